What follows belongs to an exercise in optimizing a design on an open flow for small area and a short achievable clock period; a production flow would make more cautious choices.
Where RTL was checked, it was by simulation tests only, not by an equivalence proof against the original.
Runs are listed by start time; runs that overlapped did not see each other's results, and the first one shown may already differ from the original design.
The series may have gaps, and a smaller design here may also do less where the tests do not look.
Only the layout flow was run in runs 7 and 8; the RTL was not checked for function there.

[design/flow/run.sh]
#!/bin/bash
# synth_recipe.tcl (not shown) runs the flow's synth.tcl, then flattens the netlist and writes it again
# the make line also repeats each setting of config.mk as NAME=value (left out here)
make -C /OpenROAD-flow-scripts/flow DESIGN_CONFIG=/design/flow/config.mk WORK_HOME=/design/flow/orfs CLKGATE_MAP_FILE= SYNTH_SCRIPT=/design/flow/synth_recipe.tcl finish
[design/flow/config.mk]
export PLATFORM = sky130hd
export DESIGN_NAME = ce_agu
export DESIGN_NICKNAME = ce_agu
export VERILOG_FILES = /design/flow/design.v
export SDC_FILE = /design/flow/constraint.sdc
export NUM_CORES = 4
export LEC_CHECK = 0
export CAP_MARGIN = 20
export CORE_MARGIN = 2
export CORE_UTILIZATION = 40
export SLEW_MARGIN = 20
[design/flow/constraint.sdc]
create_clock -name core_clock -period 60.0 [get_ports {clk}]
set_input_delay 12.0000 -clock core_clock [delete_from_list [all_inputs] [get_ports {clk}]]
set_output_delay 12.0000 -clock core_clock [all_outputs]
set_load 0.01 [all_outputs]
[design/flow/design.v]
module ce_agu (
    input  wire        clk,
    input  wire        rst,         
    input  wire        wr_en,
    input  wire [4:0]  wr_sel,
    input  wire [15:0] wr_data,
    input  wire [4:0]  rd_sel,
    output reg  [15:0] rd_data,
    input  wire        x_en,
    input  wire [1:0]  x_k,
    input  wire [15:0] x_disp,
    input  wire        x_upd,
    output wire [15:0] x_ea,
    output wire        x_fault,
    input  wire        y_en,
    input  wire [1:0]  y_k,
    input  wire [15:0] y_disp,
    input  wire        y_upd,
    output wire [15:0] y_ea,
    output wire        y_fault
);
    reg [15:0] xa [0:3];
    reg [15:0] ya [0:3];
    reg [15:0] xn [0:3];
    reg [15:0] yn [0:3];
    reg [15:0] xm [0:3];
    reg [15:0] ym [0:3];
    function [15:0] rev_m;
        input [15:0] v;
        input [3:0]  m;
        reg   [15:0] r;
        integer      i;
        begin
            for (i = 0; i < 16; i = i + 1)
                r[i] = v[15 - i];
            rev_m = r >> (16 - m);
        end
    endfunction
    function bad_mode;
        input [15:0] mr;
        begin
            bad_mode = (mr[15:14] == 2'd3) ||
                       (mr[15:14] == 2'd2 && (mr[3:0] == 4'd0 || mr[3:0] == 4'd15));
        end
    endfunction
    function [15:0] addr_update;
        input [15:0] a;
        input [15:0] n;
        input [15:0] mr;
        reg   [14:0] len1;       
        reg   [15:0] pmask;      
        reg   [15:0] base;
        reg signed [17:0] x;     
        reg signed [17:0] r;
        reg   [15:0] mmask;      
        reg   [15:0] off;
        reg   [15:0] sum;
        integer      i;
        begin
            addr_update = a;
            case (mr[15:14])
                2'd0: addr_update = a + n;
                2'd1: begin
                    len1  = {1'b0, mr[13:0]} + 15'd1;
                    pmask = 16'd0;
                    for (i = 0; i < 15; i = i + 1)
                        if (({1'b0, mr[13:0]} >> i) != 15'd0)
                            pmask[i] = 1'b1;
                    base = a & ~pmask;
                    x = $signed({2'b00, a & pmask}) + $signed({{2{n[15]}}, n});
                    r = x % $signed({3'b000, len1});
                    if (r < 0)
                        r = r + $signed({3'b000, len1});
                    addr_update = base + r[15:0];
                end
                2'd2: begin
                    mmask = (16'd1 << mr[3:0]) - 16'd1;
                    off   = a & mmask;
                    sum   = (rev_m(off, mr[3:0]) + rev_m(n & mmask, mr[3:0])) & mmask;
                    addr_update = (a & ~mmask) | rev_m(sum, mr[3:0]);
                end
                default: addr_update = a;
            endcase
        end
    endfunction
    assign x_ea = xa[x_k] + x_disp;
    assign y_ea = ya[y_k] + y_disp;
    assign x_fault = x_en && x_upd && bad_mode(xm[x_k]);
    assign y_fault = y_en && y_upd && bad_mode(ym[y_k]);
    wire any_fault = x_fault || y_fault;
    wire x_do_upd  = x_en && x_upd && !any_fault;
    wire y_do_upd  = y_en && y_upd && !any_fault;
    wire [15:0] x_next = addr_update(xa[x_k], xn[x_k], xm[x_k]);
    wire [15:0] y_next = addr_update(ya[y_k], yn[y_k], ym[y_k]);
    always @(*) begin
        case (rd_sel[4:2])
            3'd0: rd_data = xa[rd_sel[1:0]];
            3'd1: rd_data = ya[rd_sel[1:0]];
            3'd2: rd_data = xn[rd_sel[1:0]];
            3'd3: rd_data = yn[rd_sel[1:0]];
            3'd4: rd_data = xm[rd_sel[1:0]];
            3'd5: rd_data = ym[rd_sel[1:0]];
            default: rd_data = 16'd0;
        endcase
    end
    integer j;
    always @(posedge clk) begin
        if (rst) begin
            for (j = 0; j < 4; j = j + 1) begin
                xa[j] <= 16'd0;
                ya[j] <= 16'd0;
                xn[j] <= 16'd0;
                yn[j] <= 16'd0;
                xm[j] <= 16'd0;
                ym[j] <= 16'd0;
            end
        end else begin
            if (x_do_upd)
                xa[x_k] <= x_next;
            if (y_do_upd)
                ya[y_k] <= y_next;
            if (wr_en) begin
                case (wr_sel[4:2])
                    3'd0: xa[wr_sel[1:0]] <= wr_data;
                    3'd1: ya[wr_sel[1:0]] <= wr_data;
                    3'd2: xn[wr_sel[1:0]] <= wr_data;
                    3'd3: yn[wr_sel[1:0]] <= wr_data;
                    3'd4: xm[wr_sel[1:0]] <= wr_data;
                    3'd5: ym[wr_sel[1:0]] <= wr_data;
                    default: ;
                endcase
            end
        end
    end
endmodule
==> impl_results.md, run 1 <==
* TritonRoute pass-1 iters at 7
* Skew-Pair Late Insertion Delay at 590 ps
* Sequential cell area fraction in the yosys report at 0.207
* Post-synth EDFFs at 384
* Min Tclk post-route at 57590 ps
* RR Startpoint: ym[3][13]$_DFFE_PP_
* TritonCTS Buffers at 42
* Reg clk slew, reported paths at 60 ps
* Avg Inst Size Synth at 8.20 um2
* Port Buffers at 118
* Vias in the first global route at 50944
* Hold path cells at 4
* Initial Utilization at 0.401
* CTS Hold Bufs at 0
* Die H at 377 um
* Synth cell types at 115
* Final Cycle Share at 0.960
* Pre-CTS setup slack at -3270 ps
* Total gr overflow at 0
* Vias per cell at 6.30
* Cell area after synthesis at 55800 um2
* Setup-failing EPs final at 0
* M1 GR Usage at 0.432
* Io pins at 119
* GPL Wtd Cong at 1.01
* Final hold vios at 0
* Detailed Route Iter0 Violations at 7344
* Site Rows at 137
* Hold path start: ya[0][2]$_DFFE_PP_
* Post-layout worst setup margin at 2410 ps
* Fin nets at 7491
* Flops & latches, synth at 384
* Worst Hold Class: flop to flop
* # Max-Cap Violations at 0
* Slowest stage delay, CP at 620 ps
* Startpoint type of the worst setup path: input port
* Synth top area share at 0.207
* Worst hold path endpoint: ya[2][2]$_DFFE_PP_
* Top cells by area, synth: edfxtp_1 21%, ha_1 12%, mux4_2 7.8%
* Grt met2 use at 0.425
* Leading area contributor after synthesis: edfxtp_1
* WP data arrival at 57900 ps
* Area grow syn2layout at 11.0%
* Routing usage on met3 at 0.0577
* CP Max Fanout at 19
* CTS tree: done
* Worst r2r path cells at 215
* Cell with the most instances after synthesis: nor2_1
* Width of the die at 377 um
* Clk root buf: clkbuf_16
* Final number of max-transition violations at 0
* Post-DP HPWL at 165000 um
* Total die area at 142000 um2
* First-pass GRT wire length at 319000 um
* # DRC at 0
* Crit Reg-Reg Endpoint: ya[2][15]$_DFFE_PP_
* Clk_skew at 20.9 ps
* Worst Tran Pin Value at 1260 ps
* ANT nets after route at 0
* GR peak layer: met1
* Status: complete, no violations
* Top_reg_cell synth: edfxtp_1
* Vias at 55361
* Post-synthesis instance total at 6805
* WL final at 217000 um
* Total track usage at 0.292
* Drt wl/cell at 24.7 um
* Critical path capture point type: flop
* Worst path most repeated cell: o21a_1
* Largest net degree at the start of global routing at 58
* TritonCTS Sinks at 384
* Top post-synthesis cells by count: 701 x nor2_1, 643 x nand2_1, 534 x ha_1
* Ys async rst share at 0
* CP max stage cell: mux4_2
* Htree depth at 2
* Initial antenna violation count at 6
* CTS max path bufs at 3
* Synth warnings at 1
* Fraction of layout cells with a size suffix above 1 at 0.121
* Core Region at 139000 um2
* Critical Path RT at 60310 ps
* Critical path type: input port to flop
* Peak Freq at 0.0174 GHz
* Max-slew headroom at 0.155
* FF-to-FF setup slack at 13670 ps
==> logic make-up (layout without fill, tap and decap cells) <==
logic type      count (synthesis)  after routing  synth area share
fa+ha+maj                     548            548             0.125
buf+inv                       655            752            0.0458
compound gates               1928           1929             0.227
flops                         384            384             0.207
simple gates                 2480           2480             0.214
mux                           391            391             0.115
other cells                     1              4         0.0000672
xor+xnor                      418            418            0.0663
==> critical path: cells and delay by family <==
family                     cells  cell delay [ps]
and+or+nand+nor               61            12910
AOI/OAI and AO/OA            108            21830
xor gates and xnor gates       3              700
adders and majority gates     19             5680
buffers and inverters         20             3120
muxes                          5             1630
==> routing by layer <==
metal  routed length (um)  part of all wire
met5                   30           0.00014
met4                 6630             0.031
met3                25000              0.12
met2                90000              0.41
met1                95400              0.44
==> how the worst max path moves through the flow <==
stage / startpoint / endpoint / slack (ps) / cells after the start
after floorplan: x_k[0] / xa[1][15]$_DFFE_PP_ / 3150 / 221
after global placement: y_k[1] / ya[0][15]$_DFFE_PP_ / -2830 / 207
after detailed placement: y_k[1] / ya[2][15]$_DFFE_PP_ / -3270 / 209
after CTS: y_k[1] / ya[2][15]$_DFFE_PP_ / 7 / 215
after global routing: y_k[0] / ya[2][15]$_DFFE_PP_ / -170 / 220
final: y_k[0] / ya[2][15]$_DFFE_PP_ / 2410 / 216
==> area by class of cell <==
class / instances / area [um2]
repair buffers: 346 / 2920
multi-input cells: 5768 / 42500
clock inverters: 25 / 269
well taps: 1876 / 2350
fillers: 13730 / 77100
diodes: 2 / 5.00
clock buffers: 49 / 1080
inverters: 332 / 1250
flip-flops and latches: 384 / 11500
==> timing repair <==
item / 4_1_cts / 5_1_grt
endpoints found under the setup margin: 84 / 128
resized for setup: 22 / 136
pin swaps: 3 / 16
endpoints found under the hold margin: 0 / 0
gates cloned: 0 / 2
setup buffers: 6 / 38
==> cell usage in the layout (no fill, tap or decap), types with 73 or more instances in the layout <==
cell type and count:
o21a_1 119, mux2i_1 108, nor2b_1 74, nand2_1 639
nor3_1 158, o21ai_0 421, xnor2_1 274, a21oi_1 448
and2_1 202, and3_1 120, nor2_1 691, buf_4 223
clkdlybuf4s50_1 104, ha_1 534, o21bai_1 96, a21o_1 125
edfxtp_1 384, nand3_1 194, mux4_2 193, inv_1 319
xor2_1 131, a31oi_1 73
==> sequential cells by signal (all words and copies together) (netlist names) <==
signal  count
ya         64
yn         64
ym         64
xn         64
xa         64
xm         64
==> metrics by stage <==
step	setup TNS [ps]	std cells	util	hold WS, ps	cell area (um2)
floorplan	0	6806	-	1040	55800
global placement	-96350	8659	0.428	1310	59500
detailed placement	-140750	8660	0.428	1290	59500
CTS	0	8740	0.439	1310	61000
global route	-1300	8781	0.445	1380	61900
finish	0	8782	0.445	1360	61900
Power of run 1 is left out: the tool's default activity adds up to more than one toggle a clock period on the data nets, which glitch-free logic cannot reach.
==> run 2: changes to the inputs <==
==> design/flow/design.v (replaced) <==
module ce_agu (
    input  wire        clk,
    input  wire        rst,         
    input  wire        wr_en,
    input  wire [4:0]  wr_sel,
    input  wire [15:0] wr_data,
    input  wire [4:0]  rd_sel,
    output reg  [15:0] rd_data,
    input  wire        x_en,
    input  wire [1:0]  x_k,
    input  wire [15:0] x_disp,
    input  wire        x_upd,
    output wire [15:0] x_ea,
    output wire        x_fault,
    input  wire        y_en,
    input  wire [1:0]  y_k,
    input  wire [15:0] y_disp,
    input  wire        y_upd,
    output wire [15:0] y_ea,
    output wire        y_fault
);
    reg [15:0] xa [0:3];
    reg [15:0] ya [0:3];
    reg [15:0] xn [0:3];
    reg [15:0] yn [0:3];
    reg [15:0] xm [0:3];
    reg [15:0] ym [0:3];
    reg [16:0] pr [0:7];
    localparam DS = 8;
    wire [2:0]  wr_p   = {wr_sel[2], wr_sel[1:0]};
    wire [15:0] wn_old = wr_p[2] ? yn[wr_p[1:0]] : xn[wr_p[1:0]];
    wire [15:0] wm_old = wr_p[2] ? ym[wr_p[1:0]] : xm[wr_p[1:0]];
    wire [15:0] f_n    = wr_sel[4] ? wn_old : wr_data;          
    wire [13:0] f_len  = wr_sel[4] ? wr_data[13:0] : wm_old[13:0];
    wire [14:0] f_v    = f_n[14:0] ^ {15{f_n[15]}};
    wire [7:0]  pend;
    genvar g;
    generate
        for (g = 0; g < 8; g = g + 1) begin : pend_flags
            assign pend[g] = pr[g][16];
        end
    endgenerate
    wire        dv_busy = |pend;
    wire [2:0]  dv_p    = {|pend[7:4], |{pend[7:6], pend[3:2]}, |{pend[7], pend[5], pend[3], pend[1]}};
    wire [15:0] dv_st   = pr[dv_p][15:0];
    wire [15:0] dv_m    = dv_p[2] ? ym[dv_p[1:0]] : xm[dv_p[1:0]];
    wire [DS-1:0]  dv_r0  = dv_st[15:16-DS];
    wire [14-DS:0] dv_vlo = dv_st[14-DS:0];
    wire           dv_neg = dv_st[15-DS];
    wire [13:0]    dv_len = dv_m[13:0];
    function [14:0] dv_step;
        input [14:0] sh;
        input [13:0] len;
        input integer w;
        reg   [15:0] df;
        reg   [14:0] mk;
        begin
            mk = (15'd1 << w) - 15'd1;
            df = {1'b0, sh & mk} + {1'b0, ~{1'b0, len} & mk};
            if (df[w] && ({1'b0, len} >> w) == 15'd0)
                dv_step = df[14:0] & mk;
            else
                dv_step = sh & mk;
        end
    endfunction
    wire [14:0] f_r [0:DS];
    wire [14:0] b_r [DS:15];
    assign f_r[0] = 15'd0;
    genvar s;
    generate
        for (s = 0; s < DS; s = s + 1) begin : dv_front
            assign f_r[s+1] = dv_step({f_r[s][13:0], f_v[14 - s]}, f_len, s + 1);
        end
        assign b_r[DS] = {{(15-DS){1'b0}}, dv_r0};
        for (s = DS; s < 15; s = s + 1) begin : dv_back
            assign b_r[s+1] = dv_step({b_r[s][13:0], dv_vlo[14 - s]}, dv_len, s + 1);
        end
    endgenerate
    wire [13:0] dv_q   = b_r[15][13:0];
    wire [13:0] dv_rem = dv_neg ? dv_len - dv_q : dv_q;
    function bad_mode;
        input [15:0] mr;
        begin
            bad_mode = (mr[15:14] == 2'd3) ||
                       (mr[15:14] == 2'd2 && (mr[3:0] == 4'd0 || mr[3:0] == 4'd15));
        end
    endfunction
    function [15:0] rev16;
        input [15:0] v;
        integer i;
        begin
            for (i = 0; i < 16; i = i + 1)
                rev16[i] = v[15 - i];
        end
    endfunction
    function [15:0] addr_update;
        input [15:0] a;
        input [15:0] n;
        input [15:0] mr;
        input [13:0] r;
        reg   [13:0] pmask;      
        reg   [13:0] off;
        reg   [14:0] l1;         
        reg   [15:0] s0, s1, s2;
        reg   [13:0] res;
        reg   [15:0] mmask;      
        reg   [15:0] bsum;
        integer      i;
        begin
            for (i = 0; i < 14; i = i + 1)
                pmask[i] = |(mr[13:0] >> i);
            off = a[13:0] & pmask;
            l1  = {1'b0, mr[13:0]} + 15'd1;
            s0  = {2'b00, off} + {2'b00, r};                 
            s1  = s0 - {1'b0, l1};
            s2  = s0 - {l1, 1'b0};
            res = !s2[15] ? s2[13:0] : !s1[15] ? s1[13:0] : s0[13:0];
            for (i = 0; i < 16; i = i + 1)
                mmask[i] = (i < mr[3:0]);
            bsum = rev16(rev16(a & mmask) + rev16(n & mmask));
            case (mr[15:14])
                2'd0:    addr_update = a + n;
                2'd1:    addr_update = {a[15:14], (a[13:0] & ~pmask) | res};
                default: addr_update = (a & ~mmask) | bsum;
            endcase
        end
    endfunction
    wire [15:0] xa_s = xa[x_k];
    wire [15:0] ya_s = ya[y_k];
    wire [15:0] xm_s = xm[x_k];
    wire [15:0] ym_s = ym[y_k];
    assign x_ea = xa_s + x_disp;
    assign y_ea = ya_s + y_disp;
    assign x_fault = x_en && x_upd && bad_mode(xm_s);
    assign y_fault = y_en && y_upd && bad_mode(ym_s);
    wire any_fault = x_fault || y_fault;
    wire x_do_upd  = x_en && x_upd && !any_fault;
    wire y_do_upd  = y_en && y_upd && !any_fault;
    wire [16:0] xr_e = pr[{1'b0, x_k}];
    wire [16:0] yr_e = pr[{1'b1, y_k}];
    wire [13:0] xr_s = xr_e[16] ? dv_rem : xr_e[13:0];
    wire [13:0] yr_s = yr_e[16] ? dv_rem : yr_e[13:0];
    wire [15:0] x_next = addr_update(xa_s, xn[x_k], xm_s, xr_s);
    wire [15:0] y_next = addr_update(ya_s, yn[y_k], ym_s, yr_s);
    always @(*) begin
        case (rd_sel[4:2])
            3'd0: rd_data = xa[rd_sel[1:0]];
            3'd1: rd_data = ya[rd_sel[1:0]];
            3'd2: rd_data = xn[rd_sel[1:0]];
            3'd3: rd_data = yn[rd_sel[1:0]];
            3'd4: rd_data = xm[rd_sel[1:0]];
            3'd5: rd_data = ym[rd_sel[1:0]];
            default: rd_data = 16'd0;
        endcase
    end
    wire wr_nm = wr_en && (wr_sel[4:3] == 2'b01 || wr_sel[4:3] == 2'b10);
    integer j;
    always @(posedge clk) begin
        if (rst) begin
            for (j = 0; j < 4; j = j + 1) begin
                xa[j] <= 16'd0;
                ya[j] <= 16'd0;
                xn[j] <= 16'd0;
                yn[j] <= 16'd0;
                xm[j] <= 16'd0;
                ym[j] <= 16'd0;
            end
            for (j = 0; j < 8; j = j + 1)
                pr[j] <= 17'd0;
        end else begin
            if (x_do_upd)
                xa[x_k] <= x_next;
            if (y_do_upd)
                ya[y_k] <= y_next;
            if (dv_busy)
                pr[dv_p] <= {3'b000, dv_rem};
            if (wr_nm)
                pr[wr_p] <= {1'b1, f_r[DS][DS-1:0], f_n[15], f_v[14-DS:0]};
            if (wr_en) begin
                case (wr_sel[4:2])
                    3'd0: xa[wr_sel[1:0]] <= wr_data;
                    3'd1: ya[wr_sel[1:0]] <= wr_data;
                    3'd2: xn[wr_sel[1:0]] <= wr_data;
                    3'd3: yn[wr_sel[1:0]] <= wr_data;
                    3'd4: xm[wr_sel[1:0]] <= wr_data;
                    3'd5: ym[wr_sel[1:0]] <= wr_data;
                    default: ;
                endcase
            end
        end
    end
endmodule
==> run 2 against run 1 <==
Net effect: wire length down 15%; clock-buffer cell count up 24; synthesized cell count down 30%; flip-flop and latch count up 136; design area down 16%; die area down 15%; critical path type is now input port to primary output; largest cell class unchanged.
==> impl_results.md, run 2 <==
* # fillers at 11182
* Setup-failing EPs final at 0
* Avg Inst Size Synth at 9.96 um2
* Status: complete, no violations
* Synth warnings at 1
* Total die area at 121000 um2
* CP Max Fanout at 26
* Largest net degree at the start of global routing at 56
* Clk_skew at 63.1 ps
* Peak Freq at 0.0348 GHz
* Total gr overflow at 0
* # Max-Cap Violations at 0
* Htree depth at 2
* Io pins at 119
* Vias per cell at 6.57
* Synth top area share at 0.325
* CTS max path bufs at 3
* Post-layout worst setup margin at 31300 ps
* Max reg flops at 136
* Crit. Startpoint: y_k[0]
* Area grow syn2layout at 10.1%
* Width of the die at 348 um
* Total track usage at 0.298
* Final hold vios at 0
* Cell area after synthesis at 47300 um2
* Post-CTS Setup Bufs at 0
* Synth cell types at 97
* Fraction of layout cells with a size suffix above 1 at 0.129
* CTS tree: done
* CTS Hold Bufs at 0
* Vias at 41626
* Reg clk slew, reported paths at 70 ps
* Site Rows at 126
* Drt wl/cell at 29.1 um
* Critical path capture point type: primary output
* Die H at 348 um
* TritonCTS Buffers at 57
* Sequential cell area fraction in the yosys report at 0.329
* Top cells by area, synth: edfxtp_1 33%, mux4_2 13%, ha_1 8.2%
* Cell with the most instances after synthesis: edfxtp_1
* Vias in the first global route at 39486
* First-pass GRT wire length at 270000 um
* Max-slew headroom at 0.188
* Largest register by flop count: pr
* Reg area at 15500 um2
* Skew-Pair Late Insertion Delay at 690 ps
* Port Buffers at 118
* Pre-CTS setup slack at 31420 ps
* Post-DP HPWL at 134000 um
* TritonRoute pass-1 iters at 6
* Final number of max-transition violations at 0
* Ys async rst share at 0
* Worst Tran Pin Value at 1210 ps
* ANT nets after route at 0
* WP data arrival at 16700 ps
* Area of the multi-input gates at 29900 um2
* Detailed Route Iter0 Violations at 5552
* RSZ-0062 raised after global routing: no
* # DRC at 0
* Commonest cells after routing, fill and taps aside: 512 x edfxtp_1, 447 x nand2_1, 311 x ha_1, 282 x nor2_1, 273 x mux4_2
* Fin nets at 5153
* Hold path start: pr[0][16]$_SDFFE_PP1P_
* Top post-synthesis cells by count: 512 x edfxtp_1, 447 x nand2_1, 311 x ha_1
* TritonCTS Sinks at 520
* WL final at 184000 um
* Initial Utilization at 0.402
* Critical Path RT at 48000 ps
* Most common cell after layout, fill and taps aside: edfxtp_1
* Min Tclk post-route at 28700 ps
* Startpoint type of the worst setup path: input port
* Flops & latches, synth at 520
* Worst Hold Class: flop to flop
* Top_reg_cell synth: edfxtp_1
* RR Startpoint: pr[6][16]$_SDFFE_PP1P_
* Clk root buf: clkbuf_16
* Core Region at 118000 um2
* Initial antenna violation count at 14
* Final Cycle Share at 0.478
* Resized Gates After CTS at 0
* Critical path type: input port to primary output
* Leading area contributor after synthesis: edfxtp_1
* Worst Hold Margin at 514 ps
* Fin Setup TNS at 0 ps
* Post-synthesis instance total at 4745
* Post-synth EDFFs at 512
* GPL Wtd Cong at 0.981
run 2: cells by family (layout without fill, tap and decap cells):
logic type | Yosys count | after routing | synth area share
xor+xnor | 245 | 245 | 0.0458
buf+inv | 519 | 565 | 0.0418
flops | 520 | 520 | 0.329
mux | 387 | 387 | 0.157
compound gates | 1272 | 1272 | 0.180
other cells | 0 | 4 | 0
simple gates | 1460 | 1460 | 0.153
fa+ha+maj | 342 | 342 | 0.0946
run 2: critical path: stages:
cell and delay [ps]:
buf_4 450, buf_4 590, buf_4 510, mux4_2 780
nor3_1 500, nor3_1 110, nor3_1 990, clkdlybuf4s50_1 720
run 2: worst paths after layout:
kind / slack [ps] / to / cells past startpoint
max: 31300 / y_fault / 8
min: 510 / pr[0][16]$_SDFFE_PP1P_ / 2
max reg2reg: 32530 / ya[2][0]$_DFFE_PP_ / 86
min reg2reg: 510 / pr[0][16]$_SDFFE_PP1P_ / 2
run 2: cell type report:
class                      instances  share of cell area
antenna                            4            0.000192
inverter                         239              0.0173
sequential                       520               0.299
timing repair buffer             222              0.0372
clock buffer                      73              0.0290
clock inverter                    31             0.00496
tap                             1536              0.0370
multi-input combinational       3706               0.576
run 2: metrics by stage:
step	util	area, um2	instances
after CTS	0.442	52000	6327
final	0.442	52000	6331
after global placement	0.427	50200	6223
after detailed placement	0.427	50200	6223
after floorplan	-	47300	4745
after global routing	0.442	52000	6328
run 2: layer usage:
| layer | routed length, um | part of all wire | vias to the layer above | global-route usage |
|---|---|---|---|---|
| met4 | 10500 | 0.057 | 14 | 0.149 |
| met5 | 100 | 0.00054 | - | 0 |
| met1 | 71500 | 0.39 | 20520 | 0.400 |
| met3 | 21100 | 0.11 | 418 | 0.0636 |
| li1 | - | - | 18097 | - |
| met2 | 81200 | 0.44 | 2577 | 0.456 |
Power of run 2 is not shown: the default activity estimate is doubtful for this run.
==> run 3: changes to the inputs <==
==> design/flow/design.v (replaced) <==
module ce_agu (
    input  wire        clk,
    input  wire        rst,         
    input  wire        wr_en,
    input  wire [4:0]  wr_sel,
    input  wire [15:0] wr_data,
    input  wire [4:0]  rd_sel,
    output wire [15:0] rd_data,
    input  wire        x_en,
    input  wire [1:0]  x_k,
    input  wire [15:0] x_disp,
    input  wire        x_upd,
    output wire [15:0] x_ea,
    output wire        x_fault,
    input  wire        y_en,
    input  wire [1:0]  y_k,
    input  wire [15:0] y_disp,
    input  wire        y_upd,
    output wire [15:0] y_ea,
    output wire        y_fault
);
    localparam DS = 8;           
    reg [15:0] xa [0:3];
    reg [15:0] ya [0:3];
    reg [15:0] xn [0:3];
    reg [15:0] yn [0:3];
    reg [15:0] xm [0:3];
    reg [15:0] ym [0:3];
    reg [32:0] pr [0:8];
    function [15:0] radd;
        input [15:0] x;
        input [15:0] y;
        input        ci;
        reg          c;
        integer      i;
        begin
            c = ci;
            for (i = 0; i < 16; i = i + 1) begin
                radd[i] = x[i] ^ y[i] ^ c;
                c = (x[i] & y[i]) | (x[i] & c) | (y[i] & c);
            end
        end
    endfunction
    function [15:0] radd3;
        input [15:0] x;
        input [15:0] y;
        input [15:0] z;
        reg   [15:0] sv;
        reg   [15:0] cv;
        integer      i;
        begin
            for (i = 0; i < 16; i = i + 1) begin
                sv[i] = x[i] ^ y[i] ^ z[i];
                cv[i] = (x[i] & y[i]) | (x[i] & z[i]) | (y[i] & z[i]);
            end
            radd3 = radd(sv, {cv[14:0], 1'b0}, 1'b0);
        end
    endfunction
    function [15:0] rev16;
        input [15:0] v;
        integer i;
        begin
            for (i = 0; i < 16; i = i + 1)
                rev16[i] = v[15 - i];
        end
    endfunction
    function [14:0] dv_step;
        input [14:0] sh;
        input [13:0] len;
        input integer w;
        reg   [15:0] df;
        reg   [14:0] mk;
        begin
            mk = (15'd1 << w) - 15'd1;
            df = {1'b0, sh & mk} + {1'b0, ~{1'b0, len} & mk};
            if (df[w] && ({1'b0, len} >> w) == 15'd0)
                dv_step = df[14:0] & mk;
            else
                dv_step = sh & mk;
        end
    endfunction
    wire [2:0]  wr_p   = {wr_sel[2], wr_sel[1:0]};
    wire [15:0] wn_old = wr_p[2] ? yn[wr_p[1:0]] : xn[wr_p[1:0]];
    wire [15:0] wm_old = wr_p[2] ? ym[wr_p[1:0]] : xm[wr_p[1:0]];
    wire [15:0] f_n    = wr_sel[4] ? wn_old : wr_data;          
    wire [13:0] f_len  = wr_sel[4] ? wr_data[13:0] : wm_old[13:0];
    wire [14:0] f_v    = f_n[14:0] ^ {15{f_n[15]}};
    wire [14:0] f_r [0:DS];
    assign f_r[0] = 15'd0;
    genvar s;
    generate
        for (s = 0; s < DS; s = s + 1) begin : dv_front
            assign f_r[s+1] = dv_step({f_r[s][13:0], f_v[14 - s]}, f_len, s + 1);
        end
    endgenerate
    wire [32:0]    dv_st  = pr[8];
    wire [2:0]     dp     = dv_st[32:30];
    wire [13:0]    dv_len = dv_st[29:16];
    wire [DS-1:0]  dv_r0  = dv_st[15:16-DS];
    wire           dv_neg = dv_st[15-DS];
    wire [14-DS:0] dv_vlo = dv_st[14-DS:0];
    wire [14:0] b_r [DS:15];
    assign b_r[DS] = {{(15-DS){1'b0}}, dv_r0};
    generate
        for (s = DS; s < 15; s = s + 1) begin : dv_back
            assign b_r[s+1] = dv_step({b_r[s][13:0], dv_vlo[14 - s]}, dv_len, s + 1);
        end
    endgenerate
    wire [13:0] dv_q   = b_r[15][13:0];
    wire [13:0] dv_rem = dv_neg ? dv_len - dv_q : dv_q;
    function bad_mode;
        input [15:0] mr;
        begin
            bad_mode = (mr[15:14] == 2'd3) ||
                       (mr[15:14] == 2'd2 && (mr[3:0] == 4'd0 || mr[3:0] == 4'd15));
        end
    endfunction
    function [15:0] addr_update;
        input [15:0] a;
        input [15:0] n;
        input [15:0] mr;
        input [13:0] r;
        reg   [13:0] pmask;      
        reg   [13:0] off;
        reg   [15:0] s0, s1, s2;
        reg   [13:0] res;
        reg   [15:0] mmask;      
        reg   [15:0] bsum;
        integer      i;
        begin
            for (i = 0; i < 14; i = i + 1)
                pmask[i] = |(mr[13:0] >> i);
            off = a[13:0] & pmask;
            s0  = radd({2'b00, off}, {2'b00, r}, 1'b0);
            s1  = radd3({2'b00, off}, {2'b00, r}, ~{2'b00, mr[13:0]});           
            s2  = radd3({2'b00, off}, {2'b00, r}, {~{2'b00, mr[13:0]}, 1'b0} | 16'd0);  
            res = !s2[15] ? s2[13:0] : !s1[15] ? s1[13:0] : s0[13:0];
            for (i = 0; i < 16; i = i + 1)
                mmask[i] = (i < mr[3:0]);
            bsum = rev16(radd(rev16(a & mmask), rev16(n & mmask), 1'b0));
            case (mr[15:14])
                2'd0:    addr_update = radd(a, n, 1'b0);
                2'd1:    addr_update = {a[15:14], (a[13:0] & ~pmask) | res};
                default: addr_update = (a & ~mmask) | bsum;
            endcase
        end
    endfunction
    wire [15:0] xa_s = xa[x_k];
    wire [15:0] ya_s = ya[y_k];
    wire [15:0] xm_s = xm[x_k];
    wire [15:0] ym_s = ym[y_k];
    assign x_ea = xa_s + x_disp;
    assign y_ea = ya_s + y_disp;
    assign x_fault = x_en && x_upd && bad_mode(xm_s);
    assign y_fault = y_en && y_upd && bad_mode(ym_s);
    wire any_fault = x_fault || y_fault;
    wire x_do_upd  = x_en && x_upd && !any_fault;
    wire y_do_upd  = y_en && y_upd && !any_fault;
    wire [32:0] xr_e = pr[{1'b0, x_k}];
    wire [32:0] yr_e = pr[{1'b1, y_k}];
    wire [13:0] xr_s = (dp == {1'b0, x_k}) ? dv_rem : xr_e[13:0];
    wire [13:0] yr_s = (dp == {1'b1, y_k}) ? dv_rem : yr_e[13:0];
    wire [15:0] x_next = addr_update(xa_s, xn[x_k], xm_s, xr_s);
    wire [15:0] y_next = addr_update(ya_s, yn[y_k], ym_s, yr_s);
    wire [383:0] rd_all;
    genvar g;
    generate
        for (g = 0; g < 4; g = g + 1) begin : rd_words
            assign rd_all[      g * 16 +: 16] = xa[g];
            assign rd_all[ 64 + g * 16 +: 16] = ya[g];
            assign rd_all[128 + g * 16 +: 16] = xn[g];
            assign rd_all[192 + g * 16 +: 16] = yn[g];
            assign rd_all[256 + g * 16 +: 16] = xm[g];
            assign rd_all[320 + g * 16 +: 16] = ym[g];
        end
    endgenerate
    assign rd_data = (rd_sel[4:3] == 2'b11) ? 16'd0 : rd_all[rd_sel * 16 +: 16];
    wire [15:0] wd     = wr_data & {16{!rst}};
    wire [15:0] x_nd   = x_next & {16{!rst}};
    wire [15:0] y_nd   = y_next & {16{!rst}};
    wire        wr_nm  = wr_en && (wr_sel[4:3] == 2'b01 || wr_sel[4:3] == 2'b10);
    wire [32:0] dv_new = {wr_p, f_len, f_r[DS][DS-1:0], f_n[15], f_v[14-DS:0]} & {33{!rst}};
    wire [32:0] rem_d  = {19'd0, dv_rem & {14{!rst}}};
    integer j;
    always @(posedge clk) begin
        if (rst) begin
            for (j = 0; j < 4; j = j + 1) begin
                xa[j] <= wd;
                ya[j] <= wd;
                xn[j] <= wd;
                yn[j] <= wd;
                xm[j] <= wd;
                ym[j] <= wd;
            end
            for (j = 0; j < 9; j = j + 1)
                pr[j] <= rem_d;
        end
        if (x_do_upd)
            xa[x_k] <= x_nd;
        if (y_do_upd)
            ya[y_k] <= y_nd;
        pr[dp] <= rem_d;
        if (wr_nm)
            pr[8] <= dv_new;
        if (wr_en) begin
            case (wr_sel[4:2])
                3'd0: xa[wr_sel[1:0]] <= wd;
                3'd1: ya[wr_sel[1:0]] <= wd;
                3'd2: xn[wr_sel[1:0]] <= wd;
                3'd3: yn[wr_sel[1:0]] <= wd;
                3'd4: xm[wr_sel[1:0]] <= wd;
                3'd5: ym[wr_sel[1:0]] <= wd;
                default: ;
            endcase
        end
    end
endmodule
==> run 3 against run 2 <==
Net effect: still clean; setup slack gained 190 ps; design area is 9.5% lower; die area decreased by 10%; via count is 27% lower; clock-buffer cell count is 6 lower; utilization grew 0.59 points; critical endpoint is now x_ea[14]; highest routed layer unchanged.
==> impl_results.md, run 3 <==
* Area grow syn2layout at 11.4%
* Vias at 30595
* TritonRoute pass-1 iters at 6
* RSZ-0062 raised after global routing: no
* WP data arrival at 16510 ps
* Post-DP HPWL at 102000 um
* Post-CTS Setup Bufs at 0
* Peak Freq at 0.0351 GHz
* Post-synthesis instance total at 3534
* Critical Path RT at 48000 ps
* Flops & latches, synth at 529
* Core Region at 105000 um2
* Reg clk slew, reported paths at 60 ps
* Top_reg_cell synth: edfxtp_1
* CTS tree: done
* Cell area after synthesis at 42200 um2
* Critical path capture point type: primary output
* Total die area at 108000 um2
* Clk root buf: clkbuf_16
* CTS max path bufs at 3
* First-pass GRT wire length at 198000 um
* Die H at 329 um
* Area of the multi-input gates at 24600 um2
* Ys async rst share at 0
* Top cells by area, synth: edfxtp_1 38%, mux4_2 16%, fa_1 9.3%
* CTS Hold Bufs at 0
* TritonCTS Sinks at 529
* Total gr overflow at 0
* GPL Wtd Cong at 0.933
* Worst Hold Class: flop to flop
* Initial antenna violation count at 2
* Final hold vios at 0
* Commonest cells after routing, fill and taps aside: 529 x edfxtp_1, 318 x nand2_1, 295 x inv_1, 291 x mux4_2, 230 x nor2_1
* Reg area at 15900 um2
* Non-filler cells, final at 5044
* TritonCTS Buffers at 56
* Fin nets at 4046
* Clk_skew at 27.9 ps
* Fraction of layout cells with a size suffix above 1 at 0.161
* Post-synth EDFFs at 529
* # DRC at 0
* Sequential cell area fraction in the yosys report at 0.376
* Top post-synthesis cells by count: 529 x edfxtp_1, 318 x nand2_1, 295 x inv_1
* CP Max Fanout at 33
* Antenna fix cells at 0
* Vias per cell at 6.07
* Final Cycle Share at 0.475
* ANT nets after route at 0
* Detailed Route Iter0 Violations at 3474
* Startpoint type of the worst setup path: input port
* Width of the die at 329 um
* Synth warnings at 1
* Avg Inst Size Synth at 12.0 um2
* Cell count after placement at 4940
* Status: complete, no violations
* Max reg flops at 145
* Cell with the most instances after synthesis: edfxtp_1
* Skew-Pair Late Insertion Delay at 640 ps
* Htree depth at 2
* Most common cell after layout, fill and taps aside: edfxtp_1
* Worst Tran Pin Value at 1170 ps
* # fillers at 9572
* Initial Utilization at 0.402
* Max-slew headroom at 0.218
* Setup-failing EPs final at 0
* Synth top area share at 0.376
* Min Tclk post-route at 28510 ps
* Io pins at 119
* Leading area contributor after synthesis: edfxtp_1
* Largest net degree at the start of global routing at 56
* # Max-Cap Violations at 0
* Final number of max-transition violations at 0
* Vias in the first global route at 29532
* Fin Setup TNS at 0 ps
* Critical path type: input port to primary output
* Synth cell types at 97
* Site Rows at 119
* Drt wl/cell at 26.8 um
* Fin util at 0.448
* Resized Gates After CTS at 0
* WL final at 135000 um
* Total track usage at 0.248
* Largest register by flop count: pr
* Port Buffers at 118
## run 3: changes by cell type after synthesis, moves of 102 or more
cell / previous run / this run
o22ai_1: 143 / 25
clkbuf_1: 224 / 107
ha_1: 311 / 173
fa_1: 27 / 197
and2_1: 222 / 26
nand2_1: 447 / 318
a21oi_1: 246 / 144
## run 3: worst max-delay path, cell delays in order
cell and delay, ps:
buf_4 260, buf_4 550, buf_4 680, mux4_2 670
ha_1 350, o21ai_0 120, a21boi_0 150, o21ai_0 250
a21oi_1 170, or4b_2 650, nand3_1 100, clkdlybuf4s50_1 530
## run 3: logic make-up after synthesis
family,share of synthesized area
XOR/XNOR,0.0259
flip-flops,0.376
adder cells (fa/ha/maj),0.145
buffers and inverters,0.0432
AO/OA/AOI/OAI,0.109
multiplexers,0.210
AND/OR/NAND/NOR,0.0917
## run 3: cell type report
cell class                 instances  share of cell area
multi-input combinational       2541               0.524
sequential                       529               0.338
tap                             1391              0.0370
timing repair buffer             182              0.0346
clock buffer                      67              0.0316
inverter                         297              0.0237
clock inverter                    37              0.0115
## run 3: through the flow
step / hold slack [ps] / setup WS (ps) / area (um2)
after floorplan: 818 / 31730 / 42200
after global placement: 941 / 31450 / 45000
after detailed placement: 944 / 31440 / 45000
after CTS: 962 / 31430 / 47000
after global routing: 1010 / 31060 / 47000
final: 954 / 31490 / 47000
## run 3: path summary, 6_finish.rpt
| path | from | to | slack, ps | cells past startpoint |
|---|---|---|---|---|
| max | x_k[0] | x_ea[14] | 31490 | 12 |
| min | pr[8][7]$_DFFE_PP_ | pr[8][0]$_DFFE_PP_ | 950 | 2 |
| max reg2reg | pr[8][17]$_SDFFCE_PN0P_ | ya[1][11]$_DFFE_PP_ | 33450 | 81 |
| min reg2reg | pr[8][7]$_DFFE_PP_ | pr[8][0]$_DFFE_PP_ | 950 | 2 |
## run 3: routing by layer
metal,up-vias,track usage,share of wire
met5,-,0,0.00020
met4,4,0.124,0.058
met3,270,0.0434,0.084
met2,1439,0.394,0.46
met1,15398,0.328,0.39
li1,13484,-,-
Power of run 3 is not shown: default switching activity piles up to over one toggle a cycle in this logic, so the estimate is an artifact.
==> run 4: changes to the inputs <==
==> design/flow/flow/run.sh (new file) <==
#!/bin/bash
# The standard layout (standard.sh), with one change to synthesis: ABC maps the
# logic with flow/abc_speed.script (area-oriented cut mapping, then ABC's
# buffering and sizing) in place of ORFS's delay-oriented script. Every other
# step, and every other script, is ORFS's own.
set -euo pipefail
here=$(pwd)
rm -rf "$here/synth_scripts"
cp -r "$FLOW_HOME/scripts" "$here/synth_scripts"
cp "$here/flow/abc_speed.script" "$here/synth_scripts/abc_speed.script"
bash standard.sh SCRIPTS_DIR="$here/synth_scripts" synth > "$here/synth.log" 2>&1
bash standard.sh > "$here/layout.log" 2>&1
==> design/flow/flow/abc_speed.script (new file) <==
strash
&get -n
&fraig -x
&put
scorr
dc2
strash
&get -n
&dch -f
&nf
&put
buffer -c
topo
stime -c
upsize -c
dnsize -c
==> design/flow/standard.sh (new file) <==
#!/bin/bash
# synth_recipe.tcl (not shown) runs the flow's synth.tcl, then flattens the netlist and writes it again
# the make line also repeats each setting of config.mk as NAME=value (left out here)
make -C /OpenROAD-flow-scripts/flow DESIGN_CONFIG=/design/flow/config.mk WORK_HOME=/design/flow/orfs CLKGATE_MAP_FILE= SYNTH_SCRIPT=/design/flow/synth_recipe.tcl "${@:-finish}"
removed: design/flow/run.sh
==> run 4 against run 3 <==
Net effect: clock skew rose by 55 ps; critical endpoint is now x_ea[15]; cell count rose by 2.1%; synthesized cell count rose by 5.3%.
==> impl_results.md, run 4 <==
* Synth top area share at 0.399
* Synth cell types at 72
* # DRC at 0
* Final number of max-transition violations at 0
* CTS tree: done
* Vias in the first global route at 31501
* Cell area after synthesis at 39800 um2
* Detailed Route Iter0 Violations at 5056
* TritonCTS Sinks at 529
* First-pass GRT wire length at 216000 um
* Startpoint type of the worst setup path: input port
* RSZ-0062 raised after global routing: no
* CP bufs+invs at 4
* Top post-synthesis cells by count: 529 x edfxtp_1, 330 x nand2_1, 316 x nor2_1
* Area grow syn2layout at 12.8%
* Clk_skew at 83.3 ps
* TritonRoute pass-1 iters at 10
* Avg Inst Size Synth at 10.7 um2
* Skew-Pair Late Insertion Delay at 690 ps
* Port Buffers at 118
* Most common cell after layout, fill and taps aside: edfxtp_1
* CTS Hold Bufs at 0
* Hold path start: pr[8][32]$_SDFFCE_PN0P_
* Initial Utilization at 0.404
* Final hold vios at 0
* TritonCTS Buffers at 57
* Width of the die at 320 um
* WL final at 150000 um
* Crit. Startpoint: x_k[0]
* Critical path type: input port to primary output
* Io pins at 119
* Largest register by flop count: pr
* ANT nets after route at 0
* Top cells by area, synth: edfxtp_1 40%, fa_1 9.9%, mux4_2 6.1%
* Slowest stage delay, CP at 640 ps
* Total die area at 102000 um2
* Ys async rst share at 0
* Critical path, cell by cell: clkdlybuf4s50_1 -> and2_2 -> buf_4 -> a222oi_1 -> a21boi_0 -> inv_1 -> ha_1 -> a21o_1 -> a21oi_1 -> o21ai_0 -> a21oi_1 -> o21ai_0 -> a21oi_1 -> o21ai_0 -> a21oi_1 -> o21ai_0 -> a21o_1 -> a21oi_1 -> o21bai_1 -> a21oi_1 -> xnor2_1 -> clkdlybuf4s50_1
* Final Cycle Share at 0.496
* Fraction of layout cells with a size suffix above 1 at 0.119
* Fin Setup TNS at 0 ps
* Largest net degree at the start of global routing at 73
* Critical path capture point type: primary output
* Worst Tran Pin Value at 1240 ps
* Drt wl/cell at 29.1 um
* Post-DP HPWL at 111000 um
* Setup-failing EPs final at 0
* Top_reg_cell synth: edfxtp_1
* Worst path most repeated cell: a21oi_1
* Commonest cells after routing, fill and taps aside: 529 x edfxtp_1, 329 x nand2_1, 313 x nor2_1, 290 x inv_1, 279 x a21oi_1
* Critical Path RT at 48000 ps
* Fin nets at 4253
* Clk root buf: clkbuf_16
* Post-synth EDFFs at 529
* Htree depth at 2
* Min Tclk post-route at 29770 ps
* Die H at 320 um
* CP max stage cell: clkdlybuf4s50_1
* Total track usage at 0.289
* CP Max Fanout at 31
* Largest delay contributor family on the critical path: compound AO/OA/AOI/OAI gates
* Max-slew headroom at 0.164
* Post-synthesis instance total at 3720
* Initial antenna violation count at 1
* Reg clk slew, reported paths at 60 ps
* # Max-Cap Violations at 0
* Cell with the most instances after synthesis: edfxtp_1
* Total gr overflow at 0
* Sequential cell area fraction in the yosys report at 0.399
* Worst Hold Class: flop to flop
* FF-to-FF setup slack at 30410 ps
* Vias at 32579
* GPL Wtd Cong at 0.974
* Site Rows at 115
* Core Region at 98600 um2
* Resized Gates After CTS at 0
* Status: complete, no violations
* Synth warnings at 1
* Max reg flops at 145
* WP data arrival at 17770 ps
* Post-CTS Setup Bufs at 0
* RR Startpoint: pr[8][17]$_SDFFCE_PN0P_
* Peak Freq at 0.0336 GHz
* Leading area contributor after synthesis: edfxtp_1
* CTS max path bufs at 3
* Flops & latches, synth at 529
* Vias per cell at 6.33
## run 4: cell types whose count changed after synthesis, sizes merged, moves of 78 or more
| cell | previous run | this run |
|---|---|---|
| a222oi | 0 | 123 |
| mux4 | 291 | 108 |
| o21ai | 206 | 284 |
| a21oi | 145 | 282 |
| nor2 | 236 | 316 |
| mux2i | 152 | 45 |
## run 4: metal layers
layer,track usage,share of wire
met1,0.376,0.38
met2,0.436,0.44
met5,0,0
met4,0.191,0.076
met3,0.0597,0.11
## run 4: cell type report
cell class              count  area (um2)
flip-flops and latches    529       15900
clock buffers              66        1460
clock inverters            39         418
fillers                  9069       53600
well taps                1287        1610
inverters                 293        1100
multi-input cells        2691       22300
diodes                      1        2.50
repair buffers            242        2140
## run 4: worst register-to-register path: cells and delay by family (launching register included)
kind	cells	cell delay (ps)
AOI/OAI and AO/OA	77	13650
buffers and inverters	12	2790
DFF	1	580
and+or+nand+nor	15	1690
muxes	8	2490
adders and majority gates	22	8240
## run 4: per-stage QoR
step | setup WS (ps) | util | hold WS, ps | cells | cell area, um2
floorplan | 32020 | - | 840 | 3720 | 39800
global placement | 30420 | 0.436 | 869 | 5039 | 43000
detailed placement | 30390 | 0.436 | 869 | 5039 | 43000
CTS | 30320 | 0.455 | 886 | 5144 | 44800
global route | 27910 | 0.456 | 912 | 5148 | 44900
finish | 30230 | 0.456 | 906 | 5148 | 44900
## run 4: final timing paths
check                                           to  cells past startpoint
worst min register to register  pr[2][0]$_DFFE_PP_                      1
worst max register to register  xa[3][7]$_DFFE_PP_                    134
worst max-delay path                      x_ea[15]                     22
worst min-delay path            pr[2][0]$_DFFE_PP_                      1
## run 4: logic make-up (layout without fill, tap and decap cells)
group / after synthesis / in the layout / share of synthesized area
adders and majority gates: 370 / 370 / 0.153
muxes: 239 / 239 / 0.0970
xor gates and xnor gates: 149 / 149 / 0.0328
other: 0 / 1 / 0
and+or+nand+nor: 860 / 860 / 0.0928
DFF: 529 / 529 / 0.399
buffers and inverters: 500 / 640 / 0.0476
AOI/OAI and AO/OA: 1073 / 1073 / 0.178
Power of run 4 is left out for the same reason.
==> run 5: changes to the inputs <==
--- a/design/flow/design.v
+++ b/design/flow/design.v
@@ -65,48 +65,22 @@
         end
     endfunction
-    function [14:0] dv_step;
-        input [14:0] sh;
-        input [13:0] len;
-        input integer w;
-        reg   [15:0] df;
-        reg   [14:0] mk;
-        begin
-            mk = (15'd1 << w) - 15'd1;
-            df = {1'b0, sh & mk} + {1'b0, ~{1'b0, len} & mk};
-            if (df[w] && ({1'b0, len} >> w) == 15'd0)
-                dv_step = df[14:0] & mk;
-            else
-                dv_step = sh & mk;
-        end
-    endfunction
-    wire [2:0]  wr_p   = {wr_sel[2], wr_sel[1:0]};
-    wire [15:0] wn_old = wr_p[2] ? yn[wr_p[1:0]] : xn[wr_p[1:0]];
-    wire [15:0] wm_old = wr_p[2] ? ym[wr_p[1:0]] : xm[wr_p[1:0]];
-    wire [15:0] f_n    = wr_sel[4] ? wn_old : wr_data;          
-    wire [13:0] f_len  = wr_sel[4] ? wr_data[13:0] : wm_old[13:0];
-    wire [14:0] f_v    = f_n[14:0] ^ {15{f_n[15]}};
-    wire [14:0] f_r [0:DS];
-    assign f_r[0] = 15'd0;
-    genvar s;
-    generate
-        for (s = 0; s < DS; s = s + 1) begin : dv_front
-            assign f_r[s+1] = dv_step({f_r[s][13:0], f_v[14 - s]}, f_len, s + 1);
-        end
-    endgenerate
+    wire [2:0]      wr_p = {wr_sel[2], wr_sel[1:0]};
+    wire [13:0]     f_len;
+    wire [DS-1:0]   f_r0;
+    wire            f_neg;
+    wire [14-DS:0]  f_vlo;
+    ce_agu_dvf u_dvf (
+        .wr_sel(wr_sel), .wr_data(wr_data),
+        .n0(xn[0]), .n1(xn[1]), .n2(xn[2]), .n3(xn[3]),
+        .n4(yn[0]), .n5(yn[1]), .n6(yn[2]), .n7(yn[3]),
+        .l0(xm[0][13:0]), .l1(xm[1][13:0]), .l2(xm[2][13:0]), .l3(xm[3][13:0]),
+        .l4(ym[0][13:0]), .l5(ym[1][13:0]), .l6(ym[2][13:0]), .l7(ym[3][13:0]),
+        .len(f_len), .r0(f_r0), .neg(f_neg), .vlo(f_vlo));
     wire [32:0]    dv_st  = pr[8];
     wire [2:0]     dp     = dv_st[32:30];
-    wire [13:0]    dv_len = dv_st[29:16];
-    wire [DS-1:0]  dv_r0  = dv_st[15:16-DS];
-    wire           dv_neg = dv_st[15-DS];
-    wire [14-DS:0] dv_vlo = dv_st[14-DS:0];
-    wire [14:0] b_r [DS:15];
-    assign b_r[DS] = {{(15-DS){1'b0}}, dv_r0};
-    generate
-        for (s = DS; s < 15; s = s + 1) begin : dv_back
-            assign b_r[s+1] = dv_step({b_r[s][13:0], dv_vlo[14 - s]}, dv_len, s + 1);
-        end
-    endgenerate
-    wire [13:0] dv_q   = b_r[15][13:0];
-    wire [13:0] dv_rem = dv_neg ? dv_len - dv_q : dv_q;
+    wire [13:0]    dv_rem;
+    ce_agu_dvb u_dvb (
+        .len(dv_st[29:16]), .r0(dv_st[15:16-DS]), .neg(dv_st[15-DS]),
+        .vlo(dv_st[14-DS:0]), .rem(dv_rem));
     function bad_mode;
         input [15:0] mr;
@@ -146,12 +120,23 @@
         end
     endfunction
-    wire [15:0] xa_s = xa[x_k];
-    wire [15:0] ya_s = ya[y_k];
+    genvar g;
     wire [15:0] xm_s = xm[x_k];
     wire [15:0] ym_s = ym[y_k];
-    assign x_ea = xa_s + x_disp;
-    assign y_ea = ya_s + y_disp;
-    assign x_fault = x_en && x_upd && bad_mode(xm_s);
-    assign y_fault = y_en && y_upd && bad_mode(ym_s);
+    wire [3:0] x_bad, y_bad;
+    generate
+        for (g = 0; g < 4; g = g + 1) begin : bad_flags
+            assign x_bad[g] = bad_mode(xm[g]);
+            assign y_bad[g] = bad_mode(ym[g]);
+        end
+    endgenerate
+    wire [15:0] xa_s, ya_s;
+    ce_agu_acc u_xacc (
+        .a0(xa[0]), .a1(xa[1]), .a2(xa[2]), .a3(xa[3]), .bad(x_bad),
+        .k(x_k), .en(x_en), .upd(x_upd), .disp(x_disp),
+        .a(xa_s), .ea(x_ea), .fault(x_fault));
+    ce_agu_acc u_yacc (
+        .a0(ya[0]), .a1(ya[1]), .a2(ya[2]), .a3(ya[3]), .bad(y_bad),
+        .k(y_k), .en(y_en), .upd(y_upd), .disp(y_disp),
+        .a(ya_s), .ea(y_ea), .fault(y_fault));
     wire any_fault = x_fault || y_fault;
     wire x_do_upd  = x_en && x_upd && !any_fault;
@@ -164,5 +149,4 @@
     wire [15:0] y_next = addr_update(ya_s, yn[y_k], ym_s, yr_s);
     wire [383:0] rd_all;
-    genvar g;
     generate
         for (g = 0; g < 4; g = g + 1) begin : rd_words
@@ -175,10 +159,10 @@
         end
     endgenerate
-    assign rd_data = (rd_sel[4:3] == 2'b11) ? 16'd0 : rd_all[rd_sel * 16 +: 16];
+    ce_agu_rd u_rd (.w(rd_all), .sel(rd_sel), .d(rd_data));
     wire [15:0] wd     = wr_data & {16{!rst}};
     wire [15:0] x_nd   = x_next & {16{!rst}};
     wire [15:0] y_nd   = y_next & {16{!rst}};
     wire        wr_nm  = wr_en && (wr_sel[4:3] == 2'b01 || wr_sel[4:3] == 2'b10);
-    wire [32:0] dv_new = {wr_p, f_len, f_r[DS][DS-1:0], f_n[15], f_v[14-DS:0]} & {33{!rst}};
+    wire [32:0] dv_new = {wr_p, f_len, f_r0, f_neg, f_vlo} & {33{!rst}};
     wire [32:0] rem_d  = {19'd0, dv_rem & {14{!rst}}};
     integer j;
@@ -216,2 +200,132 @@
     end
 endmodule
+module ce_agu_acc (
+    input  wire [15:0] a0, a1, a2, a3,
+    input  wire [3:0]  bad,
+    input  wire [1:0]  k,
+    input  wire        en,
+    input  wire        upd,
+    input  wire [15:0] disp,
+    output wire [15:0] a,
+    output wire [15:0] ea,
+    output wire        fault
+);
+    function [15:0] fadd;
+        input [15:0] x;
+        input [15:0] y;
+        reg   [15:0] gg, pp, g2, p2;
+        integer      i, d;
+        begin
+            gg = x & y;
+            pp = x ^ y;
+            for (d = 1; d < 16; d = d * 2) begin
+                g2 = gg;
+                p2 = pp;
+                for (i = d; i < 16; i = i + 1) begin
+                    g2[i] = gg[i] | (pp[i] & gg[i - d]);
+                    p2[i] = pp[i] & pp[i - d];
+                end
+                gg = g2;
+                pp = p2;
+            end
+            fadd = (x ^ y) ^ {gg[14:0], 1'b0};
+        end
+    endfunction
+    assign a     = k[1] ? (k[0] ? a3 : a2) : (k[0] ? a1 : a0);
+    assign ea    = fadd(a, disp);
+    assign fault = en && upd && bad[k];
+endmodule
+module ce_agu_rd (
+    input  wire [383:0] w,
+    input  wire [4:0]   sel,
+    output wire [15:0]  d
+);
+    assign d = (sel[4:3] == 2'b11) ? 16'd0 : w[sel * 16 +: 16];
+endmodule
+module ce_agu_dvf #(parameter DS = 8) (    
+    input  wire [4:0]     wr_sel,
+    input  wire [15:0]    wr_data,
+    input  wire [15:0]    n0, n1, n2, n3, n4, n5, n6, n7,
+    input  wire [13:0]    l0, l1, l2, l3, l4, l5, l6, l7,
+    output wire [13:0]    len,
+    output wire [DS-1:0]  r0,
+    output wire           neg,
+    output wire [14-DS:0] vlo
+);
+    function [14:0] dv_step;
+        input [14:0] sh;
+        input [13:0] len;
+        input integer w;
+        reg   [15:0] df;
+        reg   [14:0] mk;
+        begin
+            mk = (15'd1 << w) - 15'd1;
+            df = {1'b0, sh & mk} + {1'b0, ~{1'b0, len} & mk};
+            if (df[w] && ({1'b0, len} >> w) == 15'd0)
+                dv_step = df[14:0] & mk;
+            else
+                dv_step = sh & mk;
+        end
+    endfunction
+    reg  [15:0] n_old;
+    reg  [13:0] l_old;
+    always @(*) begin
+        case ({wr_sel[2], wr_sel[1:0]})
+            3'd0: begin n_old = n0; l_old = l0; end
+            3'd1: begin n_old = n1; l_old = l1; end
+            3'd2: begin n_old = n2; l_old = l2; end
+            3'd3: begin n_old = n3; l_old = l3; end
+            3'd4: begin n_old = n4; l_old = l4; end
+            3'd5: begin n_old = n5; l_old = l5; end
+            3'd6: begin n_old = n6; l_old = l6; end
+            default: begin n_old = n7; l_old = l7; end
+        endcase
+    end
+    wire [15:0] n = wr_sel[4] ? n_old : wr_data;             
+    assign len    = wr_sel[4] ? wr_data[13:0] : l_old;
+    wire [14:0] v = n[14:0] ^ {15{n[15]}};
+    wire [14:0] r [0:DS];
+    assign r[0] = 15'd0;
+    genvar s;
+    generate
+        for (s = 0; s < DS; s = s + 1) begin : st
+            assign r[s+1] = dv_step({r[s][13:0], v[14 - s]}, len, s + 1);
+        end
+    endgenerate
+    assign r0  = r[DS][DS-1:0];
+    assign neg = n[15];
+    assign vlo = v[14-DS:0];
+endmodule
+module ce_agu_dvb #(parameter DS = 8) (    
+    input  wire [13:0]    len,
+    input  wire [DS-1:0]  r0,
+    input  wire           neg,
+    input  wire [14-DS:0] vlo,
+    output wire [13:0]    rem
+);
+    function [14:0] dv_step;
+        input [14:0] sh;
+        input [13:0] len;
+        input integer w;
+        reg   [15:0] df;
+        reg   [14:0] mk;
+        begin
+            mk = (15'd1 << w) - 15'd1;
+            df = {1'b0, sh & mk} + {1'b0, ~{1'b0, len} & mk};
+            if (df[w] && ({1'b0, len} >> w) == 15'd0)
+                dv_step = df[14:0] & mk;
+            else
+                dv_step = sh & mk;
+        end
+    endfunction
+    wire [14:0] r [DS:15];
+    assign r[DS] = {{(15-DS){1'b0}}, r0};
+    genvar s;
+    generate
+        for (s = DS; s < 15; s = s + 1) begin : st
+            assign r[s+1] = dv_step({r[s][13:0], vlo[14 - s]}, len, s + 1);
+        end
+    endgenerate
+    wire [13:0] q = r[15][13:0];
+    assign rem = neg ? len - q : q;
+endmodule
==> design/flow/flow/run.sh (replaced) <==
#!/bin/bash
# The standard layout (standard.sh) with two changes:
# - synthesis keeps the design's modules apart until technology mapping and
#   maps each with its own ABC script (abc_hier.tcl); the netlist is then
#   flattened and renamed by synth_recipe.tcl as usual;
# - the port buffers that placement inserts are buf_2 cells.
# Every other step and script is ORFS's own.
set -euo pipefail
here=$(pwd)
rm -rf "$here/own_scripts"
cp -r "$FLOW_HOME/scripts" "$here/own_scripts"
sed -i 's|^  log_cmd abc {\*}\$abc_args$|  source $::env(OWN_ABC_DIR)/abc_hier.tcl|' "$here/own_scripts/synth.tcl"
grep -q 'abc_hier.tcl' "$here/own_scripts/synth.tcl"
export OWN_ABC_DIR="$here/flow"
export BUFFER_PORTS_ARGS="-buffer_cell sky130_fd_sc_hd__buf_2"
bash standard.sh SCRIPTS_DIR="$here/own_scripts" SYNTH_HIERARCHICAL=1 SYNTH_MINIMUM_KEEP_SIZE=0 \
    synth > "$here/synth.log" 2>&1
bash standard.sh "BUFFER_PORTS_ARGS=$BUFFER_PORTS_ARGS" > "$here/layout.log" 2>&1
==> design/flow/flow/abc_dvb.script (new file) <==
strash
dch
map -D 10000
topo
stime -c
buffer -c
upsize -c
dnsize -c
==> design/flow/flow/abc_dvf.script (new file) <==
strash
dch
map -D 8000
topo
stime -c
buffer -c
upsize -c
dnsize -c
==> design/flow/flow/abc_fast.script (new file) <==
strash
dch
map -D 1500
topo
stime -c
buffer -c
upsize -c
dnsize -c
==> design/flow/flow/abc_hier.tcl (new file) <==
# Sourced by synth.tcl in place of its single abc call. Maps each module of
# the design with its own ABC script: the access and read-port modules, which
# lie on the paths from inputs to outputs, for least delay; the divider and
# the top module for least area under a looser delay bound.
set own_dir $::env(OWN_ABC_DIR)
set abc_rest [lrange $abc_args 2 end]
log_cmd abc -script $own_dir/abc_fast.script {*}$abc_rest ce_agu_acc ce_agu_rd
log_cmd abc -script $own_dir/abc_dvf.script {*}$abc_rest ce_agu_dvf
log_cmd abc -script $own_dir/abc_dvb.script {*}$abc_rest ce_agu_dvb
log_cmd abc -script $own_dir/abc_top.script {*}$abc_rest ce_agu
==> design/flow/flow/abc_top.script (new file) <==
strash
dch
map -D 15000
topo
stime -c
buffer -c
upsize -c
dnsize -c
removed: design/flow/flow/abc_speed.script
==> run 5 against run 4 <==
Net effect: still clean; clock skew fell by 40 ps; sequential share of layout area fell by 0.73 points; wire length rose by 5.3%; first-iteration DRC count fell by 7.4%; die area rose by 5.0%; critical endpoint is now y_ea[15]; largest cell class unchanged.
==> impl_results.md, run 5 <==
* Post-DP HPWL at 117000 um
* CTS tree: done
* Vias in the first global route at 34445
* WL final at 158000 um
* Vias per cell at 6.04
* Core Region at 104000 um2
* Top post-synthesis cells by count: 575 x nand2_1, 541 x nor2_1, 529 x edfxtp_1
* Hold path cells at 4
* Critical path capture point type: primary output
* Post-synth EDFFs at 529
* # fillers at 10054
* Drt wl/cell at 25.8 um
* Post-layout worst setup margin at 32330 ps
* CTS max path bufs at 3
* Worst r2r path cells at 114
* Area grow syn2layout at 9.62%
* Startpoint type of the worst setup path: input port
* Post-CTS Setup Bufs at 0
* Worst hold path endpoint: pr[8][28]$_SDFFCE_PN0P_
* Synth warnings at 10
* Final hold vios at 0
* Peak Freq at 0.0361 GHz
* Clk root buf: clkbuf_16
* CTS Hold Bufs at 0
* Final Cycle Share at 0.461
* ANT nets after route at 0
* Sequential cell area fraction in the yosys report at 0.380
* Synth cell types at 79
* Fin Setup TNS at 0 ps
* Hold path start: ym[3][12]$_DFFE_PP_
* Port Buffers at 118
* Top cells by area, synth: edfxtp_1 38%, fa_1 9.1%, nand2_1 5.2%
* # DRC at 0
* Min Tclk post-route at 27670 ps
* RSZ-0062 raised after global routing: no
* Flops & latches, synth at 529
* RR Startpoint: pr[8][17]$_SDFFCE_PN0P_
* Post-synthesis instance total at 4615
* Cell with the most instances after synthesis: nand2_1
* Pre-CTS setup slack at 32480 ps
* Max reg flops at 145
* Top_reg_cell synth: edfxtp_1
* Critical path type: input port to primary output
* Clk_skew at 43.4 ps
* TritonRoute pass-1 iters at 6
* Die H at 327 um
* Width of the die at 327 um
* WP data arrival at 15670 ps
* TritonCTS Sinks at 529
* CP Max Fanout at 39
* Fraction of layout cells with a size suffix above 1 at 0.114
* Initial antenna violation count at 13
* Commonest cells after routing, fill and taps aside: 575 x nand2_1, 529 x edfxtp_1, 524 x nor2_1, 475 x inv_1, 365 x o21ai_0
* FF-to-FF setup slack at 34940 ps
* Largest net degree at the start of global routing at 112
* Fin nets at 5098
* Leading area contributor after synthesis: edfxtp_1
* Skew-Pair Late Insertion Delay at 650 ps
* Max-slew headroom at 0.169
* Most common cell after layout, fill and taps aside: nand2_1
* Site Rows at 118
* Initial Utilization at 0.404
* Io pins at 119
* Total die area at 107000 um2
* Resized Gates After CTS at 0
* Vias at 36934
* Avg Inst Size Synth at 9.07 um2
* Final number of max-transition violations at 0
* First-pass GRT wire length at 229000 um
* Synth top area share at 0.380
* Htree depth at 2
* Cell area after synthesis at 41800 um2
* Setup-failing EPs final at 0
* Reg clk slew, reported paths at 60 ps
* Worst Hold Class: flop to flop
* Largest register by flop count: pr
* Detailed Route Iter0 Violations at 4684
* Status: complete, no violations
* Critical Path RT at 48000 ps
* Total gr overflow at 0
* # Max-Cap Violations at 0
* GPL Wtd Cong at 1.01
* Worst Tran Pin Value at 1250 ps
* Ys async rst share at 0
* Total track usage at 0.287
* TritonCTS Buffers at 59
* Crit Reg-Reg Endpoint: ya[2][12]$_DFFE_PP_
## run 5: layout make-up
class | count | area, um2 | area share
Inverter | 524 | 1970 | 0.0430
Sequential cell | 529 | 15900 | 0.346
Multi-Input combinational cell | 3347 | 23000 | 0.502
Clock inverter | 41 | 377 | 0.00821
Tap cell | 1380 | 1730 | 0.0376
Antenna cell | 6 | 15.0 | 0.000327
Clock buffer | 71 | 1560 | 0.0341
Timing Repair Buffer | 213 | 1310 | 0.0286
## run 5: metrics by stage
step            util  hold slack (ps)  instances  area [um2]
2_1_floorplan      -              760       4615       41800
3_3_place_gp   0.423              958       5991       43900
3_5_place_dp   0.424              945       5992       43900
4_1_cts        0.442              977       6104       45800
5_1_grt        0.442             1030       6106       45900
6_report       0.443              981       6111       45900
## run 5: worst max-delay path by stage
stage / slack [ps] / startpoint / to
floorplan: 33710 / x_k[0] / x_ea[14]
global placement: 32530 / y_k[0] / y_ea[15]
detailed placement: 32480 / y_k[0] / y_ea[15]
CTS: 32480 / y_k[0] / y_ea[15]
global route: 32140 / y_k[0] / y_ea[15]
finish: 32330 / y_k[0] / y_ea[15]
## run 5: Yosys stat by module (local to each module, per instance)
| module | times used | cell area [um2] |
|---|---|---|
| ce_agu_rd | 1 | 3450 |
| ce_agu_dvf | 1 | 3630 |
| ce_agu_acc | 2 | 1180 |
| ce_agu | 1 | 27400 |
| ce_agu_dvb | 1 | 4950 |
## run 5: cell families (layout without fill, tap and decap cells)
group                      Yosys count  count (layout)  share of synthesized area
DFF                                529             529                      0.380
adders and majority gates          355             355                      0.140
and+or+nand+nor                   1380            1380                      0.140
other                                0               6                          0
AOI/OAI and AO/OA                 1357            1357                      0.210
xor gates and xnor gates           148             148                     0.0310
muxes                              107             107                     0.0258
buffers and inverters              739             849                     0.0733
## run 5: layer usage
| metal | GRT usage | vias to the layer above | share of wire |
|---|---|---|---|
| met5 | 0 | - | 0.00037 |
| met4 | 0.127 | 8 | 0.055 |
| met3 | 0.0574 | 379 | 0.11 |
| met2 | 0.439 | 2250 | 0.44 |
| met1 | 0.393 | 17759 | 0.40 |
| li1 | - | 16538 | - |
## run 5: worst max-delay path, stage by stage
cell and delay (ps):
buf_2 700, clkinv_2 690, o21ai_0 340, o22ai_1 310
ha_1 460, a21oi_1 270, nor3_1 100, a2111oi_2 270
o21ai_1 180, xor2_1 170, buf_2 150
Power of run 5 is left out for the same reason.
==> run 6: changes to the inputs <==
==> design/flow/flow/run.sh (replaced) <==
#!/bin/bash
# The standard layout (standard.sh) with these changes:
# - synthesis keeps the design's modules apart until technology mapping and
#   maps each with its own ABC script (abc_hier.tcl); the netlist is then
#   flattened and renamed by synth_recipe.tcl as usual;
# - the port buffers that placement inserts are buf_2 cells;
# - clock tree synthesis uses clkbuf_8 cells, clusters of up to 16 sinks and
#   no dummy loads.
# Every other step and script is ORFS's own.
set -euo pipefail
here=$(pwd)
rm -rf "$here/own_scripts"
cp -r "$FLOW_HOME/scripts" "$here/own_scripts"
sed -i 's|^  log_cmd abc {\*}\$abc_args$|  source $::env(OWN_ABC_DIR)/abc_hier.tcl|' "$here/own_scripts/synth.tcl"
grep -q 'abc_hier.tcl' "$here/own_scripts/synth.tcl"
export OWN_ABC_DIR="$here/flow"
export BUFFER_PORTS_ARGS="-buffer_cell sky130_fd_sc_hd__buf_2"
export CTS_ARGS="-sink_clustering_enable -repair_clock_nets -dont_use_dummy_load -buf_list sky130_fd_sc_hd__clkbuf_8 -sink_clustering_size 16 -sink_clustering_max_diameter 80"
bash standard.sh SCRIPTS_DIR="$here/own_scripts" SYNTH_HIERARCHICAL=1 SYNTH_MINIMUM_KEEP_SIZE=0 \
    synth > "$here/synth.log" 2>&1
bash standard.sh "BUFFER_PORTS_ARGS=$BUFFER_PORTS_ARGS" "CTS_ARGS=$CTS_ARGS" > "$here/layout.log" 2>&1
==> design/flow/flow/abc_area.script (new file) <==
strash
&get -n
&fraig -x
&put
scorr
dc2
strash
&get -n
&dch -f
&nf
&put
buffer -c
topo
stime -c
upsize -c
dnsize -c
==> design/flow/flow/abc_hier.tcl (replaced) <==
# Sourced by synth.tcl in place of its single abc call. Maps each module of
# the design with its own ABC script: the access module, which lies on the
# paths from inputs to outputs, for least delay; the rest for least area
# (abc_area.script) or for least area under a delay bound (map -D).
set own_dir $::env(OWN_ABC_DIR)
set abc_rest [lrange $abc_args 2 end]
log_cmd abc -script $own_dir/abc_fast.script {*}$abc_rest ce_agu_acc
log_cmd abc -script $own_dir/abc_area.script {*}$abc_rest ce_agu_rd
log_cmd abc -script $own_dir/abc_dvf.script {*}$abc_rest ce_agu_dvf
log_cmd abc -script $own_dir/abc_dvb.script {*}$abc_rest ce_agu_dvb
log_cmd abc -script $own_dir/abc_top.script {*}$abc_rest ce_agu
==> run 6 against run 5 <==
Net effect: critical endpoint is now y_ea[14]; largest cell class unchanged; utilization is 1.2 points lower; fmax rose by 0.53%; cell count is 5.6% lower; setup slack improved by 150 ps; via count is 5.0% lower; global-route usage up 0.44 points; wire length rose by 1.1%; sequential share of layout area rose by 1.1 points; non-clock buffer count up 5; die area down 0.80%; synthesized area shrank 0.81%; still clean on timing, DRC and antenna; first-iteration DRC count grew 11%.
==> impl_results.md, run 6 <==
* Startpoint type of the worst setup path: input port
* WP data arrival at 15520 ps
* Top post-synthesis cells by count: 568 x nand2_1, 529 x edfxtp_1, 475 x inv_1
* Largest register by flop count: pr
* RR Startpoint: pr[8][17]$_SDFFCE_PN0P_
* # DRC at 0
* Post-synth EDFFs at 529
* Top_reg_cell synth: edfxtp_1
* Post-CTS Setup Bufs at 0
* Vias in the first global route at 32613
* Worst Tran Pin Value at 1250 ps
* Fin nets at 4813
* TritonCTS Sinks at 529
* ANT nets after route at 0
* Critical path, cell by cell: buf_2 -> buf_4 -> clkinv_2 -> o21ai_0 -> o22ai_1 -> ha_1 -> inv_1 -> fa_1 -> o21ai_2 -> nand3_2 -> nand2_2 -> nand3_1 -> nand4_1 -> xor2_1 -> buf_2
* Clk root buf: clkbuf_8
* Post-synthesis instance total at 4305
* Vias per cell at 6.08
* Top cells by area, synth: edfxtp_1 38%, fa_1 9.2%, mux4_2 5.2%
* Ys async rst share at 0
* Synth cell types at 84
* Min Tclk post-route at 27520 ps
* Worst Hold Class: flop to flop
* Max-slew headroom at 0.165
* Post-DP HPWL at 121000 um
* Flops & latches, synth at 529
* CTS tree: done
* WL final at 159000 um
* TritonCTS Buffers at 42
* Final Cycle Share at 0.459
* Hold path start: pr[8][32]$_SDFFCE_PN0P_
* Reg clk slew, reported paths at 110 ps
* Site Rows at 118
* Synth warnings at 10
* TritonRoute pass-1 iters at 8
* Most common cell after layout, fill and taps aside: nand2_1
* Initial antenna violation count at 11
* Resized Gates After CTS at 0
* Total gr overflow at 0
* M1 GR Usage at 0.385
* Critical Path RT at 48000 ps
* Fin Setup TNS at 0 ps
* Final number of max-transition violations at 0
* Drt wl/cell at 27.6 um
* Die H at 326 um
* Cell area after synthesis at 41500 um2
* # Max-Cap Violations at 0
* CTS Hold Bufs at 0
* GR peak layer: met2
* Total die area at 106000 um2
* Width of the die at 326 um
* Total track usage at 0.291
* Core Region at 103000 um2
* CTS max path bufs at 3
* Skew-Pair Late Insertion Delay at 700 ps
* Avg Inst Size Synth at 9.64 um2
* Largest net degree at the start of global routing at 66
* Critical path type: input port to primary output
* Cell with the most instances after synthesis: nand2_1
* Worst path most repeated cell: buf_2
* Sequential cell area fraction in the yosys report at 0.383
* Area grow syn2layout at 7.04%
* Grt met2 use at 0.447
* CP Max Fanout at 39
* Setup-failing EPs final at 0
* Synth top area share at 0.383
* Fraction of layout cells with a size suffix above 1 at 0.137
* Peak Freq at 0.0363 GHz
* Final hold vios at 0
* Routing usage on met3 at 0.0759
* Max reg flops at 145
* Commonest cells after routing, fill and taps aside: 568 x nand2_1, 529 x edfxtp_1, 474 x inv_1, 456 x nor2_1, 276 x o21ai_0
* First-pass GRT wire length at 227000 um
* Detailed Route Iter0 Violations at 5187
* Slowest stage delay, CP at 790 ps
* CP max stage cell: o22ai_1
* Io pins at 119
* Leading area contributor after synthesis: edfxtp_1
* Clk_skew at 142 ps
* Port Buffers at 118
* Crit. Startpoint: y_k[0]
* Vias at 35088
* Status: complete, no violations
* # fillers at 9972
* Htree depth at 2
* Initial Utilization at 0.402
* GPL Wtd Cong at 1.05
* RSZ-0062 raised after global routing: no
* Critical path capture point type: primary output
run 6: critical path: cells and delay by family:
| kind | cells | cell delay [ps] |
|---|---|---|
| compound gates | 3 | 1180 |
| xor+xnor | 1 | 140 |
| fa+ha+maj | 2 | 710 |
| simple gates | 4 | 370 |
| buf+inv | 5 | 1060 |
run 6: cell families (layout without fill, tap and decap cells):
kind of cell | count (synthesis) | count (layout) | share of synthesized area
AND/OR/NAND/NOR | 1280 | 1280 | 0.131
AO/OA/AOI/OAI | 1155 | 1155 | 0.179
buffers and inverters | 713 | 795 | 0.0699
flip-flops | 529 | 529 | 0.383
adder cells (fa/ha/maj) | 355 | 355 | 0.142
XOR/XNOR | 148 | 148 | 0.0312
multiplexers | 125 | 125 | 0.0641
other | 0 | 4 | 0
run 6: final timing paths:
path	to	slack [ps]	cells after the start
min	pr[1][0]$_DFFE_PP_	1030	2
max	y_ea[14]	32480	15
max reg2reg	ya[0][4]$_DFFE_PP_	34950	118
min reg2reg	pr[1][0]$_DFFE_PP_	1030	2
run 6: metrics by stage:
| step | util | hold WS [ps] | cells | setup WS (ps) | area, um2 |
|---|---|---|---|---|---|
| 2_1_floorplan | - | 754 | 4305 | 33710 | 41500 |
| 3_5_place_dp | 0.425 | 923 | 5725 | 32590 | 43800 |
| 3_3_place_gp | 0.425 | 925 | 5724 | 32620 | 43800 |
| 4_1_cts | 0.430 | 1010 | 5767 | 32600 | 44400 |
| 5_1_grt | 0.430 | 1070 | 5768 | 32320 | 44400 |
| 6_report | 0.430 | 1030 | 5771 | 32480 | 44400 |
run 6: modules after synthesis (local to each module, per instance):
module	flip-flops and latches	area (um2)
ce_agu_acc	0	1180
ce_agu_dvb	0	4950
ce_agu_dvf	0	3630
ce_agu_rd	0	3110
ce_agu	529	27400
run 6: layout make-up:
type | instances | area, um2 | area share
multi-input cells | 3063 | 22900 | 0.515
flip-flops and latches | 529 | 15900 | 0.358
inverters | 535 | 2010 | 0.0453
well taps | 1380 | 1730 | 0.0389
repair buffers | 218 | 1350 | 0.0303
clock buffers | 42 | 578 | 0.0130
diodes | 4 | 10.0 | 0.000225
run 6: metal layers:
metal	wire, um	vias up
met5	65	-
met4	8970	10
met3	19500	459
met2	70000	2265
met1	60700	16928
li1	-	15426
Power of run 6 is left out for the same reason.
==> run 7: changes to the inputs <==
--- a/design/flow/design.v
+++ b/design/flow/design.v
@@ -121,6 +121,18 @@
     endfunction
     genvar g;
-    wire [15:0] xm_s = xm[x_k];
-    wire [15:0] ym_s = ym[y_k];
+    function [15:0] sel4;
+        input [3:0]  oh;
+        input [15:0] w0, w1, w2, w3;
+        begin
+            sel4 = ({16{oh[0]}} & w0) | ({16{oh[1]}} & w1) |
+                   ({16{oh[2]}} & w2) | ({16{oh[3]}} & w3);
+        end
+    endfunction
+    wire [3:0]  x_oh = 4'b0001 << x_k;
+    wire [3:0]  y_oh = 4'b0001 << y_k;
+    wire [15:0] xm_s = sel4(x_oh, xm[0], xm[1], xm[2], xm[3]);
+    wire [15:0] ym_s = sel4(y_oh, ym[0], ym[1], ym[2], ym[3]);
+    wire [15:0] xn_s = sel4(x_oh, xn[0], xn[1], xn[2], xn[3]);
+    wire [15:0] yn_s = sel4(y_oh, yn[0], yn[1], yn[2], yn[3]);
     wire [3:0] x_bad, y_bad;
     generate
@@ -142,10 +154,11 @@
     wire x_do_upd  = x_en && x_upd && !any_fault;
     wire y_do_upd  = y_en && y_upd && !any_fault;
-    wire [32:0] xr_e = pr[{1'b0, x_k}];
-    wire [32:0] yr_e = pr[{1'b1, y_k}];
-    wire [13:0] xr_s = (dp == {1'b0, x_k}) ? dv_rem : xr_e[13:0];
-    wire [13:0] yr_s = (dp == {1'b1, y_k}) ? dv_rem : yr_e[13:0];
-    wire [15:0] x_next = addr_update(xa_s, xn[x_k], xm_s, xr_s);
-    wire [15:0] y_next = addr_update(ya_s, yn[y_k], ym_s, yr_s);
+    wire [15:0] xr_e = sel4(x_oh, pr[0][15:0], pr[1][15:0], pr[2][15:0], pr[3][15:0]);
+    wire [15:0] yr_e = sel4(y_oh, pr[4][15:0], pr[5][15:0], pr[6][15:0], pr[7][15:0]);
+    wire [7:0]  dp_oh = 8'b00000001 << dp;
+    wire [13:0] xr_s = |(x_oh & dp_oh[3:0]) ? dv_rem : xr_e[13:0];
+    wire [13:0] yr_s = |(y_oh & dp_oh[7:4]) ? dv_rem : yr_e[13:0];
+    wire [15:0] x_next = addr_update(xa_s, xn_s, xm_s, xr_s);
+    wire [15:0] y_next = addr_update(ya_s, yn_s, ym_s, yr_s);
     wire [383:0] rd_all;
     generate
==> design/flow/flow/run.sh (replaced) <==
#!/bin/bash
# The standard layout (standard.sh) with these changes:
# - synthesis keeps the design's modules apart until technology mapping and
#   maps each with its own ABC script (abc_hier.tcl); the netlist is then
#   flattened and renamed by synth_recipe.tcl as usual;
# - the port buffers that placement inserts are buf_4 cells;
# - clock tree synthesis uses clkbuf_8 cells, clusters of up to 12 sinks and
#   no dummy loads.
# Every other step and script is ORFS's own.
set -euo pipefail
here=$(pwd)
rm -rf "$here/own_scripts"
cp -r "$FLOW_HOME/scripts" "$here/own_scripts"
sed -i 's|^  log_cmd abc {\*}\$abc_args$|  source $::env(OWN_ABC_DIR)/abc_hier.tcl|' "$here/own_scripts/synth.tcl"
grep -q 'abc_hier.tcl' "$here/own_scripts/synth.tcl"
export OWN_ABC_DIR="$here/flow"
export BUFFER_PORTS_ARGS="-buffer_cell sky130_fd_sc_hd__buf_4"
export CTS_ARGS="-sink_clustering_enable -repair_clock_nets -dont_use_dummy_load -buf_list sky130_fd_sc_hd__clkbuf_8 -sink_clustering_size 12 -sink_clustering_max_diameter 60"
bash standard.sh SCRIPTS_DIR="$here/own_scripts" SYNTH_HIERARCHICAL=1 SYNTH_MINIMUM_KEEP_SIZE=0 \
    synth > "$here/synth.log" 2>&1
bash standard.sh "BUFFER_PORTS_ARGS=$BUFFER_PORTS_ARGS" "CTS_ARGS=$CTS_ARGS" > "$here/layout.log" 2>&1
==> run 7 against run 6 <==
Net effect: non-clock buffer count decreased by 4; largest cell class unchanged; clock skew decreased by 8.5 ps; global-route usage increased by 0.15 points; first-iteration DRC count decreased by 4.3%; via count increased by 0.56%.
==> impl_results.md, run 7 <==
* RSZ-0062 raised after global routing: no
* Max-slew headroom at 0.237
* Leading area contributor after synthesis: edfxtp_1
* Resized Gates After CTS at 0
* Port Buffers at 118
* WP data arrival at 15450 ps
* Cell with the most instances after synthesis: nand2_1
* Top cells by area, synth: edfxtp_1 38%, fa_1 8.8%, nand2_1 5.6%
* Htree depth at 2
* Vias in the first global route at 33208
* # fillers at 9800
* Worst Tran Pin Value at 1140 ps
* CP Max Fanout at 38
* WL final at 160000 um
* Flops & latches, synth at 529
* Critical path capture point type: primary output
* Site Rows at 118
* Startpoint type of the worst setup path: input port
* Die H at 327 um
* Sequential cell area fraction in the yosys report at 0.381
* First-pass GRT wire length at 229000 um
* Commonest cells after routing, fill and taps aside: 624 x nand2_1, 529 x edfxtp_1, 408 x nor2_1, 389 x inv_1, 274 x o21ai_0
* Synth warnings at 10
* Top post-synthesis cells by count: 626 x nand2_1, 529 x edfxtp_1, 412 x nor2_1
* Top_reg_cell synth: edfxtp_1
* Proportion of synthesized area in mux cells at 0.0638
* Post-synthesis instance total at 4287
* Simple-Gate Fraction of Synth Area at 0.138
* Total die area at 107000 um2
* Total gr overflow at 0
* Clk_skew at 133 ps
* TritonRoute pass-1 iters at 8
* Status: complete, no violations
* Area grow syn2layout at 7.86%
* Largest register by flop count: pr
* Final Cycle Share at 0.458
* Fraction of layout cells with a size suffix above 1 at 0.147
* Skew-Pair Late Insertion Delay at 740 ps
* Most common cell after layout, fill and taps aside: nand2_1
* Largest net degree at the start of global routing at 57
* ANT nets after route at 0
* Ys async rst share at 0
* CP max stage cell: clkinv_2
* Min Tclk post-route at 27450 ps
* Worst Hold Class: flop to flop
* GPL Wtd Cong at 1.06
* CTS max path bufs at 3
* Post-Layout Inst Area at 45000 um2
* Largest family of logic cells by synthesized area: compound AO/OA/AOI/OAI gates
* Fin util at 0.435
* Final number of max-transition violations at 0
* Width of the die at 327 um
* Max reg flops at 145
* DP Area at 44200 um2
* Post-CTS Setup Bufs at 0
* Synth cell types at 91
* Initial antenna violation count at 8
* Io pins at 119
* Worst path most repeated cell: buf_4
* Critical path type: input port to primary output
* Vias at 35284
* Reg clk slew, reported paths at 80 ps
* Post-synthesis adder-cell area fraction at 0.139
* Total track usage at 0.293
* Cell area after synthesis at 41700 um2
* Fin nets at 4792
* TritonCTS Sinks at 529
* Post-synth EDFFs at 529
* Initial Utilization at 0.403
* CP bufs+invs at 3
* Avg Inst Size Synth at 9.74 um2
* Slowest stage delay, CP at 650 ps
* # Max-Cap Violations at 0
* Setup-failing EPs final at 0
* CTS Hold Bufs at 0
* Final hold vios at 0
* Compound-gate portion of the synthesized area at 0.179
* CTS tree: done
* Fin Setup TNS at 0 ps
* # DRC at 0
* Clk root buf: clkbuf_8
* Critical path, cell by cell: buf_4 -> clkinv_2 -> o21ai_0 -> o22ai_1 -> ha_1 -> nand2_1 -> o21ai_2 -> nand3_2 -> nand2_2 -> nand3_1 -> nand4_1 -> xor2_1 -> buf_4
* Vias per cell at 6.14
* Critical Path RT at 48000 ps
* TritonCTS Buffers at 57
* Core Region at 103000 um2
* Drt wl/cell at 27.8 um
* Xor/xnor cell area share of the yosys netlist at 0.0331
* Detailed Route Iter0 Violations at 4966
* Post-DP HPWL at 119000 um
* Synth top area share at 0.381
* Peak Freq at 0.0364 GHz
* Largest delay contributor family on the critical path: buffers and inverters
==> run 7: per-module statistics from Yosys (local to each module, per instance) <==
module / flops+latches / cells / area [um2] / copies in the design
ce_agu_dvf: 0 / 557 / 3630 / 1
ce_agu_dvb: 0 / 761 / 4870 / 1
ce_agu_acc: 0 / 199 / 1180 / 2
ce_agu_rd: 0 / 219 / 3110 / 1
ce_agu: 529 / 2352 / 27800 / 1
==> run 7: cell families after synthesis <==
| family | after synthesis |
|---|---|
| and+or+nand+nor | 1313 |
| AOI/OAI and AO/OA | 1153 |
| buffers and inverters | 657 |
| DFF | 529 |
| adders and majority gates | 354 |
| xor gates and xnor gates | 156 |
| muxes | 125 |
==> run 7: layout make-up <==
type / count / area, um2 / share of cell area
Sequential cell: 529 / 15900 / 0.353
Antenna cell: 2 / 5.00 / 0.000111
Inverter: 466 / 1760 / 0.0391
Tap cell: 1380 / 1730 / 0.0384
Clock buffer: 57 / 785 / 0.0174
Multi-Input combinational cell: 3101 / 23200 / 0.516
Timing Repair Buffer: 214 / 1610 / 0.0358
==> run 7: worst reg2reg max path, delay by kind of cell (launching register included) <==
family	cells	cell delay (ps)
adder cells (fa/ha/maj)	21	7950
buffers and inverters	16	3270
AO/OA/AOI/OAI	32	6960
multiplexers	1	380
AND/OR/NAND/NOR	48	7510
flip-flops	1	510
==> run 7: metrics by stage <==
stage / hold slack [ps] / instances / setup WS, ps
floorplan: 754 / 4287 / 33750
global placement: 923 / 5688 / 32640
detailed placement: 935 / 5690 / 32620
CTS: 963 / 5747 / 32620
global route: 1060 / 5748 / 30920
finish: 974 / 5749 / 32550
==> run 7: worst paths after layout <==
| path | start | end | slack (ps) | cells past startpoint |
|---|---|---|---|---|
| worst max-delay path | y_k[0] | y_ea[14] | 32550 | 13 |
| worst min register to register | ym[3][6]$_DFFE_PP_ | pr[8][22]$_SDFFCE_PN0P_ | 970 | 4 |
| worst max register to register | pr[8][17]$_SDFFCE_PN0P_ | ya[1][11]$_DFFE_PP_ | 33310 | 118 |
| worst min-delay path | ym[3][6]$_DFFE_PP_ | pr[8][22]$_SDFFCE_PN0P_ | 970 | 4 |
==> run 7: metal layers <==
layer,global-route usage,wire length [um]
met5,0,44
met4,0.158,10400
met3,0.0841,19800
met2,0.441,69200
met1,0.381,60600
Power of run 7 is left out for the same reason.
==> run 8: changes to the inputs <==
==> design/flow/flow/abc_dvb.script (replaced) <==
strash
dc2
dch -f
map -D 10000
topo
stime -c
buffer -c
upsize -c
dnsize -c
==> design/flow/flow/abc_dvf.script (replaced) <==
strash
dc2
dch -f
map -D 8000
topo
stime -c
buffer -c
upsize -c
dnsize -c
==> design/flow/flow/abc_top.script (replaced) <==
strash
dc2
dch -f
map -D 15000
topo
stime -c
buffer -c
upsize -c
dnsize -c
==> run 8 against run 7 <==
Net effect: cell count decreased by 0.59%; synthesized cell count decreased by 0.16%; critical path depth increased by 133; via count decreased by 0.68%; first-iteration DRC count decreased by 0.64%; global-route usage increased by 0.44 points; fmax decreased by 4.2%; critical endpoint is now ya[2][7]$_DFFE_PP_; die area decreased by 1.6%; largest cell class unchanged; setup slack got worse by 1200 ps; register-to-register slack got worse by 2000 ps; utilization increased by 0.10 points; synthesized area decreased by 1.6%.
==> impl_results.md, run 8 <==
* Status: complete, no violations
* DP Area at 43600 um2
* Io pins at 119
* Site Rows at 117
* Startpoint type of the worst setup path: flop
* Final hold vios at 0
* Clk_skew at 101 ps
* TritonCTS Sinks at 529
* Resized Gates After CTS at 0
* Synth warnings at 10
* Total track usage at 0.297
* Worst Hold Margin at 973 ps
* Core Region at 102000 um2
* GPL Wtd Cong at 1.03
* Avg Inst Size Synth at 9.59 um2
* Reg clk slew, reported paths at 80 ps
* Port Buffers at 118
* Max reg flops at 145
* # fillers at 9789
* Peak Freq at 0.0349 GHz
* Worst Hold Class: flop to flop
* Synth top area share at 0.387
* Final Cycle Share at 0.478
* Die H at 324 um
* Largest family of logic cells by synthesized area: compound AO/OA/AOI/OAI gates
* Min Tclk post-route at 28670 ps
* Worst path most repeated cell: nor2_1
* ANT nets after route at 0
* WL final at 161000 um
* Most common cell after layout, fill and taps aside: nand2_1
* Flops & latches, synth at 529
* Post-synthesis adder-cell area fraction at 0.141
* Simple-Gate Fraction of Synth Area at 0.137
* Area grow syn2layout at 8.04%
* Initial Utilization at 0.404
* Fin nets at 4770
* Setup-failing EPs final at 0
* Commonest cells after routing, fill and taps aside: 618 x nand2_1, 529 x edfxtp_1, 469 x nor2_1, 426 x inv_1, 333 x o21ai_0
* Synth cell types at 81
* Detailed Route Iter0 Violations at 4934
* Post-Layout Inst Area at 44400 um2
* Post-CTS Setup Bufs at 0
* Vias per cell at 6.13
* CTS max path bufs at 3
* Top_reg_cell synth: edfxtp_1
* Top cells by area, synth: edfxtp_1 39%, fa_1 8.9%, nand2_1 5.7%
* Sequential cell area fraction in the yosys report at 0.387
* Max-slew headroom at 0.176
* Worst Tran Pin Value at 1230 ps
* CTS tree: done
* Slowest stage delay, CP at 720 ps
* # DRC at 0
* Leading area contributor after synthesis: edfxtp_1
* Total gr overflow at 0
* Largest register by flop count: pr
* Top post-synthesis cells by count: 619 x nand2_1, 529 x edfxtp_1, 485 x nor2_1
* Post-synth EDFFs at 529
* Fin Setup TNS at 0 ps
* CP Max Fanout at 27
* Initial antenna violation count at 8
* Final number of max-transition violations at 0
* Clk root buf: clkbuf_8
* Drt wl/cell at 28.2 um
* Cell area after synthesis at 41100 um2
* # Max-Cap Violations at 0
* Reg area at 15900 um2
* Area of the multi-input gates at 22700 um2
* Htree depth at 2
* Critical path capture point type: flop
* Post-DP HPWL at 120000 um
* Width of the die at 324 um
* CTS Hold Bufs at 0
* Post-synthesis instance total at 4280
* Vias in the first global route at 32440
* Ys async rst share at 0
* Compound-gate portion of the synthesized area at 0.173
* Vias at 35044
* TritonCTS Buffers at 54
* Fraction of layout cells with a size suffix above 1 at 0.129
* CP max stage cell: a31oi_1
* Largest net degree at the start of global routing at 60
* WP data arrival at 29210 ps
* Cell with the most instances after synthesis: nand2_1
* Xor/xnor cell area share of the yosys netlist at 0.0286
* Total die area at 105000 um2
* First-pass GRT wire length at 229000 um
* Proportion of synthesized area in mux cells at 0.0667
* Critical Path RT at 60540 ps
* TritonRoute pass-1 iters at 7
* Critical path type: flop to flop
* Skew-Pair Late Insertion Delay at 720 ps
* RSZ-0062 raised after global routing: no
-- run 8: cell types whose count changed in the layout (fill, tap and decap cells not counted), moves of 12 or more --
cell	before	now
inv_2	50	35
buf_4	211	199
nand3_1	90	74
o21ai_1	116	59
o31ai_1	6	19
nor2_1	408	469
o21ai_0	274	333
o211ai_1	20	38
inv_1	389	426
nor3_1	14	29
a21oi_1	222	180
-- run 8: through the flow --
stage               instances  worst slack, ps  utilization
finish                   5715            31330        0.436
global route             5714            28790        0.436
CTS                      5713            31480        0.436
detailed placement       5659            31540        0.428
global placement         5659            31890        0.428
floorplan                4280            33750            -
-- run 8: path summary, 6_finish.rpt --
kind,depth (start not counted),endpoint,start,slack (ps)
worst min register to register,4,pr[8][24]$_SDFFCE_PN0P_,ym[3][8]$_DFFE_PP_,970
worst min-delay path,4,pr[8][24]$_SDFFCE_PN0P_,ym[3][8]$_DFFE_PP_,970
worst max-delay path,146,ya[2][7]$_DFFE_PP_,pr[8][17]$_SDFFCE_PN0P_,31330
worst max register to register,146,ya[2][7]$_DFFE_PP_,pr[8][17]$_SDFFCE_PN0P_,31330
-- run 8: cells by family after synthesis --
group	Yosys count
xor+xnor	134
compound gates	1114
mux	130
simple gates	1341
fa+ha+maj	354
buf+inv	678
flops	529
-- run 8: cell type report --
class,count,area share
repair buffers,200,0.0339
clock buffers,54,0.0168
multi-input cells,3073,0.511
well taps,1368,0.0386
flip-flops and latches,529,0.358
inverters,489,0.0416
diodes,2,0.000113
-- run 8: metal layers --
| metal | up-vias | global-route usage | share of wire |
|---|---|---|---|
| met1 | 16886 | 0.391 | 0.38 |
| li1 | 15345 | - | - |
| met5 | - | 0 | 0.00040 |
| met4 | 10 | 0.173 | 0.072 |
| met2 | 2311 | 0.437 | 0.42 |
| met3 | 492 | 0.0838 | 0.13 |
-- run 8: critical path: cells and delay by family (launching register included) --
family	cells	cell delay [ps]
DFF	1	470
adders and majority gates	22	7960
buffers and inverters	10	1410
and+or+nand+nor	44	4880
muxes	4	1700
AOI/OAI and AO/OA	65	11870
xor gates and xnor gates	1	150
-- run 8: modules after synthesis (local to each module, per instance) --
module	cells inside	area (um2)	flip-flops and latches	copies in the design
ce_agu_rd	219	3110	0	1
ce_agu_dvf	557	3560	0	1
ce_agu_dvb	748	4670	0	1
ce_agu_acc	199	1180	0	2
ce_agu	2358	27400	529	1
Power of run 8 is left out for the same reason.
==> run 9: changes to the inputs <==
--- a/design/flow/design.v
+++ b/design/flow/design.v
@@ -121,18 +121,6 @@
     endfunction
     genvar g;
-    function [15:0] sel4;
-        input [3:0]  oh;
-        input [15:0] w0, w1, w2, w3;
-        begin
-            sel4 = ({16{oh[0]}} & w0) | ({16{oh[1]}} & w1) |
-                   ({16{oh[2]}} & w2) | ({16{oh[3]}} & w3);
-        end
-    endfunction
-    wire [3:0]  x_oh = 4'b0001 << x_k;
-    wire [3:0]  y_oh = 4'b0001 << y_k;
-    wire [15:0] xm_s = sel4(x_oh, xm[0], xm[1], xm[2], xm[3]);
-    wire [15:0] ym_s = sel4(y_oh, ym[0], ym[1], ym[2], ym[3]);
-    wire [15:0] xn_s = sel4(x_oh, xn[0], xn[1], xn[2], xn[3]);
-    wire [15:0] yn_s = sel4(y_oh, yn[0], yn[1], yn[2], yn[3]);
+    wire [15:0] xm_s = xm[x_k];
+    wire [15:0] ym_s = ym[y_k];
     wire [3:0] x_bad, y_bad;
     generate
@@ -154,11 +142,10 @@
     wire x_do_upd  = x_en && x_upd && !any_fault;
     wire y_do_upd  = y_en && y_upd && !any_fault;
-    wire [15:0] xr_e = sel4(x_oh, pr[0][15:0], pr[1][15:0], pr[2][15:0], pr[3][15:0]);
-    wire [15:0] yr_e = sel4(y_oh, pr[4][15:0], pr[5][15:0], pr[6][15:0], pr[7][15:0]);
-    wire [7:0]  dp_oh = 8'b00000001 << dp;
-    wire [13:0] xr_s = |(x_oh & dp_oh[3:0]) ? dv_rem : xr_e[13:0];
-    wire [13:0] yr_s = |(y_oh & dp_oh[7:4]) ? dv_rem : yr_e[13:0];
-    wire [15:0] x_next = addr_update(xa_s, xn_s, xm_s, xr_s);
-    wire [15:0] y_next = addr_update(ya_s, yn_s, ym_s, yr_s);
+    wire [32:0] xr_e = pr[{1'b0, x_k}];
+    wire [32:0] yr_e = pr[{1'b1, y_k}];
+    wire [13:0] xr_s = (dp == {1'b0, x_k}) ? dv_rem : xr_e[13:0];
+    wire [13:0] yr_s = (dp == {1'b1, y_k}) ? dv_rem : yr_e[13:0];
+    wire [15:0] x_next = addr_update(xa_s, xn[x_k], xm_s, xr_s);
+    wire [15:0] y_next = addr_update(ya_s, yn[y_k], ym_s, yr_s);
     wire [383:0] rd_all;
     generate
==> design/flow/flow/run.sh (replaced) <==
#!/bin/bash
# The standard layout (standard.sh) with these changes:
# - synthesis keeps the design's modules apart until technology mapping and
#   maps each with its own ABC script (abc_hier.tcl); the netlist is then
#   flattened and renamed by synth_recipe.tcl as usual;
# - the port buffers that placement inserts are buf_2 cells;
# - clock tree synthesis uses clkbuf_8 cells, clusters of up to 14 sinks and
#   no dummy loads.
# Every other step and script is ORFS's own.
set -euo pipefail
here=$(pwd)
rm -rf "$here/own_scripts"
cp -r "$FLOW_HOME/scripts" "$here/own_scripts"
sed -i 's|^  log_cmd abc {\*}\$abc_args$|  source $::env(OWN_ABC_DIR)/abc_hier.tcl|' "$here/own_scripts/synth.tcl"
grep -q 'abc_hier.tcl' "$here/own_scripts/synth.tcl"
export OWN_ABC_DIR="$here/flow"
export BUFFER_PORTS_ARGS="-buffer_cell sky130_fd_sc_hd__buf_2"
export CTS_ARGS="-sink_clustering_enable -repair_clock_nets -dont_use_dummy_load -buf_list sky130_fd_sc_hd__clkbuf_8 -sink_clustering_size 14 -sink_clustering_max_diameter 70"
bash standard.sh SCRIPTS_DIR="$here/own_scripts" SYNTH_HIERARCHICAL=1 SYNTH_MINIMUM_KEEP_SIZE=0 \
    synth > "$here/synth.log" 2>&1
bash standard.sh "BUFFER_PORTS_ARGS=$BUFFER_PORTS_ARGS" "CTS_ARGS=$CTS_ARGS" > "$here/layout.log" 2>&1
==> design/flow/flow/abc_dvb.script (replaced) <==
strash
dch
map -D 10000
topo
stime -c
buffer -c
upsize -c
dnsize -c
==> design/flow/flow/abc_dvf.script (replaced) <==
strash
dch
map -D 8000
topo
stime -c
buffer -c
upsize -c
dnsize -c
==> design/flow/flow/abc_top.script (replaced) <==
strash
dch
map -D 15000
topo
stime -c
buffer -c
upsize -c
dnsize -c
==> run 9 against run 8 <==
Net effect: utilization shrank 0.48 points; register-to-register slack gained 3600 ps; via count is essentially flat; non-clock buffer count grew 18; sequential share of layout area shrank 0.12 points; synthesized cell count grew 0.58%; cell count grew 1.1%; largest cell class unchanged; clock skew grew 48 ps.
==> impl_results.md, run 9 <==
* Post-layout worst setup margin at 32490 ps
* Site Rows at 118
* Drt wl/cell at 27.5 um
* TritonRoute pass-1 iters at 8
* GPL Wtd Cong at 1.05
* Total die area at 106000 um2
* # fillers at 9958
* First-pass GRT wire length at 227000 um
* Fraction of layout cells with a size suffix above 1 at 0.138
* Total track usage at 0.291
* Status: complete, no violations
* Cell with the most instances after synthesis: nand2_1
* Flops & latches, synth at 529
* CTS Hold Bufs at 0
* Critical Path RT at 48000 ps
* Pre-CTS setup slack at 32590 ps
* Non-filler cells, final at 5776
* Post-CTS Setup Bufs at 0
* Die H at 326 um
* CTS max path bufs at 3
* Ys async rst share at 0
* TritonCTS Buffers at 48
* Post-synth EDFFs at 529
* Worst Hold Class: flop to flop
* Synth warnings at 10
* Post-synthesis instance total at 4305
* Hold path start: pr[8][32]$_SDFFCE_PN0P_
* Avg Inst Size Synth at 9.64 um2
* Largest register by flop count: pr
* Crit Reg-Reg Endpoint: ya[0][4]$_DFFE_PP_
* RR Startpoint: pr[8][17]$_SDFFCE_PN0P_
* Critical path capture point type: primary output
* Startpoint type of the worst setup path: input port
* Initial Utilization at 0.402
* Max-slew headroom at 0.164
* TritonCTS Sinks at 529
* Detailed Route Iter0 Violations at 5053
* Vias in the first global route at 32721
* Core Region at 103000 um2
* Fin nets at 4819
* Worst r2r path cells at 118
* Synth cell types at 84
* Area of the multi-input gates at 22900 um2
* WP data arrival at 15510 ps
* Initial antenna violation count at 8
* Skew-Pair Late Insertion Delay at 710 ps
* # Max-Cap Violations at 0
* Largest net degree at the start of global routing at 66
* Leading area contributor after synthesis: edfxtp_1
* Min Tclk post-route at 27510 ps
* Htree depth at 2
* Final Cycle Share at 0.458
* Vias at 35036
* Reg area at 15900 um2
* CP Max Fanout at 39
* Cell count after placement at 5725
* ANT nets after route at 0
* Commonest cells after routing, fill and taps aside: 568 x nand2_1, 529 x edfxtp_1, 474 x inv_1, 456 x nor2_1, 276 x o21ai_0
* # DRC at 0
* Cell area after synthesis at 41500 um2
* RSZ-0062 raised after global routing: no
* Width of the die at 326 um
* Io pins at 119
* Setup-failing EPs final at 0
* WL final at 159000 um
* Resized Gates After CTS at 0
* CTS tree: done
* Area grow syn2layout at 7.23%
* Synth top area share at 0.383
* Hold path cells at 2
* Clk root buf: clkbuf_8
* Final number of max-transition violations at 0
* Post-DP HPWL at 121000 um
* FF-to-FF setup slack at 34910 ps
* Peak Freq at 0.0364 GHz
* Critical path type: input port to primary output
* Total gr overflow at 0
* Reg clk slew, reported paths at 90 ps
* Fin Setup TNS at 0 ps
* Vias per cell at 6.07
* Final hold vios at 0
* Max reg flops at 145
* Worst hold path endpoint: pr[1][0]$_DFFE_PP_
* Sequential cell area fraction in the yosys report at 0.383
* Worst Hold Margin at 1020 ps
* Top_reg_cell synth: edfxtp_1
* Clk_skew at 149 ps
* Most common cell after layout, fill and taps aside: nand2_1
* Worst Tran Pin Value at 1250 ps
* Top post-synthesis cells by count: 568 x nand2_1, 529 x edfxtp_1, 475 x inv_1
* Port Buffers at 118
* Top cells by area, synth: edfxtp_1 38%, fa_1 9.2%, mux4_2 5.2%
[run 9: modules after synthesis, one instance, submodules excluded]
module	times used	cells inside	flip-flops and latches
ce_agu	1	2372	529
ce_agu_dvf	1	557	0
ce_agu_rd	1	219	0
ce_agu_acc	2	199	0
ce_agu_dvb	1	759	0
[run 9: worst max-delay path by stage]
stage                    from          to  slack [ps]  cells after the start
floorplan              x_k[0]    x_ea[14]       33710                     14
global placement    rd_sel[0]  rd_data[6]       32620                      8
detailed placement  rd_sel[0]  rd_data[5]       32590                      8
CTS                 rd_sel[0]  rd_data[5]       32600                      8
global route           y_k[0]    y_ea[14]       32340                     15
finish                 y_k[0]    y_ea[14]       32490                     15
[run 9: worst max-delay path, cell delays in order]
cell and delay, ps:
buf_2 100, buf_4 300, clkinv_2 470, o21ai_0 170, o22ai_1 770, ha_1 300
inv_1 60, fa_1 410, o21ai_2 230, nand3_2 90, nand2_2 100, nand3_1 80
nand4_1 100, xor2_1 140, buf_2 140
[run 9: final cells by class]
type	count	area share
flip-flops and latches	529	0.357
clock buffers	48	0.0148
repair buffers	218	0.0303
multi-input cells	3063	0.514
well taps	1380	0.0388
inverters	535	0.0453
diodes	3	0.000169
[run 9: cells by family (layout without fill, tap and decap cells)]
kind of cell	count (synthesis)	in the layout	share of synthesized area
AOI/OAI and AO/OA	1155	1155	0.179
xor gates and xnor gates	148	148	0.0312
adders and majority gates	355	355	0.142
buffers and inverters	713	801	0.0699
DFF	529	529	0.383
muxes	125	125	0.0641
other	0	3	0
and+or+nand+nor	1280	1280	0.131
[run 9: routing by layer]
layer | vias up | wire [um] | track usage
met4 | 6 | 9500 | 0.141
met3 | 490 | 19500 | 0.0813
li1 | 15426 | - | -
met5 | - | 38 | 0
met2 | 2239 | 69400 | 0.446
met1 | 16875 | 60500 | 0.379
[run 9: per-stage QoR]
step / area (um2) / util
2_1_floorplan: 41500 / -
3_3_place_gp: 43800 / 0.425
3_5_place_dp: 43800 / 0.425
4_1_cts: 44500 / 0.431
5_1_grt: 44500 / 0.431
6_report: 44500 / 0.431
Power of run 9 is left out for the same reason.
==> run 10: changes to the inputs <==
--- a/design/flow/config.mk
+++ b/design/flow/config.mk
@@ -8,4 +8,4 @@
 export CAP_MARGIN = 20
 export CORE_MARGIN = 2
-export CORE_UTILIZATION = 40
+export CORE_UTILIZATION = 60
 export SLEW_MARGIN = 20
==> run 10 against run 9 <==
Net effect: design area fell by 1.4%; cell count fell by 7.8%; flip-flop and latch count did not move; wire length fell by 4.8%; clock-buffer cell count fell by 2; worst hold slack got worse by 78 ps; synthesized area did not move; die area fell by 33%; register-to-register slack got worse by 60 ps; global-route usage rose by 13 points.
==> impl_results.md, run 10 <==
* Vias per cell at 6.68
* WL final at 151000 um
* Crit path to: x_ea[12]
* Top post-synthesis cells by count: 568 x nand2_1, 529 x edfxtp_1, 475 x inv_1
* Vias at 35580
* Clk_skew at 160 ps
* Top_reg_cell synth: edfxtp_1
* Cell area after synthesis at 41500 um2
* Largest register by flop count: pr
* Ys async rst share at 0
* Area grow syn2layout at 5.71%
* Final hold vios at 0
* Total die area at 71300 um2
* FF-to-FF setup slack at 34850 ps
* Critical path depth at 12
* Site Rows at 96
* Fin Setup TNS at 0 ps
* Total track usage at 0.424
* Reg clk slew, reported paths at 90 ps
* Vias in the first global route at 33045
* Critical path type: input port to primary output
* Worst path most repeated cell: buf_2
* # Max-Cap Violations at 0
* Skew-Pair Late Insertion Delay at 730 ps
* Die H at 267 um
* # fillers at 5704
* RSZ-0062 raised after global routing: no
* TritonRoute pass-1 iters at 6
* Max-slew headroom at 0.223
* Final number of max-transition violations at 0
* Io pins at 119
* Largest delay contributor family on the critical path: buffers and inverters
* Crit Reg-Reg Endpoint: ya[2][4]$_DFFE_PP_
* Largest net degree at the start of global routing at 63
* CP Max Fanout at 38
* Startpoint type of the worst setup path: input port
* Setup-failing EPs final at 0
* CTS tree: done
* Initial antenna violation count at 14
* Fraction of layout cells with a size suffix above 1 at 0.134
* Status: complete, no violations
* DP Area at 43200 um2
* Post-CTS Setup Bufs at 0
* Total gr overflow at 0
* CP bufs+invs at 4
* Synth warnings at 10
* Synth cell types at 84
* Clk root buf: clkbuf_8
* Max reg flops at 145
* Worst Hold Class: flop to flop
* # DRC at 0
* Peak Freq at 0.0361 GHz
* Sequential cell area fraction in the yosys report at 0.383
* Core Region at 68600 um2
* CTS max path bufs at 3
* Initial Utilization at 0.605
* TritonCTS Sinks at 529
* Commonest cells after routing, fill and taps aside: 568 x nand2_1, 529 x edfxtp_1, 474 x inv_1, 468 x nor2_1, 278 x o21ai_0
* Top cells by area, synth: edfxtp_1 38%, fa_1 9.2%, mux4_2 5.2%
* TritonCTS Buffers at 46
* Leading area contributor after synthesis: edfxtp_1
* Most common cell after layout, fill and taps aside: nand2_1
* ANT nets after route at 0
* Fin nets at 4816
* RR Startpoint: pr[8][17]$_SDFFCE_PN0P_
* Crit. Startpoint: x_k[0]
* Detailed Route Iter0 Violations at 5247
* CP max stage cell: clkinv_2
* Critical path capture point type: primary output
* Resized Gates After CTS at 0
* Critical Path RT at 48000 ps
* Width of the die at 267 um
* Critical path, cell by cell: buf_2 -> clkinv_2 -> o21ai_0 -> o22ai_1 -> ha_1 -> inv_1 -> fa_1 -> o21ai_2 -> a21oi_1 -> o221ai_2 -> xor2_1 -> buf_2
* Post-DP HPWL at 114000 um
* Cell with the most instances after synthesis: nand2_1
* Avg Inst Size Synth at 9.64 um2
* Slowest stage delay, CP at 700 ps
* WP data arrival at 15680 ps
* Post-synth EDFFs at 529
* Worst r2r path cells at 118
* GPL Wtd Cong at 1.05
* Final Cycle Share at 0.461
* Post-Layout Inst Area at 43900 um2
* Port Buffers at 118
* Flops & latches, synth at 529
* Worst Tran Pin Value at 1160 ps
* Post-synthesis instance total at 4305
* Htree depth at 2
* Min Tclk post-route at 27680 ps
* First-pass GRT wire length at 217000 um
* Synth top area share at 0.383
* CTS Hold Bufs at 0
* Drt wl/cell at 28.4 um
run 10: cell counts after synthesis:
Identical to the previous run, type by type.
run 10: tightest hold or removal path, stage by stage, from the launching register on:
cell and delay (ps):
edfxtp_1 390, o211ai_1 120, o21ai_0 140, nand2_1 80, nor2_1 90
run 10: worst min path at each step:
stage / slack (ps) / startpoint / end / cells after the start
floorplan: 750 / ym[3][10]$_DFFE_PP_ / pr[8][26]$_SDFFCE_PN0P_ / 4
global route: 1030 / ym[3][11]$_DFFE_PP_ / pr[8][27]$_SDFFCE_PN0P_ / 4
global placement: 880 / ym[3][11]$_DFFE_PP_ / pr[8][27]$_SDFFCE_PN0P_ / 4
CTS: 940 / ym[3][11]$_DFFE_PP_ / pr[8][27]$_SDFFCE_PN0P_ / 4
detailed placement: 890 / ym[3][11]$_DFFE_PP_ / pr[8][27]$_SDFFCE_PN0P_ / 4
finish: 940 / ym[3][11]$_DFFE_PP_ / pr[8][27]$_SDFFCE_PN0P_ / 4
run 10: logic make-up after synthesis:
kind of cell	Yosys count	share of synthesized area
mux	125	0.0641
compound gates	1155	0.179
simple gates	1280	0.131
fa+ha+maj	355	0.142
buf+inv	713	0.0699
flops	529	0.383
xor+xnor	148	0.0312
run 10: cell type report:
cell class	count	area, um2	area share
Antenna cell	6	15.0	0.000342
Clock buffer	46	633	0.0144
Inverter	535	2010	0.0459
Multi-Input combinational cell	3063	22800	0.520
Sequential cell	529	15900	0.362
Tap cell	931	1160	0.0265
Timing Repair Buffer	217	1340	0.0304
run 10: modules after synthesis, one instance, submodules excluded:
| module | copies in the design | cell area, um2 | cells inside |
|---|---|---|---|
| ce_agu | 1 | 27400 | 2372 |
| ce_agu_acc | 2 | 1180 | 199 |
| ce_agu_dvb | 1 | 4950 | 759 |
| ce_agu_dvf | 1 | 3630 | 557 |
| ce_agu_rd | 1 | 3110 | 219 |
run 10: per-layer routing:
metal	vias to the layer above	global-route usage	share of wire
met1	17074	0.568	0.37
met4	12	0.208	0.060
met5	-	0	0.00048
met2	2554	0.613	0.42
met3	533	0.150	0.15
li1	15407	-	-
run 10: stage by stage:
step / cells / setup WS, ps / hold WS (ps) / utilization
floorplan: 4305 / 33710 / 754 / -
global placement: 5270 / 32580 / 882 / 0.630
detailed placement: 5270 / 32420 / 893 / 0.630
CTS: 5316 / 32420 / 940 / 0.639
global route: 5322 / 32140 / 1030 / 0.640
finish: 5327 / 32320 / 943 / 0.640
Power of run 10 is left out for the same reason.
==> run 11: changes to the inputs <==
--- a/design/flow/config.mk
+++ b/design/flow/config.mk
@@ -8,4 +8,5 @@
 export CAP_MARGIN = 20
 export CORE_MARGIN = 2
-export CORE_UTILIZATION = 60
+export CORE_UTILIZATION = 40
+export GPL_TIMING_DRIVEN = 0
 export SLEW_MARGIN = 20
==> run 11 against run 10 <==
Net effect: flip-flop and latch count unchanged; clock skew fell by 59 ps; die area grew 49%; via count up 2.0%; synthesized area stayed put; wire length is 10% higher; setup slack lost 260 ps; clock-buffer cell count increased by 2; design area is 3.6% higher; cell count increased by 11%; fmax decreased by 0.91%; largest cell class unchanged.
==> impl_results.md, run 11 <==
* CTS max path bufs at 3
* Largest net degree at the start of global routing at 35
* Critical path capture point type: primary output
* Synth warnings at 10
* Skew-Pair Late Insertion Delay at 730 ps
* WL final at 167000 um
* Worst Hold Class: flop to flop
* FF-to-FF setup slack at 35110 ps
* Initial antenna violation count at 4
* Leading area contributor after synthesis: edfxtp_1
* CTS tree: done
* Vias in the first global route at 34087
* Commonest cells after routing, fill and taps aside: 567 x nand2_1, 529 x edfxtp_1, 475 x inv_1, 452 x nor2_1, 279 x o21ai_0
* Clk_skew at 101 ps
* TritonCTS Buffers at 48
* Fraction of layout cells with a size suffix above 1 at 0.142
* Post-synth EDFFs at 529
* RR Startpoint: pr[8][17]$_SDFFCE_PN0P_
* Vias per cell at 6.15
* Slowest stage delay, CP at 1000 ps
* TritonRoute pass-1 iters at 7
* Avg Inst Size Synth at 9.64 um2
* Flops & latches, synth at 529
* Final number of max-transition violations at 0
* Drt wl/cell at 28.3 um
* Synth cell types at 84
* Io pins at 119
* # DRC at 0
* TritonCTS Sinks at 529
* Ys async rst share at 0
* Worst Tran Pin Value at 1300 ps
* ANT nets after route at 0
* Worst path most repeated cell: buf_2
* RSZ-0062 raised after global routing: no
* Crit. Startpoint: y_k[0]
* Max reg flops at 145
* CTS Hold Bufs at 0
* Fin nets at 4941
* Critical Path RT at 48000 ps
* Total die area at 106000 um2
* Width of the die at 326 um
* Startpoint type of the worst setup path: input port
* Top post-synthesis cells by count: 568 x nand2_1, 529 x edfxtp_1, 475 x inv_1
* Min Tclk post-route at 27940 ps
* Worst r2r path cells at 115
* # Max-Cap Violations at 0
* Critical path, cell by cell: buf_2 -> buf_4 -> clkbuf_1 -> nor2_1 -> o22ai_1 -> ha_1 -> inv_1 -> fa_1 -> o21ai_2 -> nand3_2 -> nand2_2 -> nand3_1 -> nand4_1 -> xor2_1 -> buf_2
* Post-DP HPWL at 131000 um
* Post-CTS Setup Bufs at 0
* Final hold vios at 0
* Htree depth at 2
* Resized Gates After CTS at 0
* Vias at 36275
* WP data arrival at 15940 ps
* Final Cycle Share at 0.466
* First-pass GRT wire length at 238000 um
* Status: complete, no violations
* Detailed Route Iter0 Violations at 5237
* Most common cell after layout, fill and taps aside: nand2_1
* Largest register by flop count: pr
* CP Max Fanout at 10
* Fin Setup TNS at 0 ps
* Port Buffers at 114
* Top cells by area, synth: edfxtp_1 38%, fa_1 9.2%, mux4_2 5.2%
* Max-slew headroom at 0.134
* Crit Reg-Reg Endpoint: xa[0][4]$_DFFE_PP_
* Top_reg_cell synth: edfxtp_1
* Peak Freq at 0.0358 GHz
* Post-synthesis instance total at 4305
* Cell area after synthesis at 41500 um2
* Core Region at 103000 um2
* Setup-failing EPs final at 0
* Synth top area share at 0.383
* Sequential cell area fraction in the yosys report at 0.383
* Cell with the most instances after synthesis: nand2_1
* Clk root buf: clkbuf_8
* Area grow syn2layout at 9.55%
* Critical path type: input port to primary output
* Hold path start: pr[8][30]$_SDFFCE_PN0P_
* Reg clk slew, reported paths at 100 ps
* CP max stage cell: o22ai_1
* Die H at 326 um
* Site Rows at 118
* GPL Wtd Cong at 1.04
* Crit path to: y_ea[14]
* Initial Utilization at 0.402
* Total gr overflow at 0
* Total track usage at 0.307
## run 11: cell counts after synthesis
Identical to the previous run, type by type.
## run 11: metrics by stage
step / cells / instance area (um2) / util / hold slack [ps] / setup WS [ps]
after floorplan: 4305 / 41500 / - / 754 / 33710
after global placement: 5799 / 43800 / 0.424 / 900 / 32260
after detailed placement: 5844 / 44800 / 0.434 / 861 / 32260
after CTS: 5892 / 45400 / 0.440 / 893 / 32260
after global routing: 5898 / 45500 / 0.441 / 937 / 32070
final: 5901 / 45500 / 0.441 / 903 / 32060
## run 11: kinds of logic (layout without fill, tap and decap cells)
family,count (synthesis),after routing,synth area share
AO/OA/AOI/OAI,1155,1155,0.179
XOR/XNOR,148,148,0.0312
adder cells (fa/ha/maj),355,355,0.142
buffers and inverters,713,923,0.0699
flip-flops,529,529,0.383
multiplexers,125,125,0.0641
other,0,6,0
AND/OR/NAND/NOR,1280,1280,0.131
## run 11: layer usage
metal / up-vias / wire length, um / track usage
met5: - / 0 / 0.00177
met4: 0 / 12700 / 0.186
met1: 17501 / 61600 / 0.387
met3: 611 / 21600 / 0.0982
met2: 2495 / 71100 / 0.459
li1: 15668 / - / -
## run 11: modules after synthesis, one instance, submodules excluded
module,flip-flops and latches,copies in the design,cells inside,area (um2)
ce_agu_rd,0,1,219,3110
ce_agu_acc,0,2,199,1180
ce_agu_dvf,0,1,557,3630
ce_agu_dvb,0,1,759,4950
ce_agu,529,1,2372,27400
## run 11: cell type report
cell class              count  area [um2]
inverters                 535        2010
clock buffers              48         661
repair buffers            162        1200
diodes                      6        15.0
fillers                  9920       57700
plain buffers             178         891
well taps                1380        1730
multi-input cells        3063       23100
flip-flops and latches    529       15900
## run 11: worst min path at each step
stage,end,cells after the start
after global placement,pr[8][28]$_SDFFCE_PN0P_,4
after CTS,pr[0][0]$_DFFE_PP_,1
after detailed placement,pr[0][0]$_DFFE_PP_,1
after global routing,pr[0][0]$_DFFE_PP_,1
after floorplan,pr[8][26]$_SDFFCE_PN0P_,4
final,pr[4][0]$_DFFE_PP_,3
## run 11: critical path: cells and delay by family
family / cells / cell delay (ps)
compound gates: 2 / 1250
fa+ha+maj: 2 / 760
simple gates: 5 / 480
xor+xnor: 1 / 140
buf+inv: 5 / 1280
Power of run 11 is left out for the same reason.

## static timing again, ports no longer ideal
Ports are ideal in the flow. The routed layouts listed here were re-timed in OpenROAD.
Step 1, drivers: a clkbuf_16 drives clk and a buf_2 each remaining input, both assumed.
Step 2 also shifts input and output timing later by t, the mid clock arrival at the registers, as if the neighbouring blocks saw the same clock.
Slacks: ideal / step 1 / step 2; pairs: ideal / step 1.
run	shift t [ns]	slack for setup (ns)	worst setup path after step 2
run 1	0.639	2.411 / 2.449 / 1.810	input to register
run 2	0.721	31.302 / 31.261 / 31.261	input to output
run 3	0.695	31.494 / 31.435 / 31.435	input to output
run 4	0.714	30.230 / 30.149 / 30.149	input to output
run 5	0.697	32.329 / 32.301 / 32.301	input to output
run 6	0.703	32.475 / 32.434 / 32.434	input to output
run 7	0.745	32.546 / 32.520 / 32.520	input to output
run 8	0.729	31.330 / 31.330 / 31.330	register to register
run 9	0.716	32.493 / 32.454 / 32.454	input to output
run 10	0.716	32.319 / 32.176 / 32.176	input to output
run 11	0.756	32.064 / 32.042 / 32.042	input to output
After both steps every run listed still meets setup and hold. The setup slack of run 1, which loses most, moves by +0.038 ns with the drivers and by -0.601 ns with both steps.
